Background: an optimization exercise with open tools, aiming at small area, a short achievable clock period and few clock cycles. Do not read the settings as production practice.
Function was checked by simulation only, so behaviour that the tests miss may differ from the original.
The runs stand in the order in which they began. Some may have run side by side, so a run need not build on the results above it, and the first need not be the original design.
Not every run is shown, and edits may drop behaviour that the tests do not exercise.

## config.mk

```make
export PLATFORM = sky130hd
export DESIGN_NAME = dig_ctx
export DESIGN_NICKNAME = dig_ctx
export VERILOG_FILES = /design/flow/design.v
export SDC_FILE = /design/flow/constraint.sdc
export NUM_CORES = 4
export LEC_CHECK = 0
export CAP_MARGIN = 20
export CORE_MARGIN = 2
export CORE_UTILIZATION = 40
export PLACE_DENSITY = 0.6
export SLEW_MARGIN = 20
```

## constraint.sdc

```tcl
create_clock -name core_clock -period 10.0 [get_ports {clk}]
set_input_delay 2.0000 -clock core_clock [delete_from_list [all_inputs] [get_ports {clk}]]
set_output_delay 2.0000 -clock core_clock [all_outputs]
set_load 0.01 [all_outputs]
```

## design.v

```verilog
module dig_ctx (
  input             clk,
  input             rst,           
  input             open_valid,    
  input      [2:0]  open_alg,      
  input             rel,           
  input             exp_we,        
  input      [2:0]  exp_idx,
  input      [31:0] exp_data,
  input             in_valid,      
  input      [31:0] in_data,
  input             in_last,
  input      [2:0]  in_nbytes,     
  output            in_ready,
  output reg [1:0]  open_resp,     
  output            ctx_busy,
  output            ctx_finished,
  output reg        equal,
  output reg        no_expected,
  output reg [15:0] not_equal_cnt
);
  localparam [1:0] RESP_NONE = 2'd0, RESP_OK = 2'd1, RESP_BUSY = 2'd2, RESP_BAD = 2'd3;
  localparam [2:0] S_FREE  = 3'd0,   
                   S_LOAD  = 3'd1,   
                   S_PAD   = 3'd2,   
                   S_ROUND = 3'd3,   
                   S_UPD   = 3'd4,   
                   S_CMP   = 3'd5,   
                   S_FIN   = 3'd6;   
  reg [2:0]  state;
  reg [31:0] w [0:15];     
  reg [31:0] h [0:7];      
  reg [31:0] exp_v [0:7];  
  reg        has_exp;
  reg [31:0] len;          
  reg [3:0]  wcnt;         
  reg [5:0]  rnd;
  reg        fin;          
  reg        pad80;        
  reg        lenhi;        
  reg        final_blk;    
  reg [31:0] a, b, c, d, e, f, g, hh;
  integer i;
  localparam [255:0] IV = {32'h6a09e667, 32'hbb67ae85, 32'h3c6ef372, 32'ha54ff53a,
                             32'h510e527f, 32'h9b05688c, 32'h1f83d9ab, 32'h5be0cd19};
  reg [31:0] k_t;
  always @(*) begin
    case (rnd)
      6'd0: k_t = 32'h428a2f98;
      6'd1: k_t = 32'h71374491;
      6'd2: k_t = 32'hb5c0fbcf;
      6'd3: k_t = 32'he9b5dba5;
      6'd4: k_t = 32'h3956c25b;
      6'd5: k_t = 32'h59f111f1;
      6'd6: k_t = 32'h923f82a4;
      6'd7: k_t = 32'hab1c5ed5;
      6'd8: k_t = 32'hd807aa98;
      6'd9: k_t = 32'h12835b01;
      6'd10: k_t = 32'h243185be;
      6'd11: k_t = 32'h550c7dc3;
      6'd12: k_t = 32'h72be5d74;
      6'd13: k_t = 32'h80deb1fe;
      6'd14: k_t = 32'h9bdc06a7;
      6'd15: k_t = 32'hc19bf174;
      6'd16: k_t = 32'he49b69c1;
      6'd17: k_t = 32'hefbe4786;
      6'd18: k_t = 32'h0fc19dc6;
      6'd19: k_t = 32'h240ca1cc;
      6'd20: k_t = 32'h2de92c6f;
      6'd21: k_t = 32'h4a7484aa;
      6'd22: k_t = 32'h5cb0a9dc;
      6'd23: k_t = 32'h76f988da;
      6'd24: k_t = 32'h983e5152;
      6'd25: k_t = 32'ha831c66d;
      6'd26: k_t = 32'hb00327c8;
      6'd27: k_t = 32'hbf597fc7;
      6'd28: k_t = 32'hc6e00bf3;
      6'd29: k_t = 32'hd5a79147;
      6'd30: k_t = 32'h06ca6351;
      6'd31: k_t = 32'h14292967;
      6'd32: k_t = 32'h27b70a85;
      6'd33: k_t = 32'h2e1b2138;
      6'd34: k_t = 32'h4d2c6dfc;
      6'd35: k_t = 32'h53380d13;
      6'd36: k_t = 32'h650a7354;
      6'd37: k_t = 32'h766a0abb;
      6'd38: k_t = 32'h81c2c92e;
      6'd39: k_t = 32'h92722c85;
      6'd40: k_t = 32'ha2bfe8a1;
      6'd41: k_t = 32'ha81a664b;
      6'd42: k_t = 32'hc24b8b70;
      6'd43: k_t = 32'hc76c51a3;
      6'd44: k_t = 32'hd192e819;
      6'd45: k_t = 32'hd6990624;
      6'd46: k_t = 32'hf40e3585;
      6'd47: k_t = 32'h106aa070;
      6'd48: k_t = 32'h19a4c116;
      6'd49: k_t = 32'h1e376c08;
      6'd50: k_t = 32'h2748774c;
      6'd51: k_t = 32'h34b0bcb5;
      6'd52: k_t = 32'h391c0cb3;
      6'd53: k_t = 32'h4ed8aa4a;
      6'd54: k_t = 32'h5b9cca4f;
      6'd55: k_t = 32'h682e6ff3;
      6'd56: k_t = 32'h748f82ee;
      6'd57: k_t = 32'h78a5636f;
      6'd58: k_t = 32'h84c87814;
      6'd59: k_t = 32'h8cc70208;
      6'd60: k_t = 32'h90befffa;
      6'd61: k_t = 32'ha4506ceb;
      6'd62: k_t = 32'hbef9a3f7;
      6'd63: k_t = 32'hc67178f2;
      default: k_t = 32'd0;
    endcase
  end
  wire accept = in_valid && in_ready;
  wire exp_ok = exp_we && (state == S_LOAD || state == S_PAD || state == S_ROUND ||
                           state == S_UPD) && !fin;
  assign in_ready     = (state == S_LOAD) || (state == S_FIN);
  assign ctx_busy     = (state != S_FREE);
  assign ctx_finished = (state == S_FIN);
  reg [31:0] last_word;
  always @(*) begin
    case (in_nbytes)
      3'd0:    last_word = 32'h80000000;
      3'd1:    last_word = {in_data[31:24], 24'h800000};
      3'd2:    last_word = {in_data[31:16], 16'h8000};
      3'd3:    last_word = {in_data[31:8], 8'h80};
      default: last_word = in_data;
    endcase
  end
  wire [31:0] in_word  = in_last ? last_word : in_data;
  wire [2:0]  in_count = in_last ? (in_nbytes > 3'd4 ? 3'd4 : in_nbytes) : 3'd4;
  wire [31:0] len_hi = {29'd0, len[31:29]};
  wire [31:0] len_lo = {len[28:0], 3'b000};
  reg [31:0] pad_word;
  always @(*) begin
    if (!pad80)
      pad_word = 32'h80000000;
    else if (wcnt == 4'd14)
      pad_word = len_hi;
    else if (wcnt == 4'd15 && lenhi)
      pad_word = len_lo;
    else
      pad_word = 32'd0;
  end
  wire [31:0] s1  = {e[5:0], e[31:6]} ^ {e[10:0], e[31:11]} ^ {e[24:0], e[31:25]};
  wire [31:0] ch  = (e & f) ^ (~e & g);
  wire [31:0] t1  = hh + s1 + ch + k_t + w[0];
  wire [31:0] s0  = {a[1:0], a[31:2]} ^ {a[12:0], a[31:13]} ^ {a[21:0], a[31:22]};
  wire [31:0] maj = (a & b) ^ (a & c) ^ (b & c);
  wire [31:0] t2  = s0 + maj;
  wire [31:0] ws0   = {w[1][6:0], w[1][31:7]} ^ {w[1][17:0], w[1][31:18]} ^ (w[1] >> 3);
  wire [31:0] ws1   = {w[14][16:0], w[14][31:17]} ^ {w[14][18:0], w[14][31:19]} ^ (w[14] >> 10);
  wire [31:0] w_new = ws1 + w[9] + ws0 + w[0];
  reg hash_eq;
  always @(*) begin
    hash_eq = 1'b1;
    for (i = 0; i < 8; i = i + 1)
      if (h[i] != exp_v[i]) hash_eq = 1'b0;
  end
  task push_word(input [31:0] word);
    begin
      for (i = 0; i < 15; i = i + 1) w[i] <= w[i + 1];
      w[15] <= word;
      wcnt  <= wcnt + 4'd1;
    end
  endtask
  task start_block;
    begin
      a <= h[0]; b <= h[1]; c <= h[2]; d <= h[3];
      e <= h[4]; f <= h[5]; g <= h[6]; hh <= h[7];
      rnd   <= 6'd0;
      state <= S_ROUND;
    end
  endtask
  task clear_msg;
    begin
      for (i = 0; i < 8; i = i + 1) begin
        h[i]     <= IV[255 - 32*i -: 32];
        exp_v[i] <= 32'd0;
      end
      has_exp   <= 1'b0;
      len       <= 32'd0;
      wcnt      <= 4'd0;
      fin       <= 1'b0;
      pad80     <= 1'b0;
      lenhi     <= 1'b0;
      final_blk <= 1'b0;
    end
  endtask
  always @(posedge clk) begin
    if (rst) begin
      state         <= S_FREE;
      open_resp     <= RESP_NONE;
      equal         <= 1'b0;
      no_expected   <= 1'b0;
      not_equal_cnt <= 16'd0;
      clear_msg;
    end else begin
      if (!open_valid)
        open_resp <= RESP_NONE;
      else if (state != S_FREE)
        open_resp <= RESP_BUSY;
      else if (open_alg != 3'd0)
        open_resp <= RESP_BAD;
      else
        open_resp <= RESP_OK;
      if (exp_ok) begin
        exp_v[exp_idx] <= exp_data;
        has_exp        <= 1'b1;
      end
      if (rel) begin
        state       <= S_FREE;
        equal       <= 1'b0;
        no_expected <= 1'b0;
        clear_msg;
      end else begin
        case (state)
          S_FREE: begin
            if (open_valid && open_alg == 3'd0) begin
              clear_msg;
              state <= S_LOAD;
            end
          end
          S_LOAD, S_FIN: begin
            if (accept) begin
              if (state == S_FIN) begin
                clear_msg;
                equal       <= 1'b0;
                no_expected <= 1'b0;
                len         <= {29'd0, in_count};
              end else begin
                len <= len + {29'd0, in_count};
              end
              push_word(in_word);
              if (in_last) begin
                fin   <= 1'b1;
                pad80 <= (in_count != 3'd4);
              end
              if (wcnt == 4'd15)
                start_block;
              else if (in_last)
                state <= S_PAD;
              else
                state <= S_LOAD;
            end
          end
          S_PAD: begin
            push_word(pad_word);
            if (pad80) begin
              if (wcnt == 4'd14) lenhi <= 1'b1;
              if (wcnt == 4'd15 && lenhi) final_blk <= 1'b1;
            end
            pad80 <= 1'b1;
            if (wcnt == 4'd15)
              start_block;
          end
          S_ROUND: begin
            hh <= g; g <= f; f <= e;
            e  <= d + t1;
            d  <= c; c <= b; b <= a;
            a  <= t1 + t2;
            for (i = 0; i < 15; i = i + 1) w[i] <= w[i + 1];
            w[15] <= w_new;
            rnd   <= rnd + 6'd1;
            if (rnd == 6'd63) state <= S_UPD;
          end
          S_UPD: begin
            h[0] <= h[0] + a;  h[1] <= h[1] + b;
            h[2] <= h[2] + c;  h[3] <= h[3] + d;
            h[4] <= h[4] + e;  h[5] <= h[5] + f;
            h[6] <= h[6] + g;  h[7] <= h[7] + hh;
            if (final_blk)
              state <= S_CMP;
            else if (fin)
              state <= S_PAD;
            else
              state <= S_LOAD;
          end
          S_CMP: begin
            equal       <= has_exp && hash_eq;
            no_expected <= !has_exp;
            if (!(has_exp && hash_eq) && not_equal_cnt != 16'hffff)
              not_equal_cnt <= not_equal_cnt + 16'd1;
            state <= S_FIN;
          end
          default: state <= S_FREE;
        endcase
      end
    end
  end
endmodule
```

## run.sh

```bash
#!/bin/bash
# synth_recipe.tcl (not shown) runs the flow's synth.tcl, then flattens the netlist and writes it again
# the make line also repeats each setting of config.mk as NAME=value (left out here)
make -C /OpenROAD-flow-scripts/flow DESIGN_CONFIG=/design/flow/config.mk WORK_HOME=/design/flow/orfs CLKGATE_MAP_FILE= SYNTH_SCRIPT=/design/flow/synth_recipe.tcl finish
```

==> results.cfg, run 1 <==
[drt]
routedWlPerCell_um = 29.7
wl_met3_um = 33100
drc = 0
wl_met2_um = 134000
wl_met1_um = 133000
top_layer_used = met5
drt-initial-drc-count = 8718
dr.pass1.iters = 6
vias_per_cell = 5.94
wl_um = 319000
vias = 63630
drtAntennaViolNets = 0

[yosys]
async_flop_share_pct = 0
synthAdderAreaFrac_pct = 11.2
synthTopCellsByCount = nand2_1, edfxtp_1, a21oi_1
avgSynthCellArea_um2 = 10.0
synth_edf_count = 934
yosysTopAreaCell = edfxtp_1
synth_top_area_share_pct = 35.3
ys_types = 96
yosysWarnings = 3
synth_compound_area_share_pct = 15.7
postSynthCellCount = 7945
synth_nets = 8618
ys_seq_area_share_pct = 46.6
synthXorXnorAreaFrac_pct = 8.30
syn_area_um2 = 79400
muxShareOfSynthArea_pct = 0.681
yosysMostFrequentCell = nand2_1
synthSimpleGateAreaFrac_pct = 13.3
synth_ff_type = edfxtp_1
synth_comb_area_leader = compound AO/OA/AOI/OAI gates
netlist_top_cells_area = edfxtp_1, dfxtp_1, ha_1
ys_ff_latch = 1382

[sta]
slew_viol_final = 0
min_period_ns = 8.16
fin_setup_tns_ns = 0
fmax_mhz = 123
max_slew_margin_pct = 21.2
worst_pin_slew_ns = 1.18
hold_viol = 0
rsz0062_at_grt = false
skew_ns = 0.0522
period_share_pct = 81.6
setup_violations = 0

[cts]
postCtsResizedCells = 0
cts_tree = done
cts_root_buffer = clkbuf_16
clock-sinks = 1382
cts-buffers-inserted = 157
clk_path_buf_depth = 3
ctsHoldBuffers = 0
clk_pin_slew_ns = 0.06
insertion_delay_ns = 0.84
post_cts_buffers = 0
cts_max_level = 4

[critical_path]
arrival_ns = 8.73
cp_slowest_cell = edfxtp_1
critPathKind = reg -> reg
cp-start-kind = flop
critPathMaxFanout = 6
crit_required_ns = 10.57
critical_path.max_stage_delay_ns = 0.67
path_delay_family = adder cells
path_buf_inv = 4
end_kind = flop

[place]
io_buffers = 102
placedCellCount = 10419
hpwl_um = 239000
place_congestion = 1.00

[finish]
fin_cells = 10716
drive_above_1_share_pct = 5.25
nets = 8611
syn_to_final_growth_pct = 11.3

[floorplan]
fp.dieArea_um2 = 202000
dieWidth_um = 450
start_util_pct = 40.2
row_count = 163
ios = 103
die_h_um = 450
core_area_um2 = 197000

[grt]
grt_max_degree = 180
grtUsageTotal_pct = 30.8
grt_pass1_vias = 59331
grt_pass1_wl_um = 446000
antenna_found_initial = 29
grt-ovfl-total = 0

[outcome]
run_status = complete, no violations

[worst_hold_path]
holdCritPathClass = reg -> reg

[flow_run]
maxCapViolations = 0
## worst register-to-register path: cells and delay by family (launching register included)
family / cells / cell delay, ns
xor gates and xnor gates: 4 / 1.01
adders and majority gates: 7 / 2.88
AOI/OAI and AO/OA: 10 / 2.09
DFF: 1 / 0.67
and+or+nand+nor: 7 / 0.94
buffers and inverters: 4 / 0.29
## worst paths after layout
path | startpoint | end | slack (ns) | cells past startpoint
worst max-delay path | e[26]$_DFFE_PP_ | a[31]$_DFFE_PP_ | 1.84 | 32
worst min register to register | w[11][18]$_DFFE_PP_ | w[10][18]$_DFFE_PP_ | 0.41 | 0
worst min-delay path | w[11][18]$_DFFE_PP_ | w[10][18]$_DFFE_PP_ | 0.41 | 0
worst max register to register | e[26]$_DFFE_PP_ | a[31]$_DFFE_PP_ | 1.84 | 32
## state kept, by name, indices dropped and copies added (netlist names), 3 cells and up
| register | cells |
|---|---|
| w | 512 |
| exp_v | 256 |
| h | 256 |
| a | 32 |
| b | 32 |
| c | 32 |
| d | 32 |
| e | 32 |
| f | 32 |
| g | 32 |
| hh | 32 |
| k_t | 32 |
| len | 32 |
| not_equal_cnt | 16 |
| rnd | 6 |
| wcnt | 4 |
| state | 3 |
## stage by stage
step | hold WS (ns) | setup WS, ns | instance area [µm²] | util (%)
floorplan | 0.400 | 0.218 | 79400 | -
global placement | 0.400 | 1.79 | 83300 | 42.2
detailed placement | 0.405 | 1.86 | 83300 | 42.2
CTS | 0.404 | 1.87 | 88300 | 44.8
global route | 0.412 | 1.24 | 88400 | 44.8
finish | 0.409 | 1.84 | 88400 | 44.8
## metal layers
metal  up-vias  track usage [%]
met3       609             6.74
li1      28182                -
met4        10             15.1
met1     31350             43.1
met5         -                0
met2      3479             44.7
## placed cells by master, fill, tap and decap left out, types with 97 or more instances in the layout
cell type,count
a21o_1,220
nand2_1,1025
a22oi_1,108
o21ai_0,441
nor2_1,434
inv_1,524
clkbuf_16,159
o22ai_1,121
a21oi_1,542
xnor2_1,462
and3_1,117
xor2_1,291
nor3_1,97
fa_1,196
ha_1,397
dfxtp_1,448
nand3_1,191
clkdlybuf4s50_1,102
edfxtp_1,934
and2_1,117
## area by class of cell
| class | count | area, µm² |
|---|---|---|
| Fill cell | 18895 | 109000 |
| Multi-Input combinational cell | 5674 | 39200 |
| Sequential cell | 1382 | 37000 |
| Clock buffer | 216 | 4310 |
| Tap cell | 2640 | 3300 |
| Inverter | 529 | 2000 |
| Timing Repair Buffer | 194 | 1750 |
| Clock inverter | 74 | 756 |
| Antenna cell | 7 | 17.5 |
## logic make-up (layout without fill, tap and decap cells)
kind of cell,Yosys count,count (layout)
AOI/OAI and AO/OA,1961,1961
xor gates and xnor gates,753,753
adders and majority gates,595,595
buffers and inverters,889,1013
DFF,1382,1382
muxes,50,50
other,0,7
and+or+nand+nor,2315,2315
Testbench counts, summed over its fixed seeds: cycles 114,174.
Power of run 1 is not shown: the default activity estimate is doubtful for this run.
==> run 2, diff against run 1 <==
==> design.v (replaced) <==
module dig_ctx (
  input             clk,
  input             rst,           
  input             open_valid,    
  input      [2:0]  open_alg,      
  input             rel,           
  input             exp_we,        
  input      [2:0]  exp_idx,
  input      [31:0] exp_data,
  input             in_valid,      
  input      [31:0] in_data,
  input             in_last,
  input      [2:0]  in_nbytes,     
  output            in_ready,
  output reg [1:0]  open_resp,     
  output            ctx_busy,
  output            ctx_finished,
  output reg        equal,
  output reg        no_expected,
  output reg [15:0] not_equal_cnt
);
  localparam [1:0] RESP_NONE = 2'd0, RESP_OK = 2'd1, RESP_BUSY = 2'd2, RESP_BAD = 2'd3;
  localparam [1:0] S_FREE = 2'd0,   
                   S_PRO  = 2'd1,   
                   S_RUN  = 2'd2,   
                   S_FIN  = 2'd3;   
  localparam [255:0] IV = {32'h6a09e667, 32'hbb67ae85, 32'h3c6ef372, 32'ha54ff53a,
                           32'h510e527f, 32'h9b05688c, 32'h1f83d9ab, 32'h5be0cd19};
  reg [1:0]  state;
  reg [6:0]  kidx;         
  reg [31:0] w [0:15];     
  reg [31:0] qa [0:3];     
  reg [31:0] qe [0:3];     
  reg [31:0] exp_v [0:7];  
  reg [31:0] p;            
  reg        has_exp;
  reg [31:0] len;          
  reg        fin;          
  reg        pad80;        
  reg        lenhi;        
  reg        final_blk;    
  reg        first;        
  reg [31:0] a, b, c, d, e, f, g, hh;
  integer i;
  reg [31:0] k_t;
  always @(*) begin
    case (kidx[5:0])
      6'd0: k_t = 32'h428a2f98;
      6'd1: k_t = 32'h71374491;
      6'd2: k_t = 32'hb5c0fbcf;
      6'd3: k_t = 32'he9b5dba5;
      6'd4: k_t = 32'h3956c25b;
      6'd5: k_t = 32'h59f111f1;
      6'd6: k_t = 32'h923f82a4;
      6'd7: k_t = 32'hab1c5ed5;
      6'd8: k_t = 32'hd807aa98;
      6'd9: k_t = 32'h12835b01;
      6'd10: k_t = 32'h243185be;
      6'd11: k_t = 32'h550c7dc3;
      6'd12: k_t = 32'h72be5d74;
      6'd13: k_t = 32'h80deb1fe;
      6'd14: k_t = 32'h9bdc06a7;
      6'd15: k_t = 32'hc19bf174;
      6'd16: k_t = 32'he49b69c1;
      6'd17: k_t = 32'hefbe4786;
      6'd18: k_t = 32'h0fc19dc6;
      6'd19: k_t = 32'h240ca1cc;
      6'd20: k_t = 32'h2de92c6f;
      6'd21: k_t = 32'h4a7484aa;
      6'd22: k_t = 32'h5cb0a9dc;
      6'd23: k_t = 32'h76f988da;
      6'd24: k_t = 32'h983e5152;
      6'd25: k_t = 32'ha831c66d;
      6'd26: k_t = 32'hb00327c8;
      6'd27: k_t = 32'hbf597fc7;
      6'd28: k_t = 32'hc6e00bf3;
      6'd29: k_t = 32'hd5a79147;
      6'd30: k_t = 32'h06ca6351;
      6'd31: k_t = 32'h14292967;
      6'd32: k_t = 32'h27b70a85;
      6'd33: k_t = 32'h2e1b2138;
      6'd34: k_t = 32'h4d2c6dfc;
      6'd35: k_t = 32'h53380d13;
      6'd36: k_t = 32'h650a7354;
      6'd37: k_t = 32'h766a0abb;
      6'd38: k_t = 32'h81c2c92e;
      6'd39: k_t = 32'h92722c85;
      6'd40: k_t = 32'ha2bfe8a1;
      6'd41: k_t = 32'ha81a664b;
      6'd42: k_t = 32'hc24b8b70;
      6'd43: k_t = 32'hc76c51a3;
      6'd44: k_t = 32'hd192e819;
      6'd45: k_t = 32'hd6990624;
      6'd46: k_t = 32'hf40e3585;
      6'd47: k_t = 32'h106aa070;
      6'd48: k_t = 32'h19a4c116;
      6'd49: k_t = 32'h1e376c08;
      6'd50: k_t = 32'h2748774c;
      6'd51: k_t = 32'h34b0bcb5;
      6'd52: k_t = 32'h391c0cb3;
      6'd53: k_t = 32'h4ed8aa4a;
      6'd54: k_t = 32'h5b9cca4f;
      6'd55: k_t = 32'h682e6ff3;
      6'd56: k_t = 32'h748f82ee;
      6'd57: k_t = 32'h78a5636f;
      6'd58: k_t = 32'h84c87814;
      6'd59: k_t = 32'h8cc70208;
      6'd60: k_t = 32'h90befffa;
      6'd61: k_t = 32'ha4506ceb;
      6'd62: k_t = 32'hbef9a3f7;
      default: k_t = 32'hc67178f2;
    endcase
  end
  wire run    = (state == S_RUN);
  wire is_u   = run && (kidx == 7'd0);
  wire is_r   = run && (kidx != 7'd0);
  wire blk_run  = run && (kidx <= 7'd14 || kidx == 7'd63) && !final_blk;
  wire blk_word = (state == S_PRO) || (state == S_FIN) || blk_run;
  wire sch_word = run && kidx >= 7'd15 && kidx <= 7'd62;
  wire need_in  = (state == S_FIN) || ((state == S_PRO || blk_run) && !fin);
  wire adv      = !need_in || in_valid;
  wire accept   = need_in && in_valid;
  wire [3:0] widx = kidx[3:0] + 4'd1;    
  wire exp_ok = exp_we && (state == S_PRO || state == S_RUN) && !fin;
  assign in_ready     = need_in;
  assign ctx_busy     = (state != S_FREE);
  assign ctx_finished = (state == S_FIN);
  reg [31:0] last_word;
  always @(*) begin
    case (in_nbytes)
      3'd0:    last_word = 32'h80000000;
      3'd1:    last_word = {in_data[31:24], 24'h800000};
      3'd2:    last_word = {in_data[31:16], 16'h8000};
      3'd3:    last_word = {in_data[31:8], 8'h80};
      default: last_word = in_data;
    endcase
  end
  wire [31:0] in_word  = in_last ? last_word : in_data;
  wire [2:0]  in_count = in_last ? (in_nbytes > 3'd4 ? 3'd4 : in_nbytes) : 3'd4;
  wire [31:0] len_hi = {29'd0, len[31:29]};
  wire [31:0] len_lo = {len[28:0], 3'b000};
  reg [31:0] pad_word;
  always @(*) begin
    if (!pad80)
      pad_word = 32'h80000000;
    else if (widx == 4'd14)
      pad_word = len_hi;
    else if (widx == 4'd15 && lenhi)
      pad_word = len_lo;
    else
      pad_word = 32'd0;
  end
  function [31:0] csa_s(input [31:0] x, input [31:0] y, input [31:0] z);
    csa_s = x ^ y ^ z;
  endfunction
  function [31:0] csa_c(input [31:0] x, input [31:0] y, input [31:0] z);
    csa_c = {(x[30:0] & y[30:0]) | (x[30:0] & z[30:0]) | (y[30:0] & z[30:0]), 1'b0};
  endfunction
  wire [31:0] s1  = {e[5:0], e[31:6]} ^ {e[10:0], e[31:11]} ^ {e[24:0], e[31:25]};
  wire [31:0] ch  = (e & f) ^ (~e & g);
  wire [31:0] s0  = {a[1:0], a[31:2]} ^ {a[12:0], a[31:13]} ^ {a[21:0], a[31:22]};
  wire [31:0] maj = (a & b) ^ (a & c) ^ (b & c);
  wire [31:0] e1s = csa_s(p, d, ch),      e1c = csa_c(p, d, ch);
  wire [31:0] e2s = csa_s(e1s, e1c, s1),  e2c = csa_c(e1s, e1c, s1);
  wire [31:0] e_new = e2s + e2c;
  wire [31:0] a1s = csa_s(p, maj, ch),    a1c = csa_c(p, maj, ch);
  wire [31:0] a2s = csa_s(a1s, a1c, s0),  a2c = csa_c(a1s, a1c, s0);
  wire [31:0] a3s = csa_s(a2s, a2c, s1),  a3c = csa_c(a2s, a2c, s1);
  wire [31:0] a_new = a3s + a3c;
  wire [31:0] sum_a = qa[3] + (first ? 32'd0 : a);
  wire [31:0] sum_e = qe[3] + (first ? 32'd0 : e);
  wire ff = run && (kidx >= 7'd62 || kidx == 7'd0);
  wire [31:0] p_h   = is_u ? qe[2] : g;
  wire [31:0] p_new = p_h + k_t + w[15];
  wire [31:0] ws0   = {w[1][6:0], w[1][31:7]} ^ {w[1][17:0], w[1][31:18]} ^ (w[1] >> 3);
  wire [31:0] ws1   = {w[14][16:0], w[14][31:17]} ^ {w[14][18:0], w[14][31:19]} ^ (w[14] >> 10);
  wire [31:0] w_sch = ws1 + w[9] + ws0 + w[0];
  wire [31:0] w_in  = sch_word ? w_sch : (need_in ? in_word : pad_word);
  wire        w_sh  = (sch_word || blk_word) && adv;
  wire hash_eq = ({sum_a, qa[0], qa[1], qa[2], sum_e, qe[0], qe[1], qe[2]} ==
                  {exp_v[0], exp_v[1], exp_v[2], exp_v[3],
                   exp_v[4], exp_v[5], exp_v[6], exp_v[7]});
  wire start = (state == S_PRO || state == S_FIN) && accept;   
  wire last_u = is_u && final_blk;
  always @(posedge clk) begin
    if (w_sh) begin
      for (i = 0; i < 15; i = i + 1) w[i] <= w[i + 1];
      w[15] <= w_in;
    end
    if (run && adv) p <= p_new;
    if (is_r && adv) begin
      hh <= g; g <= f; f <= e; e <= e_new;
      d  <= c; c <= b; b <= a; a <= a_new;
    end else if (is_u && adv) begin
      a <= sum_a; b <= qa[0]; c <= qa[1]; d <= qa[2];
      e <= sum_e; f <= qe[0]; g <= qe[1]; hh <= qe[2];
    end
  end
  always @(posedge clk) begin
    if (start) begin
      qa[0] <= IV[223:192]; qa[1] <= IV[191:160]; qa[2] <= IV[159:128]; qa[3] <= IV[255:224];
      qe[0] <= IV[95:64];   qe[1] <= IV[63:32];   qe[2] <= IV[31:0];    qe[3] <= IV[127:96];
    end else if (ff && adv) begin
      qa[0] <= sum_a; qa[1] <= qa[0]; qa[2] <= qa[1]; qa[3] <= qa[2];
      qe[0] <= sum_e; qe[1] <= qe[0]; qe[2] <= qe[1]; qe[3] <= qe[2];
    end
  end
  always @(posedge clk) begin
    if ((state == S_FREE && open_valid && open_alg == 3'd0 && !rel) || (start && state == S_FIN)) begin
      for (i = 0; i < 8; i = i + 1) exp_v[i] <= 32'd0;
    end else if (exp_ok) begin
      exp_v[exp_idx] <= exp_data;
    end
  end
  always @(posedge clk) begin
    if (rst) begin
      state         <= S_FREE;
      open_resp     <= RESP_NONE;
      equal         <= 1'b0;
      no_expected   <= 1'b0;
      not_equal_cnt <= 16'd0;
      kidx          <= 7'd0;
      has_exp       <= 1'b0;
      len           <= 32'd0;
      fin           <= 1'b0;
      pad80         <= 1'b0;
      lenhi         <= 1'b0;
      final_blk     <= 1'b0;
      first         <= 1'b1;
    end else begin
      if (!open_valid)
        open_resp <= RESP_NONE;
      else if (state != S_FREE)
        open_resp <= RESP_BUSY;
      else if (open_alg != 3'd0)
        open_resp <= RESP_BAD;
      else
        open_resp <= RESP_OK;
      if (exp_ok) has_exp <= 1'b1;
      if (rel) begin
        state       <= S_FREE;
        equal       <= 1'b0;
        no_expected <= 1'b0;
      end else if (state == S_FREE) begin
        if (open_valid && open_alg == 3'd0) begin
          state     <= S_PRO;
          has_exp   <= 1'b0;
          len       <= 32'd0;
          fin       <= 1'b0;
          pad80     <= 1'b0;
          lenhi     <= 1'b0;
          final_blk <= 1'b0;
          first     <= 1'b1;
        end
      end else begin
        if (blk_word && adv) begin
          if (accept) begin
            if (in_last) begin
              fin   <= 1'b1;
              pad80 <= (in_count != 3'd4);
            end
          end else begin
            if (pad80) begin
              if (widx == 4'd14) lenhi <= 1'b1;
              if (widx == 4'd15 && lenhi) final_blk <= 1'b1;
            end
            pad80 <= 1'b1;
          end
        end
        if (accept) len <= (start ? 32'd0 : len) + {29'd0, in_count};
        if (start) begin
          state       <= S_RUN;
          kidx        <= 7'd0;
          first       <= 1'b1;
          equal       <= 1'b0;
          no_expected <= 1'b0;
          if (state == S_FIN) begin
            has_exp   <= 1'b0;
            lenhi     <= 1'b0;
            final_blk <= 1'b0;
            if (!in_last) begin
              fin   <= 1'b0;
              pad80 <= 1'b0;
            end
          end
        end else if (run && adv) begin
          if (last_u) begin
            state       <= S_FIN;
            equal       <= has_exp && hash_eq;
            no_expected <= !has_exp;
            if (!(has_exp && hash_eq) && not_equal_cnt != 16'hffff)
              not_equal_cnt <= not_equal_cnt + 16'd1;
          end
          if (is_u) first <= 1'b0;
          kidx <= (kidx == 7'd64) ? 7'd0 : kidx + 7'd1;
        end
      end
    end
  end
endmodule
==> results.cfg, run 2 <==
[outcome]
run_status = complete, no violations

[finish]
final_cell_mix = nand2_1, edfxtp_1, inv_1
reg.largest.list = w: 512 flops, exp_v: 256 flops
drive_above_1_share_pct = 5.19
nets = 7651
largest_register_ffs = 512
nFillCells = 17332
syn_to_final_growth_pct = 11.8
top_register = w
fin_cells = 9717
multi_input_area_um2 = 33600
seqCellArea_um2 = 37900
final_common_cell = nand2_1

[drt]
wl_um = 288000
drc = 0
dr.pass1.iters = 8
vias = 56001
drtAntennaViolNets = 0
drt-initial-drc-count = 7604
vias_per_cell = 5.76
routedWlPerCell_um = 29.6

[grt]
grt_max_degree = 188
grt_pass1_wl_um = 399000
grtUsageTotal_pct = 29.6
grt-ovfl-total = 0
antenna_found_initial = 20
grt_pass1_vias = 52418

[cts]
insertion_delay_ns = 0.83
cts-buffers-inserted = 153
clock-sinks = 1379
ctsHoldBuffers = 0
clk_pin_slew_ns = 0.06
cts_max_level = 4
clk_path_buf_depth = 3
cts_tree = done
cts_root_buffer = clkbuf_16
postCtsResizedCells = 0
post_cts_buffers = 0

[floorplan]
core_area_um2 = 185000
ios = 103
fp.dieArea_um2 = 190000
row_count = 158
die_h_um = 436
start_util_pct = 40.2
dieWidth_um = 436

[sta]
max_slew_margin_pct = 17.6
slew_viol_final = 0
hold_viol = 0
hold_slack_ns = 0.415
skew_ns = 0.0507
setup_violations = 0
fin_ws_ns = 2.60
period_share_pct = 74.0
fmax_mhz = 135
rsz0062_at_grt = false
min_period_ns = 7.40
worst_pin_slew_ns = 1.22

[yosys]
postSynthCellCount = 7113
ys_ff_latch = 1379
synth_top_area_share_pct = 41.2
syn_area_um2 = 74600
synthTopCellsByCount = nand2_1, edfxtp_1, inv_1
ys_seq_area_share_pct = 50.8
avgSynthCellArea_um2 = 10.5
synth_edf_count = 1024
synth_ff_type = edfxtp_1
yosysWarnings = 4
synth_nets = 7660
async_flop_share_pct = 0
ys_types = 94
yosysTopAreaCell = edfxtp_1
netlist_top_cells_area = edfxtp_1, dfxtp_1, fa_1
yosysMostFrequentCell = nand2_1

[critical_path]
arrival_ns = 8.05
cp-start-kind = flop
crit_required_ns = 10.65
critPathMaxFanout = 39
end_kind = flop
critPathKind = reg -> reg
rrSetupSlack_ns = 2.60

[flow_run]
maxCapViolations = 0

[place]
io_buffers = 102
placedCellCount = 9429
hpwl_um = 214000
place_ws_ns = 2.75
place_congestion = 1.03

[worst_hold_path]
holdCritPathClass = reg -> reg
==> run 2: cell count changes after synthesis, sizes merged, moves of 112 or more <==
cell	before	now
nand2	1030	1175
ha	397	216
xor2	291	166
a21oi	545	431
o21ai	473	321
and2	120	273
a21o	220	108
nor2	440	279
==> run 2: critical path, stage by stage (launching register included) <==
cell	delay, ns
dfxtp_2	0.80
buf_12	0.30
nor2b_1	0.08
ha_1	0.40
xnor2_1	0.58
nor3_1	0.31
a2111oi_0	0.99
buf_4	0.24
nand4_1	0.07
a2111oi_1	0.34
nand4_1	0.13
nor4b_1	0.52
nand4_1	0.18
a2111oi_0	0.35
nand4_1	0.60
o21ai_2	0.92
mux2i_1	0.26
nor2_1	0.06
==> run 2: logic make-up after synthesis <==
group / count (synthesis) / synth area share [%]
flops: 1379 / 50.8
buf+inv: 863 / 4.41
compound gates: 1343 / 11.4
xor+xnor: 612 / 7.33
fa+ha+maj: 471 / 10.4
simple gates: 2370 / 14.7
mux: 75 / 1.02
==> run 2: through the flow <==
stage	TNS [ns]	util, %	cell area [µm²]
after floorplan	-503.33	-	74600
after global placement	0	42.3	78300
after detailed placement	0	42.3	78300
after CTS	0	45.0	83300
after global routing	0	45.0	83400
final	0	45.0	83400
==> run 2: worst paths after layout <==
check                          start                            end  depth (start not counted)
setup / recovery  first$_SDFFE_PP1P_  not_equal_cnt[1]$_SDFFE_PP0P_                         17
hold / removal    w[7][29]$_DFFE_PP_             w[6][29]$_DFFE_PP_                          0
setup reg to reg  first$_SDFFE_PP1P_  not_equal_cnt[1]$_SDFFE_PP0P_                         17
hold reg to reg   w[7][29]$_DFFE_PP_             w[6][29]$_DFFE_PP_                          0
==> run 2: per-layer routing <==
layer  routed length (µm)  up-vias  global-route usage (%)
li1                     -    24615                       -
met1               119000    27761                    41.1
met2               121000     3092                    42.3
met3                32200      525                    8.15
met4                16200        8                    14.8
met5                   46        -                       0
==> run 2: area by class of cell <==
cell class | count | share of cell area, %
Sequential cell | 1379 | 45.4
Antenna cell | 6 | 0.0180
Clock buffer | 212 | 5.10
Multi-Input combinational cell | 4871 | 40.3
Tap cell | 2480 | 3.72
Clock inverter | 70 | 0.977
Inverter | 508 | 2.29
Timing Repair Buffer | 191 | 2.17
Testbench counts for the RTL of run 2, summed over its fixed seeds: cycles 91,902.
Power of run 2 is not shown: the default activity estimate is doubtful for this run.
==> run 3, diff against run 2 <==
--- a/design.v
+++ b/design.v
@@ -157,4 +157,21 @@
     csa_c = {(x[30:0] & y[30:0]) | (x[30:0] & z[30:0]) | (y[30:0] & z[30:0]), 1'b0};
   endfunction
+  function [31:0] ks_add(input [31:0] x, input [31:0] y);
+    reg [31:0] gg, pp, g2, p2;
+    integer l, k;
+    begin
+      gg = x & y;
+      pp = x ^ y;
+      for (l = 1; l < 32; l = l * 2) begin
+        g2 = gg; p2 = pp;
+        for (k = l; k < 32; k = k + 1) begin
+          g2[k] = gg[k] | (pp[k] & gg[k - l]);
+          p2[k] = pp[k] & pp[k - l];
+        end
+        gg = g2; pp = p2;
+      end
+      ks_add = (x ^ y) ^ {gg[30:0], 1'b0};
+    end
+  endfunction
   wire [31:0] s1  = {e[5:0], e[31:6]} ^ {e[10:0], e[31:11]} ^ {e[24:0], e[31:25]};
   wire [31:0] ch  = (e & f) ^ (~e & g);
@@ -163,9 +180,9 @@
   wire [31:0] e1s = csa_s(p, d, ch),      e1c = csa_c(p, d, ch);
   wire [31:0] e2s = csa_s(e1s, e1c, s1),  e2c = csa_c(e1s, e1c, s1);
-  wire [31:0] e_new = e2s + e2c;
+  wire [31:0] e_new = ks_add(e2s, e2c);
   wire [31:0] a1s = csa_s(p, maj, ch),    a1c = csa_c(p, maj, ch);
   wire [31:0] a2s = csa_s(a1s, a1c, s0),  a2c = csa_c(a1s, a1c, s0);
   wire [31:0] a3s = csa_s(a2s, a2c, s1),  a3c = csa_c(a2s, a2c, s1);
-  wire [31:0] a_new = a3s + a3c;
+  wire [31:0] a_new = ks_add(a3s, a3c);
   wire [31:0] sum_a = qa[3] + (first ? 32'd0 : a);
   wire [31:0] sum_e = qe[3] + (first ? 32'd0 : e);
--- a/config.mk
+++ b/config.mk
@@ -10,3 +10,4 @@
 export CORE_UTILIZATION = 40
 export PLACE_DENSITY = 0.6
+export SETUP_SLACK_MARGIN = 5
 export SLEW_MARGIN = 20
==> results.cfg, run 3 <==
[sta]
setup_violations = 0
hold_slack_ns = 0.395
skew_ns = 0.0496
fmax_mhz = 194
period_share_pct = 51.6
slew_viol_final = 0
hold_viol = 0
worst_pin_slew_ns = 1.15
max_slew_margin_pct = 22.9
rsz0062_at_grt = true
fin_setup_tns_ns = 0
min_period_ns = 5.16

[finish]
design_area_um2 = 89400
drive_above_1_share_pct = 14.5
nFillCells = 16979
final_common_cell = nand2_1
nets = 7930
syn_to_final_growth_pct = 19.2
fin_util_pct = 48.1
reg.largest.list = w: 512 flops, exp_v: 256 flops
largest_register_ffs = 512
top_register = w
final_cell_mix = nand2_1, edfxtp_1, inv_1

[flow_run]
maxCapViolations = 0

[yosys]
yosysMostFrequentCell = nand2_1
yosysWarnings = 4
ys_seq_area_share_pct = 50.5
ys_types = 96
yosysTopAreaCell = edfxtp_1
synth_nets = 7693
ys_ff_latch = 1379
synth_top_area_share_pct = 41.0
synth_edf_count = 1024
synth_ff_type = edfxtp_1
avgSynthCellArea_um2 = 10.5
synthTopCellsByCount = nand2_1, edfxtp_1, inv_1
syn_area_um2 = 75000
postSynthCellCount = 7146
netlist_top_cells_area = edfxtp_1, dfxtp_1, fa_1
async_flop_share_pct = 0

[drt]
dr.pass1.iters = 6
routedWlPerCell_um = 30.6
vias = 58217
drtAntennaViolNets = 0
vias_per_cell = 5.82
wl_um = 307000
drc = 0
drt-initial-drc-count = 7524

[grt]
antenna_found_initial = 23
grtUsageTotal_pct = 31.2
grt_pass1_wl_um = 420000
grt_pass1_vias = 54030
grt-ovfl-total = 0
grt_max_degree = 181

[cts]
cts_root_buffer = clkbuf_16
ctsHoldBuffers = 0
clk_path_buf_depth = 3
insertion_delay_ns = 0.84
clock-sinks = 1379
cts_max_level = 4
cts-buffers-inserted = 154
clk_pin_slew_ns = 0.06
cts_tree = done

[critical_path]
cp_slowest_cell = fa_1
path_delay_family = adder cells
critPathMaxFanout = 3
critical_path.max_stage_delay_ns = 0.57
cp-start-kind = flop
critPathKind = reg -> reg
path_buf_inv = 4
crit_chain = mux2i_2 -> buf_4 -> fa_1 -> fa_1 -> fa_1 -> buf_4 -> fa_2 -> nor2b_2 -> o21ai_2 -> a21boi_2 -> o211ai_1 -> buf_4 -> a21oi_4 -> o21ai_2 -> o21ai_2 -> o41a_1 -> buf_6 -> a31oi_4 -> xnor2_2 -> o21ai_1
crit_start = e[2]$_DFFE_PP_
end_kind = flop
crit_required_ns = 10.54
r2r-start = e[2]$_DFFE_PP_
arrival_ns = 5.70

[place]
place_congestion = 0.987
place_area_um2 = 78700
hpwl_um = 222000
io_buffers = 102

[floorplan]
fp.dieArea_um2 = 191000
start_util_pct = 40.4
row_count = 158
die_h_um = 437
ios = 103
core_area_um2 = 186000
dieWidth_um = 437

[worst_hold_path]
min_from = w[10][26]$_DFFE_PP_
holdCritPathClass = reg -> reg

[outcome]
run_status = complete, no violations
==> run 3: stage by stage <==
stage / setup slack, ns / instances
after detailed placement: 3.24 / 9447
after global placement: 3.30 / 9447
final: 4.84 / 10007
after floorplan: -1.00 / 7146
after global routing: 4.72 / 9997
after CTS: 4.84 / 9902
==> run 3: logic make-up after synthesis <==
| logic type | synth area share, % |
|---|---|
| AOI/OAI and AO/OA | 11.5 |
| xor gates and xnor gates | 7.07 |
| adders and majority gates | 10.3 |
| buffers and inverters | 4.46 |
| DFF | 50.5 |
| muxes | 1.27 |
| and+or+nand+nor | 14.9 |
==> run 3: final timing paths <==
path	slack, ns	cells after the start	to
max	4.84	20	a[29]$_DFFE_PP_
min	0.40	0	w[9][26]$_DFFE_PP_
max reg2reg	4.84	20	a[29]$_DFFE_PP_
min reg2reg	0.40	0	w[9][26]$_DFFE_PP_
==> run 3: per-layer routing <==
layer / global-route usage [%] / up-vias / part of all wire [%] / routed length [µm]
li1: - / 25334 / - / -
met1: 43.6 / 29107 / 41 / 125000
met2: 45.1 / 3212 / 42 / 129000
met5: 0 / - / 0.0078 / 24
met3: 7.54 / 560 / 11 / 34100
met4: 15.3 / 4 / 6.0 / 18300
==> run 3: area by class of cell <==
class                           instances  area, µm²  share of cell area, %
Multi-Input combinational cell       4886      37000                   41.4
Inverter                              502       1920                   2.14
Timing Repair Buffer                  460       4350                   4.87
Clock inverter                         96       1070                   1.19
Clock buffer                          193       4080                   4.56
Tap cell                             2480       3100                   3.47
Antenna cell                           11       27.5                 0.0308
Sequential cell                      1379      37900                   42.4
==> run 3: what timing repair did <==
action,4_1_cts,5_1_grt
gates resized for setup,412,260
pin swaps,112,163
cloned,7,2
setup buffers,159,92
endpoints found under the setup margin,161,125
Testbench counts for the RTL of run 3, summed over its fixed seeds: cycles 91,902.
Power of run 3 is not shown: the default activity estimate is doubtful for this run.
==> run 4, diff against run 3 <==
--- a/design.v
+++ b/design.v
@@ -21,11 +21,12 @@
 );
   localparam [1:0] RESP_NONE = 2'd0, RESP_OK = 2'd1, RESP_BUSY = 2'd2, RESP_BAD = 2'd3;
-  localparam [1:0] S_FREE = 2'd0,   
-                   S_PRO  = 2'd1,   
-                   S_RUN  = 2'd2,   
-                   S_FIN  = 2'd3;   
+  localparam [2:0] S_FREE = 3'd0,   
+                   S_PRO  = 3'd1,   
+                   S_RUN  = 3'd2,   
+                   S_CMP  = 3'd3,   
+                   S_FIN  = 3'd4;   
   localparam [255:0] IV = {32'h6a09e667, 32'hbb67ae85, 32'h3c6ef372, 32'ha54ff53a,
                            32'h510e527f, 32'h9b05688c, 32'h1f83d9ab, 32'h5be0cd19};
-  reg [1:0]  state;
+  reg [2:0]  state;
   reg [6:0]  kidx;         
   reg [31:0] w [0:15];     
@@ -33,6 +34,6 @@
   reg [31:0] qe [0:3];     
   reg [31:0] exp_v [0:7];  
+  reg [7:0]  exp_wr;       
   reg [31:0] p;            
-  reg        has_exp;
   reg [31:0] len;          
   reg        fin;          
@@ -41,4 +42,7 @@
   reg        final_blk;    
   reg        first;        
+  reg        eq_acc;       
+  reg        r63_q;        
+  reg        init_q;       
   reg [31:0] a, b, c, d, e, f, g, hh;
   integer i;
@@ -112,8 +116,8 @@
     endcase
   end
-  wire run    = (state == S_RUN);
-  wire is_u   = run && (kidx == 7'd0);
-  wire is_r   = run && (kidx != 7'd0);
-  wire blk_run  = run && (kidx <= 7'd14 || kidx == 7'd63) && !final_blk;
+  wire run     = (state == S_RUN);
+  wire r63     = r63_q;                   
+  wire init    = init_q;
+  wire blk_run  = run && (kidx <= 7'd14 || kidx >= 7'd63) && !final_blk;
   wire blk_word = (state == S_PRO) || (state == S_FIN) || blk_run;
   wire sch_word = run && kidx >= 7'd15 && kidx <= 7'd62;
@@ -123,4 +127,5 @@
   wire [3:0] widx = kidx[3:0] + 4'd1;    
   wire exp_ok = exp_we && (state == S_PRO || state == S_RUN) && !fin;
+  wire has_exp = |exp_wr;
   assign in_ready     = need_in;
   assign ctx_busy     = (state != S_FREE);
@@ -178,15 +183,20 @@
   wire [31:0] s0  = {a[1:0], a[31:2]} ^ {a[12:0], a[31:13]} ^ {a[21:0], a[31:22]};
   wire [31:0] maj = (a & b) ^ (a & c) ^ (b & c);
-  wire [31:0] e1s = csa_s(p, d, ch),      e1c = csa_c(p, d, ch);
-  wire [31:0] e2s = csa_s(e1s, e1c, s1),  e2c = csa_c(e1s, e1c, s1);
-  wire [31:0] e_new = ks_add(e2s, e2c);
-  wire [31:0] a1s = csa_s(p, maj, ch),    a1c = csa_c(p, maj, ch);
-  wire [31:0] a2s = csa_s(a1s, a1c, s0),  a2c = csa_c(a1s, a1c, s0);
-  wire [31:0] a3s = csa_s(a2s, a2c, s1),  a3c = csa_c(a2s, a2c, s1);
-  wire [31:0] a_new = ks_add(a3s, a3c);
+  wire [31:0] xa = r63 ? qa[2] : 32'd0;
+  wire [31:0] xe = r63 ? qe[2] : 32'd0;
+  wire [31:0] e1s = csa_s(p, d, xe),      e1c = csa_c(p, d, xe);
+  wire [31:0] e2s = csa_s(e1s, e1c, ch),  e2c = csa_c(e1s, e1c, ch);
+  wire [31:0] e3s = csa_s(e2s, e2c, s1),  e3c = csa_c(e2s, e2c, s1);
+  wire [31:0] e_new = ks_add(e3s, e3c);
+  wire [31:0] a1s = csa_s(p, xa, ch),     a1c = csa_c(p, xa, ch);
+  wire [31:0] b1s = csa_s(maj, s0, s1),   b1c = csa_c(maj, s0, s1);
+  wire [31:0] a2s = csa_s(a1s, a1c, b1s), a2c = csa_c(a1s, a1c, b1s);
+  wire [31:0] a4s = csa_s(a2s, a2c, b1c), a4c = csa_c(a2s, a2c, b1c);
+  wire [31:0] a_new = ks_add(a4s, a4c);
   wire [31:0] sum_a = qa[3] + (first ? 32'd0 : a);
   wire [31:0] sum_e = qe[3] + (first ? 32'd0 : e);
-  wire ff = run && (kidx >= 7'd62 || kidx == 7'd0);
-  wire [31:0] p_h   = is_u ? qe[2] : g;
+  wire ff_add = run && kidx >= 7'd62;     
+  wire ff_h0  = run && kidx == 7'd1;      
+  wire [31:0] p_h   = r63 ? qe[1] : g;
   wire [31:0] p_new = p_h + k_t + w[15];
   wire [31:0] ws0   = {w[1][6:0], w[1][31:7]} ^ {w[1][17:0], w[1][31:18]} ^ (w[1] >> 3);
@@ -195,9 +205,11 @@
   wire [31:0] w_in  = sch_word ? w_sch : (need_in ? in_word : pad_word);
   wire        w_sh  = (sch_word || blk_word) && adv;
-  wire hash_eq = ({sum_a, qa[0], qa[1], qa[2], sum_e, qe[0], qe[1], qe[2]} ==
-                  {exp_v[0], exp_v[1], exp_v[2], exp_v[3],
-                   exp_v[4], exp_v[5], exp_v[6], exp_v[7]});
+  wire [1:0]  cix   = 2'd0 - kidx[1:0];
+  wire [31:0] exp_d = exp_wr[cix]      ? exp_v[cix]      : 32'd0;
+  wire [31:0] exp_h = exp_wr[{1'b1, cix}] ? exp_v[{1'b1, cix}] : 32'd0;
+  wire        cmp_now = (d == exp_d) && (hh == exp_h);
+  wire        eq_all  = eq_acc && cmp_now;
   wire start = (state == S_PRO || state == S_FIN) && accept;   
-  wire last_u = is_u && final_blk;
+  wire shift_st = (run || state == S_CMP) && adv;
   always @(posedge clk) begin
     if (w_sh) begin
@@ -206,27 +218,28 @@
     end
     if (run && adv) p <= p_new;
-    if (is_r && adv) begin
-      hh <= g; g <= f; f <= e; e <= e_new;
-      d  <= c; c <= b; b <= a; a <= a_new;
-    end else if (is_u && adv) begin
-      a <= sum_a; b <= qa[0]; c <= qa[1]; d <= qa[2];
-      e <= sum_e; f <= qe[0]; g <= qe[1]; hh <= qe[2];
+    if (shift_st) begin
+      a <= init ? IV[255:224] : a_new;
+      e <= init ? IV[127:96]  : e_new;
+      if (r63) begin
+        b <= sum_a; c <= qa[0]; d <= qa[1];
+        f <= sum_e; g <= qe[0]; hh <= qe[1];
+      end else begin
+        b <= a; c <= b; d <= c;
+        f <= e; g <= f; hh <= g;
+      end
     end
   end
   always @(posedge clk) begin
     if (start) begin
-      qa[0] <= IV[223:192]; qa[1] <= IV[191:160]; qa[2] <= IV[159:128]; qa[3] <= IV[255:224];
-      qe[0] <= IV[95:64];   qe[1] <= IV[63:32];   qe[2] <= IV[31:0];    qe[3] <= IV[127:96];
-    end else if (ff && adv) begin
-      qa[0] <= sum_a; qa[1] <= qa[0]; qa[2] <= qa[1]; qa[3] <= qa[2];
-      qe[0] <= sum_e; qe[1] <= qe[0]; qe[2] <= qe[1]; qe[3] <= qe[2];
+      qa[0] <= IV[191:160]; qa[1] <= IV[159:128]; qa[2] <= IV[255:224]; qa[3] <= IV[223:192];
+      qe[0] <= IV[63:32];   qe[1] <= IV[31:0];    qe[2] <= IV[127:96];  qe[3] <= IV[95:64];
+    end else if ((ff_add || ff_h0) && adv) begin
+      qa[0] <= ff_h0 ? a : sum_a; qa[1] <= qa[0]; qa[2] <= qa[1]; qa[3] <= qa[2];
+      qe[0] <= ff_h0 ? e : sum_e; qe[1] <= qe[0]; qe[2] <= qe[1]; qe[3] <= qe[2];
     end
   end
   always @(posedge clk) begin
-    if ((state == S_FREE && open_valid && open_alg == 3'd0 && !rel) || (start && state == S_FIN)) begin
-      for (i = 0; i < 8; i = i + 1) exp_v[i] <= 32'd0;
-    end else if (exp_ok) begin
+    if (exp_ok)
       exp_v[exp_idx] <= exp_data;
-    end
   end
   always @(posedge clk) begin
@@ -238,5 +251,5 @@
       not_equal_cnt <= 16'd0;
       kidx          <= 7'd0;
-      has_exp       <= 1'b0;
+      exp_wr        <= 8'd0;
       len           <= 32'd0;
       fin           <= 1'b0;
@@ -245,4 +258,7 @@
       final_blk     <= 1'b0;
       first         <= 1'b1;
+      eq_acc        <= 1'b1;
+      r63_q         <= 1'b0;
+      init_q        <= 1'b0;
     end else begin
       if (!open_valid)
@@ -254,7 +270,9 @@
       else
         open_resp <= RESP_OK;
-      if (exp_ok) has_exp <= 1'b1;
+      if (exp_ok) exp_wr[exp_idx] <= 1'b1;
       if (rel) begin
         state       <= S_FREE;
+        r63_q       <= 1'b0;
+        init_q      <= 1'b0;
         equal       <= 1'b0;
         no_expected <= 1'b0;
@@ -262,5 +280,5 @@
         if (open_valid && open_alg == 3'd0) begin
           state     <= S_PRO;
-          has_exp   <= 1'b0;
+          exp_wr    <= 8'd0;
           len       <= 32'd0;
           fin       <= 1'b0;
@@ -268,5 +286,4 @@
           lenhi     <= 1'b0;
           final_blk <= 1'b0;
-          first     <= 1'b1;
         end
       end else begin
@@ -288,10 +305,12 @@
         if (start) begin
           state       <= S_RUN;
-          kidx        <= 7'd0;
+          kidx        <= 7'd64;
+          r63_q       <= 1'b1;
+          init_q      <= 1'b1;
           first       <= 1'b1;
           equal       <= 1'b0;
           no_expected <= 1'b0;
           if (state == S_FIN) begin
-            has_exp   <= 1'b0;
+            exp_wr    <= 8'd0;
             lenhi     <= 1'b0;
             final_blk <= 1'b0;
@@ -302,13 +321,23 @@
           end
         end else if (run && adv) begin
-          if (last_u) begin
+          if (kidx == 7'd1) first <= 1'b0;
+          r63_q  <= (kidx == 7'd63);
+          init_q <= 1'b0;
+          if (kidx == 7'd64 && final_blk) begin
+            state <= S_CMP;
+            kidx  <= 7'd1;
+          end else begin
+            kidx <= (kidx == 7'd64) ? 7'd1 : kidx + 7'd1;
+          end
+        end else if (state == S_CMP) begin
+          eq_acc <= (kidx == 7'd1 ? 1'b1 : eq_acc) && cmp_now;
+          kidx   <= kidx + 7'd1;
+          if (kidx == 7'd4) begin
             state       <= S_FIN;
-            equal       <= has_exp && hash_eq;
+            equal       <= has_exp && (eq_acc && cmp_now);
             no_expected <= !has_exp;
-            if (!(has_exp && hash_eq) && not_equal_cnt != 16'hffff)
+            if (!(has_exp && eq_acc && cmp_now) && not_equal_cnt != 16'hffff)
               not_equal_cnt <= not_equal_cnt + 16'd1;
           end
-          if (is_u) first <= 1'b0;
-          kidx <= (kidx == 7'd64) ? 7'd0 : kidx + 7'd1;
         end
       end
==> results.cfg, run 4 <==
[sta]
max_slew_margin_pct = 18.7
slew_viol_final = 0
min_period_ns = 5.22
hold_slack_ns = 0.390
hold_viol = 0
fin_setup_tns_ns = 0
skew_ns = 0.0589
fmax_mhz = 191
rsz0062_at_grt = true
setup_violations = 0
worst_pin_slew_ns = 1.21
period_share_pct = 52.2

[drt]
routedWlPerCell_um = 24.8
wl_um = 230000
vias_per_cell = 5.62
drtAntennaViolNets = 0
vias = 52087
drc = 0
dr.pass1.iters = 6
drt-initial-drc-count = 5329

[yosys]
synthTopCellsByCount = edfxtp_1, nand2_1, inv_1
yosysTopAreaCell = edfxtp_1
ys_seq_area_share_pct = 51.8
yosysMostFrequentCell = edfxtp_1
yosysWarnings = 4
ys_types = 96
synth_ff_type = edfxtp_1
avgSynthCellArea_um2 = 11.7
syn_area_um2 = 75400
synth_nets = 7073
async_flop_share_pct = 0
synth_edf_count = 1056
synth_top_area_share_pct = 42.1
ys_ff_latch = 1422
netlist_top_cells_area = edfxtp_1, dfxtp_1, fa_1
postSynthCellCount = 6468

[place]
hpwl_um = 160000
place_congestion = 0.927
placedCellCount = 8794
io_buffers = 102

[grt]
antenna_found_initial = 16
grt_pass1_vias = 49710
grt_max_degree = 182
grt-ovfl-total = 0
grt_pass1_wl_um = 333000
grtUsageTotal_pct = 23.4

[finish]
nets = 7246
fin_cells = 9268
fin_util_pct = 46.6
reg.largest.list = w: 512 flops, exp_v: 256 flops
largest_register_ffs = 512
top_register = w
syn_to_final_growth_pct = 16.0
final_common_cell = edfxtp_1
drive_above_1_share_pct = 15.4
final_cell_mix = edfxtp_1, nand2_1, inv_1

[cts]
cts_max_level = 4
clk_path_buf_depth = 3
clk_pin_slew_ns = 0.06
clock-sinks = 1422
ctsHoldBuffers = 0
insertion_delay_ns = 0.84
cts_tree = done
cts-buffers-inserted = 158
cts_root_buffer = clkbuf_16

[critical_path]
crit_top_cell = fa_1
path_delay_family = adder cells
cp-start-kind = flop
end_kind = flop
cp_slowest_cell = fa_1
path_buf_inv = 5
arrival_ns = 5.76
rrSetupSlack_ns = 4.78
critPathMaxFanout = 3
r2r_end = a[28]$_SDFFCE_PP0P_
crit_required_ns = 10.53
critPathKind = reg -> reg
critical_path.max_stage_delay_ns = 0.49
crit_chain = buf_6 -> xnor2_4 -> xnor2_2 -> fa_1 -> fa_1 -> inv_1 -> fa_1 -> inv_2 -> ha_4 -> inv_2 -> fa_2 -> nor2b_4 -> o2111ai_2 -> nand3b_1 -> a311oi_2 -> a21boi_4 -> a2111oi_4 -> o21bai_2 -> buf_4 -> a21oi_2 -> xor2_1 -> nor2_1
r2r-start = a[24]$_SDFFCE_PP0P_
rr_worst_depth = 22

[worst_hold_path]
min_from = w[11][20]$_DFFE_PP_
whs_endpoint = w[10][20]$_DFFE_PP_
holdCritPathClass = reg -> reg
holdPathStages = 0

[floorplan]
ios = 103
start_util_pct = 40.2
core_area_um2 = 188000
dieWidth_um = 438
fp.dieArea_um2 = 192000
die_h_um = 438
row_count = 159

[outcome]
run_status = complete, no violations

[flow_run]
maxCapViolations = 0
## run 4: changes by cell type in the layout (fill, tap and decap cells not counted), sizes merged, moves of 33 or more
cell    change
xor2      -101
and2      -190
o21ai      -67
nor2       +44
mux2      +169
nand2     -449
mux2i      -33
nor4       -37
nor2b      -50
buf       -102
o211ai     -55
inv        -71
fa         +61
mux4       +66
## run 4: worst register-to-register path: cells and delay by family, from the launching register on
family / cells / cell delay, ns
buffers and inverters: 5 / 0.46
AO/OA/AOI/OAI: 6 / 1.34
XOR/XNOR: 3 / 0.54
flip-flops: 1 / 0.41
AND/OR/NAND/NOR: 3 / 0.37
adder cells (fa/ha/maj): 5 / 1.83
## run 4: worst max path at each step
stage                           end           startpoint  cells past startpoint  slack [ns]
5_1_grt         a[28]$_SDFFCE_PP0P_  e[13]$_SDFFCE_PP0P_                     21        4.66
4_1_cts         a[30]$_SDFFCE_PP1P_  a[24]$_SDFFCE_PP0P_                     21        4.76
3_3_place_gp     r63_q$_SDFFE_PP0P_             in_valid                      6        3.11
6_report        a[28]$_SDFFCE_PP0P_  a[24]$_SDFFCE_PP0P_                     22        4.78
2_1_floorplan     w[0][0]$_DFFE_PP_             in_valid                      4        3.59
3_5_place_dp   len[25]$_SDFFE_PP0P_             in_valid                     15        3.30
## run 4: cells by family (layout without fill, tap and decap cells)
logic type,Yosys count,count (layout),synth area share (%)
buffers and inverters,770,1073,4.01
muxes,294,294,5.31
and+or+nand+nor,1762,1762,11.0
DFF,1422,1422,51.8
xor gates and xnor gates,450,450,5.23
AOI/OAI and AO/OA,1230,1230,10.7
other,0,2,0
adders and majority gates,540,540,12.0
## run 4: routing by layer
metal  global-route usage [%]  wire (µm)
met1                     31.8      96700
met2                     37.0     106000
met3                     4.48      16700
met4                     9.27       9800
met5                        0         23
## run 4: layout make-up
type	instances	area, µm²
fillers	16777	100000
flip-flops and latches	1422	39100
multi-input cells	4276	35000
clock buffers	197	4300
repair buffers	356	3260
well taps	2495	3120
inverters	426	1610
clock inverters	93	1050
repair inverters	1	5.00
diodes	2	5.00
## run 4: per-stage QoR
step	instance area (µm²)	setup WS [ns]
floorplan	75400	3.59
global placement	78900	3.11
detailed placement	78900	3.30
CTS	86000	4.76
global route	87400	4.66
finish	87400	4.78
## run 4: timing repair
action	4_1_cts	5_1_grt
pin swaps	31	84
resized for setup	149	156
gates cloned	3	1
setup buffers	113	63
endpoints found under the hold margin	0	0
endpoints found under the setup margin	181	87
Testbench counts for the RTL of run 4, summed over its fixed seeds: cycles 91,266.
Power of run 4 is not shown: the default activity estimate is doubtful for this run.
==> run 5, diff against run 4 <==
--- a/config.mk
+++ b/config.mk
@@ -10,4 +10,4 @@
 export CORE_UTILIZATION = 40
 export PLACE_DENSITY = 0.6
-export SETUP_SLACK_MARGIN = 5
+export SETUP_SLACK_MARGIN = 4
 export SLEW_MARGIN = 20
==> results.cfg, run 5 <==
[drt]
drtAntennaViolNets = 0
drc = 0
routedWlPerCell_um = 24.2
vias_per_cell = 5.58
wl_um = 221000
drt-initial-drc-count = 5343
dr.pass1.iters = 6
vias = 50881

[sta]
slew_viol_final = 0
rsz0062_at_grt = false
min_period_ns = 5.87
period_share_pct = 58.7
hold_viol = 0
fmax_mhz = 170
max_slew_margin_pct = 18.7
setup_violations = 0
fin_setup_tns_ns = 0
worst_pin_slew_ns = 1.22
skew_ns = 0.0617

[cts]
clock-sinks = 1422
cts_max_level = 4
cts_root_buffer = clkbuf_16
cts-buffers-inserted = 155
ctsHoldBuffers = 0
clk_path_buf_depth = 3
cts_tree = done
clk_pin_slew_ns = 0.06
insertion_delay_ns = 0.85

[finish]
final_cell_mix = edfxtp_1, nand2_1, inv_1
final_common_cell = edfxtp_1
seqCellArea_um2 = 39000
top_register = w
multi_input_area_um2 = 33600
nFillCells = 17105
syn_to_final_growth_pct = 12.2
nets = 7093
largest_register_ffs = 512
drive_above_1_share_pct = 10.4
reg.largest.list = w: 512 flops, exp_v: 256 flops

[yosys]
synth_nets = 7073
yosysMostFrequentCell = edfxtp_1
ys_types = 96
synth_edf_count = 1056
synthTopCellsByCount = edfxtp_1, nand2_1, inv_1
ys_seq_area_share_pct = 51.8
avgSynthCellArea_um2 = 11.7
synth_ff_type = edfxtp_1
postSynthCellCount = 6468
yosysTopAreaCell = edfxtp_1
async_flop_share_pct = 0
synth_top_area_share_pct = 42.1
netlist_top_cells_area = edfxtp_1, dfxtp_1, fa_1
syn_area_um2 = 75400
ys_ff_latch = 1422
yosysWarnings = 4

[worst_hold_path]
min_from = w[11][31]$_DFFE_PP_
holdCritPathClass = reg -> reg
whs_endpoint = w[10][31]$_DFFE_PP_
holdPathStages = 0

[flow_run]
maxCapViolations = 0

[grt]
grt_max_degree = 196
grt_pass1_vias = 48951
antenna_found_initial = 13
grtUsageTotal_pct = 22.7
grt_pass1_wl_um = 325000
grt-ovfl-total = 0

[critical_path]
path_buf_inv = 0
r2r-start = w[14][28]$_DFFE_PP_
cp-start-kind = flop
rrSetupSlack_ns = 4.13
r2r_end = w[15][30]$_DFFE_PP_
end_kind = flop
crit_required_ns = 10.52
path_delay_family = compound AO/OA/AOI/OAI gates
cp_slowest_cell = o41ai_1
critical_path.max_stage_delay_ns = 0.67
crit_chain = xnor2_1 -> xnor2_1 -> fa_1 -> fa_1 -> ha_1 -> a21o_1 -> a221o_1 -> a21oi_1 -> a41oi_1 -> a41oi_1 -> a211oi_1 -> a41o_1 -> o41ai_1 -> xor2_1 -> a21oi_1
rr_worst_depth = 15
arrival_ns = 6.39
critPathMaxFanout = 6
critPathKind = reg -> reg

[place]
hpwl_um = 158000
place_congestion = 0.917
io_buffers = 102

[floorplan]
start_util_pct = 40.2
core_area_um2 = 188000
dieWidth_um = 438
row_count = 159
ios = 103
fp.dieArea_um2 = 192000
die_h_um = 438

[outcome]
run_status = complete, no violations
## run 5: cell counts after synthesis
No cell type changed its count.
## run 5: layout make-up
cell class / instances / share of cell area, %
Sequential cell: 1422 / 46.2
Clock buffer: 200 / 4.99
Multi-Input combinational cell: 4276 / 39.7
Tap cell: 2495 / 3.69
Timing Repair Buffer: 207 / 2.24
Antenna cell: 3 / 0.00888
Inverter: 426 / 1.89
Clock inverter: 89 / 1.27
## run 5: cells by family after synthesis
family	after synthesis	share of synthesized area, %
mux	294	5.31
xor+xnor	450	5.23
flops	1422	51.8
simple gates	1762	11.0
fa+ha+maj	540	12.0
buf+inv	770	4.01
compound gates	1230	10.7
## run 5: worst max path at each step
stage	cells after the start	to	start	slack, ns
3_5_place_dp	15	len[30]$_SDFFE_PP0P_	in_valid	3.23
6_report	15	w[15][30]$_DFFE_PP_	w[14][28]$_DFFE_PP_	4.13
2_1_floorplan	4	w[0][0]$_DFFE_PP_	in_valid	3.59
4_1_cts	19	e[31]$_SDFFCE_PP0P_	r63_q$_SDFFE_PP0P_	4.04
5_1_grt	18	a[30]$_SDFFCE_PP1P_	e[10]$_SDFFCE_PP0P_	3.99
3_3_place_gp	15	len[30]$_SDFFE_PP0P_	in_valid	3.31
## run 5: layer usage
layer	global-route usage, %	wire length (µm)
met1	31.5	95800
met2	36.3	103000
met3	3.53	13700
met4	7.63	7700
met5	0	27
## run 5: through the flow
stage | cells | cell area, µm² | worst slack, ns | hold WS [ns] | utilization [%]
4_1_cts | 9086 | 84200 | 4.04 | 0.394 | 44.9
3_5_place_dp | 8795 | 78900 | 3.23 | 0.405 | 42.0
5_1_grt | 9115 | 84600 | 3.99 | 0.409 | 45.1
6_report | 9118 | 84600 | 4.13 | 0.397 | 45.1
3_3_place_gp | 8793 | 78900 | 3.31 | 0.400 | 42.0
2_1_floorplan | 6468 | 75400 | 3.59 | 0.400 | -
## run 5: worst register-to-register path, stage by stage (launching register included)
cell and delay [ns]:
edfxtp_1 0.52, xnor2_1 0.20, xnor2_1 0.45, fa_1 0.53, fa_1 0.46, ha_1 0.40, a21o_1 0.21, a221o_1 0.34
a21oi_1 0.22, a41oi_1 0.24, a41oi_1 0.41, a211oi_1 0.18, a41o_1 0.30, o41ai_1 0.67, xor2_1 0.28, a21oi_1 0.14
## run 5: timing repair
action | CTS | global route
setup endpoints to repair | 11 | 18
setup buffers | 2 | 29
pin swaps | 0 | 1
gates resized for setup | 5 | 22
Power of run 5 is not shown: the default activity estimate is doubtful for this run.
==> run 6, diff against run 5 <==
--- a/design.v
+++ b/design.v
@@ -194,6 +194,7 @@
   wire [31:0] a4s = csa_s(a2s, a2c, b1c), a4c = csa_c(a2s, a2c, b1c);
   wire [31:0] a_new = ks_add(a4s, a4c);
-  wire [31:0] sum_a = qa[3] + (first ? 32'd0 : a);
-  wire [31:0] sum_e = qe[3] + (first ? 32'd0 : e);
+  wire cmp = (state == S_CMP);
+  wire [31:0] sum_a = (cmp ? 32'd0 : qa[3]) + (first ? 32'd0 : a);
+  wire [31:0] sum_e = (cmp ? 32'd0 : qe[3]) + (first ? 32'd0 : e);
   wire ff_add = run && kidx >= 7'd62;     
   wire ff_h0  = run && kidx == 7'd1;      
@@ -205,9 +206,8 @@
   wire [31:0] w_in  = sch_word ? w_sch : (need_in ? in_word : pad_word);
   wire        w_sh  = (sch_word || blk_word) && adv;
-  wire [1:0]  cix   = 2'd0 - kidx[1:0];
-  wire [31:0] exp_d = exp_wr[cix]      ? exp_v[cix]      : 32'd0;
-  wire [31:0] exp_h = exp_wr[{1'b1, cix}] ? exp_v[{1'b1, cix}] : 32'd0;
-  wire        cmp_now = (d == exp_d) && (hh == exp_h);
-  wire        eq_all  = eq_acc && cmp_now;
+  wire [1:0]  cix   = 2'd1 - kidx[1:0];
+  wire [31:0] exp_a = exp_wr[cix]         ? exp_v[cix]         : 32'd0;
+  wire [31:0] exp_e = exp_wr[{1'b1, cix}] ? exp_v[{1'b1, cix}] : 32'd0;
+  wire        cmp_now = (sum_a == exp_a) && (sum_e == exp_e);
   wire start = (state == S_PRO || state == S_FIN) && accept;   
   wire shift_st = (run || state == S_CMP) && adv;
@@ -331,14 +331,12 @@
           end
         end else if (state == S_CMP) begin
-          eq_acc <= (kidx == 7'd1 ? 1'b1 : eq_acc) && cmp_now;
-          kidx   <= kidx + 7'd1;
-          if (kidx == 7'd4) begin
-            state       <= S_FIN;
-            equal       <= has_exp && (eq_acc && cmp_now);
-            no_expected <= !has_exp;
-            if (!(has_exp && eq_acc && cmp_now) && not_equal_cnt != 16'hffff)
-              not_equal_cnt <= not_equal_cnt + 16'd1;
-          end
+          state       <= S_FIN;
+          equal       <= has_exp && eq_acc && cmp_now;
+          no_expected <= !has_exp;
+          if (!(has_exp && eq_acc && cmp_now) && not_equal_cnt != 16'hffff)
+            not_equal_cnt <= not_equal_cnt + 16'd1;
         end
+        if (run && adv && kidx >= 7'd62)
+          eq_acc <= (kidx == 7'd62 ? 1'b1 : eq_acc) && cmp_now;
       end
     end
--- a/config.mk
+++ b/config.mk
@@ -10,4 +10,4 @@
 export CORE_UTILIZATION = 40
 export PLACE_DENSITY = 0.6
-export SETUP_SLACK_MARGIN = 4
+export SETUP_SLACK_MARGIN = 5
 export SLEW_MARGIN = 20
==> results.cfg, run 6 <==
[cts]
clk_path_buf_depth = 3
insertion_delay_ns = 0.83
clock-sinks = 1390
cts-buffers-inserted = 154
clk_pin_slew_ns = 0.06
cts_tree = done
cts_root_buffer = clkbuf_16
ctsHoldBuffers = 0
cts_max_level = 4

[sta]
fin_ws_ns = 4.30
hold_slack_ns = 0.410
period_share_pct = 57.0
min_period_ns = 5.70
setup_violations = 0
hold_viol = 0
worst_pin_slew_ns = 1.13
slew_viol_final = 0
fmax_mhz = 176
max_slew_margin_pct = 24.2
skew_ns = 0.0511
fin_setup_tns_ns = 0
rsz0062_at_grt = true

[grt]
grt_pass1_vias = 52897
grtUsageTotal_pct = 26.2
antenna_found_initial = 11
grt_pass1_wl_um = 369000
grt_max_degree = 190
grt-ovfl-total = 0

[place]
hpwl_um = 177000
io_buffers = 102
place_ws_ns = 2.41
place_congestion = 0.953

[finish]
top_register = w
final_common_cell = edfxtp_1
drive_above_1_share_pct = 20.1
final_cell_mix = edfxtp_1, nand2_1, inv_1
largest_register_ffs = 512
nets = 7637
syn_to_final_growth_pct = 20.4
reg.largest.list = w: 512 flops, exp_v: 256 flops

[yosys]
avgSynthCellArea_um2 = 11.3
ys_types = 94
synthSimpleGateAreaFrac_pct = 12.3
synthXorXnorAreaFrac_pct = 5.13
yosysMostFrequentCell = edfxtp_1
ys_seq_area_share_pct = 50.4
synth_ff_type = edfxtp_1
synth_nets = 7285
yosysTopAreaCell = edfxtp_1
synth_comb_area_leader = simple AND/OR/NAND/NOR gates
ys_ff_latch = 1390
postSynthCellCount = 6679
synth_compound_area_share_pct = 10.7
async_flop_share_pct = 0
syn_area_um2 = 75500
yosysWarnings = 4
synthTopCellsByCount = edfxtp_1, nand2_1, a21oi_1
synth_top_area_share_pct = 40.7
synth_edf_count = 1024
synthAdderAreaFrac_pct = 12.1
muxShareOfSynthArea_pct = 5.37
netlist_top_cells_area = edfxtp_1, dfxtp_1, fa_1

[critical_path]
critPathMaxFanout = 3
crit_required_ns = 10.54
arrival_ns = 6.23
end_kind = flop
cp-start-kind = flop
critPathKind = reg -> reg

[floorplan]
start_util_pct = 40.2
dieWidth_um = 438
fp.dieArea_um2 = 192000
core_area_um2 = 188000
die_h_um = 438
row_count = 159
ios = 103

[flow_run]
maxCapViolations = 0

[drt]
drc = 0
wl_um = 258000
drtAntennaViolNets = 0
vias_per_cell = 5.72
drt-initial-drc-count = 5628
routedWlPerCell_um = 26.7
vias = 55240
dr.pass1.iters = 6

[outcome]
run_status = complete, no violations

[worst_hold_path]
holdCritPathClass = reg -> reg
[run 6: what timing repair did]
| item | CTS | global route |
|---|---|---|
| resized for setup | 512 | 183 |
| pin swaps | 212 | 173 |
| setup buffers | 258 | 99 |
| gates cloned | 11 | 5 |
| endpoints found under the setup margin | 148 | 112 |
[run 6: final cells by class]
| class | count | area (µm²) |
|---|---|---|
| Fill cell | 16596 | 96700 |
| Sequential cell | 1390 | 38100 |
| Multi-Input combinational cell | 4530 | 37800 |
| Timing Repair Buffer | 556 | 5220 |
| Clock buffer | 200 | 4170 |
| Tap cell | 2495 | 3120 |
| Inverter | 397 | 1540 |
| Clock inverter | 83 | 936 |
| Timing Repair inverter | 2 | 10.0 |
| Antenna cell | 2 | 5.00 |
[run 6: critical path: stages, from the launching register on]
cell and delay [ns]:
edfxtp_1 0.55, buf_6 0.22, xnor2_1 0.13, xnor2_1 0.22
fa_1 0.47, fa_1 0.49, inv_1 0.06, fa_1 0.54
inv_2 0.05, ha_4 0.25, a2111oi_4 0.28, nand3_1 0.13
o22ai_2 0.23, o21ai_2 0.12, a221oi_4 0.33, a21oi_2 0.13
a41o_1 0.24, o41ai_4 0.31, buf_6 0.17, o2111ai_4 0.14
a21oi_2 0.16, xnor2_1 0.13, nor2_1 0.05
[run 6: path summary, 6_finish.rpt]
check                            from             endpoint  slack [ns]  cells past startpoint
hold reg to reg     w[5][6]$_DFFE_PP_    w[4][6]$_DFFE_PP_        0.41                      0
hold / removal      w[5][6]$_DFFE_PP_    w[4][6]$_DFFE_PP_        0.41                      0
setup reg to reg  a[27]$_SDFFCE_PP1P_  a[31]$_SDFFCE_PP0P_        4.30                     22
setup / recovery  a[27]$_SDFFCE_PP1P_  a[31]$_SDFFCE_PP0P_        4.30                     22
[run 6: cells by family (layout without fill, tap and decap cells)]
family | count (synthesis) | in the layout
AND/OR/NAND/NOR | 1971 | 1972
XOR/XNOR | 437 | 437
buffers and inverters | 764 | 1238
multiplexers | 303 | 303
AO/OA/AOI/OAI | 1265 | 1269
flip-flops | 1390 | 1390
other | 0 | 2
adder cells (fa/ha/maj) | 549 | 549
[run 6: per-layer routing]
layer / part of all wire (%) / track usage [%]
met1: 42 / 36.1
met2: 45 / 40.6
met3: 7.9 / 4.55
met4: 5.0 / 11.5
met5: 0 / 0
[run 6: metrics by stage]
stage	instances	area (µm²)	utilization [%]
final	9655	90900	48.5
after global routing	9653	90900	48.5
after CTS	9548	89200	47.5
after detailed placement	8996	79200	42.2
after global placement	8996	79200	42.2
after floorplan	6679	75800	-
Testbench counts for the RTL of run 6, summed over its fixed seeds: cycles 90,690.
Power of run 6 is not shown: the default activity estimate is doubtful for this run.
==> run 7, diff against run 6 <==
--- a/design.v
+++ b/design.v
@@ -25,9 +25,13 @@
                    S_RUN  = 3'd2,   
                    S_CMP  = 3'd3,   
-                   S_FIN  = 3'd4;   
+                   S_FIN  = 3'd4,   
+                   S_WAIT = 3'd5;   
   localparam [255:0] IV = {32'h6a09e667, 32'hbb67ae85, 32'h3c6ef372, 32'ha54ff53a,
                            32'h510e527f, 32'h9b05688c, 32'h1f83d9ab, 32'h5be0cd19};
   reg [2:0]  state;
   reg [6:0]  kidx;         
+  reg [3:0]  slot;         
+  reg [4:0]  m;            
+  reg [1:0]  rot;          
   reg [31:0] w [0:15];     
   reg [31:0] qa [0:3];     
@@ -45,4 +49,5 @@
   reg        r63_q;        
   reg        init_q;       
+  reg        cmp_q;        
   reg [31:0] a, b, c, d, e, f, g, hh;
   integer i;
@@ -117,14 +122,16 @@
   end
   wire run     = (state == S_RUN);
+  wire wt      = (state == S_WAIT);
   wire r63     = r63_q;                   
   wire init    = init_q;
   wire blk_run  = run && (kidx <= 7'd14 || kidx >= 7'd63) && !final_blk;
-  wire blk_word = (state == S_PRO) || (state == S_FIN) || blk_run;
+  wire new_word = (blk_run || wt) && !m[4] && (slot == m[3:0]);
   wire sch_word = run && kidx >= 7'd15 && kidx <= 7'd62;
-  wire need_in  = (state == S_FIN) || ((state == S_PRO || blk_run) && !fin);
-  wire adv      = !need_in || in_valid;
+  wire need_in  = (state == S_FIN) || ((state == S_PRO || new_word) && !fin);
   wire accept   = need_in && in_valid;
-  wire [3:0] widx = kidx[3:0] + 4'd1;    
-  wire exp_ok = exp_we && (state == S_PRO || state == S_RUN) && !fin;
+  wire pad_now  = new_word && fin;
+  wire m_inc    = new_word && (fin || in_valid);
+  wire [4:0] m_next = m + {4'd0, m_inc};
+  wire exp_ok = exp_we && (state == S_PRO || run || wt) && !fin;
   wire has_exp = |exp_wr;
   assign in_ready     = need_in;
@@ -149,7 +156,7 @@
     if (!pad80)
       pad_word = 32'h80000000;
-    else if (widx == 4'd14)
+    else if (slot == 4'd14)
       pad_word = len_hi;
-    else if (widx == 4'd15 && lenhi)
+    else if (slot == 4'd15 && lenhi)
       pad_word = len_lo;
     else
@@ -194,8 +201,9 @@
   wire [31:0] a4s = csa_s(a2s, a2c, b1c), a4c = csa_c(a2s, a2c, b1c);
   wire [31:0] a_new = ks_add(a4s, a4c);
-  wire cmp = (state == S_CMP);
+  wire cmp = cmp_q;
   wire [31:0] sum_a = (cmp ? 32'd0 : qa[3]) + (first ? 32'd0 : a);
   wire [31:0] sum_e = (cmp ? 32'd0 : qe[3]) + (first ? 32'd0 : e);
-  wire ff_add = run && kidx >= 7'd62;     
+  wire ff_add = (run && kidx >= 7'd62) ||   
+                (wt && rot != 2'd2);        
   wire ff_h0  = run && kidx == 7'd1;      
   wire [31:0] p_h   = r63 ? qe[1] : g;
@@ -204,6 +212,5 @@
   wire [31:0] ws1   = {w[14][16:0], w[14][31:17]} ^ {w[14][18:0], w[14][31:19]} ^ (w[14] >> 10);
   wire [31:0] w_sch = ws1 + w[9] + ws0 + w[0];
-  wire [31:0] w_in  = sch_word ? w_sch : (need_in ? in_word : pad_word);
-  wire        w_sh  = (sch_word || blk_word) && adv;
+  wire [31:0] w_in  = sch_word ? w_sch : accept ? in_word : pad_now ? pad_word : w[0];
   wire [1:0]  cix   = 2'd1 - kidx[1:0];
   wire [31:0] exp_a = exp_wr[cix]         ? exp_v[cix]         : 32'd0;
@@ -211,21 +218,16 @@
   wire        cmp_now = (sum_a == exp_a) && (sum_e == exp_e);
   wire start = (state == S_PRO || state == S_FIN) && accept;   
-  wire shift_st = (run || state == S_CMP) && adv;
   always @(posedge clk) begin
-    if (w_sh) begin
-      for (i = 0; i < 15; i = i + 1) w[i] <= w[i + 1];
-      w[15] <= w_in;
-    end
-    if (run && adv) p <= p_new;
-    if (shift_st) begin
-      a <= init ? IV[255:224] : a_new;
-      e <= init ? IV[127:96]  : e_new;
-      if (r63) begin
-        b <= sum_a; c <= qa[0]; d <= qa[1];
-        f <= sum_e; g <= qe[0]; hh <= qe[1];
-      end else begin
-        b <= a; c <= b; d <= c;
-        f <= e; g <= f; hh <= g;
-      end
+    for (i = 0; i < 15; i = i + 1) w[i] <= w[i + 1];
+    w[15] <= w_in;
+    p <= p_new;
+    a <= init ? qa[2] : a_new;
+    e <= init ? qe[2] : e_new;
+    if (r63) begin
+      b <= sum_a; c <= qa[0]; d <= qa[1];
+      f <= sum_e; g <= qe[0]; hh <= qe[1];
+    end else begin
+      b <= a; c <= b; d <= c;
+      f <= e; g <= f; hh <= g;
     end
   end
@@ -234,5 +236,5 @@
       qa[0] <= IV[191:160]; qa[1] <= IV[159:128]; qa[2] <= IV[255:224]; qa[3] <= IV[223:192];
       qe[0] <= IV[63:32];   qe[1] <= IV[31:0];    qe[2] <= IV[127:96];  qe[3] <= IV[95:64];
-    end else if ((ff_add || ff_h0) && adv) begin
+    end else if (ff_add || ff_h0) begin
       qa[0] <= ff_h0 ? a : sum_a; qa[1] <= qa[0]; qa[2] <= qa[1]; qa[3] <= qa[2];
       qe[0] <= ff_h0 ? e : sum_e; qe[1] <= qe[0]; qe[2] <= qe[1]; qe[3] <= qe[2];
@@ -261,4 +263,8 @@
       r63_q         <= 1'b0;
       init_q        <= 1'b0;
+      cmp_q         <= 1'b0;
+      slot          <= 4'd0;
+      m             <= 5'd0;
+      rot           <= 2'd0;
     end else begin
       if (!open_valid)
@@ -275,4 +281,5 @@
         r63_q       <= 1'b0;
         init_q      <= 1'b0;
+        cmp_q       <= 1'b0;
         equal       <= 1'b0;
         no_expected <= 1'b0;
@@ -288,17 +295,16 @@
         end
       end else begin
-        if (blk_word && adv) begin
-          if (accept) begin
-            if (in_last) begin
-              fin   <= 1'b1;
-              pad80 <= (in_count != 3'd4);
-            end
-          end else begin
-            if (pad80) begin
-              if (widx == 4'd14) lenhi <= 1'b1;
-              if (widx == 4'd15 && lenhi) final_blk <= 1'b1;
-            end
-            pad80 <= 1'b1;
+        slot <= slot + 4'd1;
+        m    <= m_next;
+        if (accept && in_last) begin
+          fin   <= 1'b1;
+          pad80 <= (in_count != 3'd4);
+        end
+        if (pad_now) begin
+          if (pad80) begin
+            if (slot == 4'd14) lenhi <= 1'b1;
+            if (slot == 4'd15 && lenhi) final_blk <= 1'b1;
           end
+          pad80 <= 1'b1;
         end
         if (accept) len <= (start ? 32'd0 : len) + {29'd0, in_count};
@@ -309,4 +315,6 @@
           init_q      <= 1'b1;
           first       <= 1'b1;
+          slot        <= 4'd1;
+          m           <= 5'd1;
           equal       <= 1'b0;
           no_expected <= 1'b0;
@@ -320,16 +328,32 @@
             end
           end
-        end else if (run && adv) begin
+        end else if (run) begin
           if (kidx == 7'd1) first <= 1'b0;
           r63_q  <= (kidx == 7'd63);
           init_q <= 1'b0;
-          if (kidx == 7'd64 && final_blk) begin
+          kidx   <= (kidx == 7'd64) ? 7'd1 : kidx + 7'd1;
+          if (kidx == 7'd15) m <= 5'd0;    
+          if (kidx == 7'd14 && !m_next[4]) begin
+            state <= S_WAIT;
+            first <= 1'b1;
+            rot   <= 2'd0;
+            r63_q <= 1'b0;
+          end
+          if (kidx == 7'd64 && final_blk && !init) begin
             state <= S_CMP;
+            cmp_q <= 1'b1;
             kidx  <= 7'd1;
-          end else begin
-            kidx <= (kidx == 7'd64) ? 7'd1 : kidx + 7'd1;
+          end
+        end else if (wt) begin
+          if (rot != 2'd2) rot <= rot + 2'd1;
+          if (slot == 4'd0 && m_next[4] && rot != 2'd0) begin
+            state  <= S_RUN;
+            kidx   <= 7'd64;
+            r63_q  <= 1'b1;
+            init_q <= 1'b1;
           end
         end else if (state == S_CMP) begin
           state       <= S_FIN;
+          cmp_q       <= 1'b0;
           equal       <= has_exp && eq_acc && cmp_now;
           no_expected <= !has_exp;
@@ -337,5 +361,5 @@
             not_equal_cnt <= not_equal_cnt + 16'd1;
         end
-        if (run && adv && kidx >= 7'd62)
+        if (run && kidx >= 7'd62)
           eq_acc <= (kidx == 7'd62 ? 1'b1 : eq_acc) && cmp_now;
       end
==> flow/run.sh (new file) <==
#!/bin/bash
# Own flow: the standard layout (standard.sh) with one change in synthesis:
# the ABC mapping runs yosys's fast delay-driven script with a 3 ns target
# (abc -fast -D 3000) instead of ORFS's abc_speed script. Everything else,
# including the registers Yosys infers, is the standard flow.
# Logs: flow.log (make and OpenROAD output) and ORFS's own logs under orfs/logs.
set -euo pipefail
here=$(pwd)

# ORFS's synth.tcl with only its abc call changed
sed 's|log_cmd abc {\*}\$abc_args|log_cmd abc {*}[lrange $abc_args 2 end] -fast -D 3000|' \
  "$FLOW_HOME/scripts/synth.tcl" > "$here/synth_fast.tcl"
grep -q 'lrange $abc_args 2 end\] -fast -D 3000' "$here/synth_fast.tcl"

# The standard flow's synthesis script, sourcing that copy
sed "s|source \$::env(SCRIPTS_DIR)/synth.tcl|source $here/synth_fast.tcl|" \
  "$here/synth_recipe.tcl" > "$here/synth_own.tcl"
grep -q "source $here/synth_fast.tcl" "$here/synth_own.tcl"

# The standard flow's layout command, with that synthesis script
sed "s|SYNTH_SCRIPT=[^ ]*synth_recipe.tcl|SYNTH_SCRIPT=$here/synth_own.tcl|" \
  "$here/standard.sh" > "$here/standard_own.sh"
grep -q "SYNTH_SCRIPT=$here/synth_own.tcl" "$here/standard_own.sh"

bash "$here/standard_own.sh" > "$here/flow.log" 2>&1
==> standard.sh (new file) <==
#!/bin/bash
# synth_recipe.tcl (not shown) runs the flow's synth.tcl, then flattens the netlist and writes it again
# the make line also repeats each setting of config.mk as NAME=value (left out here)
make -C /OpenROAD-flow-scripts/flow DESIGN_CONFIG=/design/flow/config.mk WORK_HOME=/design/flow/orfs CLKGATE_MAP_FILE= SYNTH_SCRIPT=/design/flow/synth_recipe.tcl "${@:-finish}"
removed: run.sh
==> results.cfg, run 7 <==
[sta]
max_slew_margin_pct = 24.0
fmax_mhz = 204
period_share_pct = 49.1
setup_violations = 0
hold_slack_ns = 0.301
slew_viol_final = 0
worst_pin_slew_ns = 1.12
rsz0062_at_grt = true
skew_ns = 0.0304
hold_viol = 0
fin_setup_tns_ns = 0
min_period_ns = 4.91

[finish]
top_register = w
design_area_um2 = 84500
syn_to_final_growth_pct = 17.7
drive_above_1_share_pct = 10.9
nets = 9310
reg.largest.list = w: 512 flops, exp_v: 256 flops
fin_cells = 11185
largest_register_ffs = 512
final_cell_mix = nand2_1, dfxtp_1, inv_1
final_common_cell = nand2_1
nFillCells = 17445

[cts]
cts_root_buffer = clkbuf_16
insertion_delay_ns = 0.81
clk_path_buf_depth = 3
ctsHoldBuffers = 0
clk_pin_slew_ns = 0.06
clock-sinks = 1402
cts_tree = done
cts-buffers-inserted = 150
cts_max_level = 4

[drt]
drc = 0
drtAntennaViolNets = 0
drt-initial-drc-count = 5878
routedWlPerCell_um = 25.9
dr.pass1.iters = 6
wl_um = 290000
vias_per_cell = 5.45
vias = 61008

[critical_path]
critPathMaxFanout = 5
arrival_ns = 5.57
crit_required_ns = 10.66
cp-start-kind = flop
cp_slowest_cell = xor2_1
critical_path.max_stage_delay_ns = 0.67
end_kind = flop
path_buf_inv = 3
critPathKind = reg -> reg
crit_chain = xnor2_1 -> xor2_1 -> fa_1 -> inv_1 -> fa_1 -> inv_1 -> fa_1 -> inv_1 -> ha_1 -> a21oi_1 -> o21ai_0 -> a21oi_1 -> o21ai_0 -> a41oi_4 -> xor2_2 -> o21ai_0
path_delay_family = adder cells

[place]
place_area_um2 = 75000
placedCellCount = 10724
place_congestion = 1.04
hpwl_um = 217000
io_buffers = 102

[yosys]
synthSimpleGateAreaFrac_pct = 14.9
avgSynthCellArea_um2 = 8.35
postSynthCellCount = 8592
synth_ff_type = dfxtp_1
synth_top_area_share_pct = 32.0
synth_nets = 9203
synthAdderAreaFrac_pct = 13.0
synth_edf_count = 256
ys_types = 57
synthXorXnorAreaFrac_pct = 6.70
muxShareOfSynthArea_pct = 0.0139
synthTopCellsByCount = nand2_1, dfxtp_1, inv_1
yosysTopAreaCell = dfxtp_1
synth_comb_area_leader = compound AO/OA/AOI/OAI gates
yosysMostFrequentCell = nand2_1
ys_seq_area_share_pct = 42.7
syn_area_um2 = 71800
synth_compound_area_share_pct = 15.3
netlist_top_cells_area = dfxtp_1, edfxtp_1, fa_1
async_flop_share_pct = 0
yosysWarnings = 4
ys_ff_latch = 1402

[grt]
grt_pass1_vias = 58634
grt_pass1_wl_um = 410000
grt_max_degree = 166
antenna_found_initial = 10
grt-ovfl-total = 0
grtUsageTotal_pct = 31.0

[floorplan]
row_count = 155
dieWidth_um = 428
start_util_pct = 40.2
die_h_um = 428
core_area_um2 = 178000
ios = 103
fp.dieArea_um2 = 183000

[outcome]
run_status = complete, no violations

[flow_run]
maxCapViolations = 0

[worst_hold_path]
holdCritPathClass = reg -> reg
==> run 7: cell count changes in the layout (fill, tap and decap cells not counted), moves of 88 or more <==
cell	change
inv_1	+595
dfxtp_1	+734
o21ai_0	+477
nand2_1	+628
xor2_1	+140
and2_1	-133
buf_4	-183
o21ai_1	+88
mux2_2	-170
a21oi_1	+408
edfxtp_1	-768
nor2_1	+461
o211ai_1	+94
==> run 7: repair_timing <==
item                                    in CTS  in global routing
setup buffers                              105                 51
resized for setup                          356                336
pin swaps                                   57                 96
cloned                                      14                  7
endpoints found under the setup margin     414                150
==> run 7: layout make-up <==
type                            instances  area [µm²]  share of cell area, %
Sequential cell                      1402       30700                   36.4
Clock inverter                         70         835                  0.988
Antenna cell                            7        17.5                 0.0207
Clock buffer                          206        4280                   5.06
Multi-Input combinational cell       5779       38100                   45.2
Timing Repair Buffer                  343        3500                   4.15
Tap cell                             2355        2950                   3.49
Inverter                             1019        3980                   4.71
Timing Repair inverter                  4        31.3                 0.0370
==> run 7: logic make-up after synthesis <==
family                     count (synthesis)
muxes                                      1
xor gates and xnor gates                 549
DFF                                     1402
adders and majority gates                563
and+or+nand+nor                         2658
buffers and inverters                   1415
AOI/OAI and AO/OA                       2004
==> run 7: through the flow <==
stage / utilization (%) / setup slack [ns]
CTS: 46.4 / 5.00
global placement: 42.0 / 1.49
floorplan: - / 4.91
detailed placement: 42.0 / 1.47
finish: 47.3 / 5.09
global route: 47.3 / 4.92
==> run 7: worst register-to-register path, stage by stage, from the launching register on <==
cell	delay (ns)
dfxtp_2	0.46
xnor2_1	0.18
xor2_1	0.67
fa_1	0.54
inv_1	0.09
fa_1	0.38
inv_1	0.10
fa_1	0.46
inv_1	0.09
ha_1	0.29
a21oi_1	0.26
o21ai_0	0.18
a21oi_1	0.14
o21ai_0	0.17
a41oi_4	0.32
xor2_2	0.30
o21ai_0	0.11
==> run 7: routing by layer <==
| layer | GRT usage, % | vias to the layer above | routed length, µm |
|---|---|---|---|
| li1 | - | 28256 | - |
| met1 | 39.6 | 29939 | 119000 |
| met2 | 51.1 | 2257 | 136000 |
| met3 | 4.15 | 548 | 17800 |
| met4 | 15.9 | 8 | 17000 |
| met5 | 0 | - | 43 |
==> run 7: final timing paths <==
check                          from           endpoint  slack (ns)  cells after the start
setup reg to reg       e[7]$_DFF_P_      a[29]$_DFF_P_        5.09                     16
hold reg to reg   w[13][11]$_DFF_P_  w[12][11]$_DFF_P_        0.30                      0
hold / removal    w[13][11]$_DFF_P_  w[12][11]$_DFF_P_        0.30                      0
setup / recovery       e[7]$_DFF_P_      a[29]$_DFF_P_        5.09                     16
Testbench counts for the RTL of run 7, summed over its fixed seeds: cycles 91,116.
Power of run 7 is left out: the tool's default activity adds up to more than one toggle a clock period on the data nets, which glitch-free logic cannot reach.
==> run 8, diff against run 7 <==
==> run.sh (new file) <==
#!/bin/bash
# synth_recipe.tcl (not shown) runs the flow's synth.tcl, then flattens the netlist and writes it again
# the make line also repeats each setting of config.mk as NAME=value (left out here)
make -C /OpenROAD-flow-scripts/flow DESIGN_CONFIG=/design/flow/config.mk WORK_HOME=/design/flow/orfs CLKGATE_MAP_FILE= SYNTH_SCRIPT=/design/flow/synth_recipe.tcl finish
removed: flow/run.sh
removed: standard.sh
==> results.cfg, run 8 <==
[cts]
cts-buffers-inserted = 150
clk_path_buf_depth = 3
ctsHoldBuffers = 0
cts_tree = done
clk_pin_slew_ns = 0.06
clock-sinks = 1402
cts_root_buffer = clkbuf_16
insertion_delay_ns = 0.85
cts_max_level = 4

[grt]
grt_pass1_wl_um = 348000
grt_pass1_vias = 51061
antenna_found_initial = 8
grt-ovfl-total = 0
grtUsageTotal_pct = 27.1
grt_max_degree = 162

[floorplan]
fp.dieArea_um2 = 175000
start_util_pct = 40.2
die_h_um = 419
row_count = 152
dieWidth_um = 419
core_area_um2 = 171000
ios = 103

[critical_path]
rr_worst_depth = 18
end_kind = flop
arrival_ns = 6.02
critPathKind = reg -> reg
critPathMaxFanout = 15
r2r_end = not_equal_cnt[4]$_SDFFE_PP0P_
crit_required_ns = 10.68
r2r-start = cmp_q$_SDFFE_PP0P_
rrSetupSlack_ns = 4.66
cp-start-kind = flop

[sta]
worst_pin_slew_ns = 1.15
rsz0062_at_grt = true
min_period_ns = 5.34
setup_violations = 0
fin_ws_ns = 4.66
slew_viol_final = 0
period_share_pct = 53.4
fin_setup_tns_ns = 0
skew_ns = 0.0688
fmax_mhz = 187
hold_viol = 0
max_slew_margin_pct = 22.7

[finish]
fin_util_pct = 49.8
final_common_cell = dfxtp_1
top_register = w
syn_to_final_growth_pct = 23.8
nFillCells = 15471
reg.largest.list = w: 512 flops, exp_v: 256 flops
drive_above_1_share_pct = 22.3
largest_register_ffs = 512
nets = 7725
final_cell_mix = dfxtp_1, nand2_1, inv_1

[yosys]
synth_ff_type = dfxtp_1
synth_nets = 7391
syn_area_um2 = 68900
yosysMostFrequentCell = dfxtp_1
synth_top_area_share_pct = 33.3
ys_ff_latch = 1402
netlist_top_cells_area = dfxtp_1, edfxtp_1, fa_1
synth_edf_count = 256
yosysTopAreaCell = dfxtp_1
avgSynthCellArea_um2 = 10.2
ys_types = 107
ys_seq_area_share_pct = 44.5
async_flop_share_pct = 0
synthTopCellsByCount = dfxtp_1, nand2_1, a21oi_1
yosysWarnings = 4
postSynthCellCount = 6780

[flow_run]
maxCapViolations = 0

[worst_hold_path]
whs_endpoint = w[4][20]$_DFF_P_
holdCritPathClass = reg -> reg
holdPathStages = 0
min_from = w[5][20]$_DFF_P_

[outcome]
run_status = complete, no violations

[drt]
vias = 53662
drt-initial-drc-count = 5135
drtAntennaViolNets = 0
routedWlPerCell_um = 25.7
drc = 0
wl_um = 245000
dr.pass1.iters = 6
vias_per_cell = 5.62

[place]
io_buffers = 102
hpwl_um = 170000
place_ws_ns = 2.24
place_congestion = 0.983
run 8: cell count changes in the layout (fill, tap and decap cells not counted), sizes merged, moves of 198 or more:
cell   delta
inv     -599
buf     +198
a21oi   -388
nor2    -552
nand2   -605
o21ai   -538
run 8: metal layers:
metal / up-vias / wire length [µm] / track usage (%)
li1: 24082 / - / -
met5: - / 48 / 0
met1: 26863 / 103000 / 36.4
met3: 500 / 20400 / 5.63
met4: 8 / 11300 / 10.9
met2: 2209 / 111000 / 42.4
run 8: worst max path at each step:
| stage | start | to | slack, ns | depth (start not counted) |
|---|---|---|---|---|
| 2_1_floorplan | in_valid | len[22]$_SDFFE_PP0P_ | 4.45 | 21 |
| 3_3_place_gp | in_valid | k_t[11]$_DFF_P_ | 2.30 | 21 |
| 3_5_place_dp | in_valid | k_t[11]$_DFF_P_ | 2.24 | 21 |
| 4_1_cts | e[13]$_DFF_P_ | a[30]$_DFF_P_ | 4.59 | 24 |
| 5_1_grt | r63_q$_SDFFE_PP0P_ | a[24]$_DFF_P_ | 4.46 | 24 |
| 6_report | cmp_q$_SDFFE_PP0P_ | not_equal_cnt[4]$_SDFFE_PP0P_ | 4.66 | 18 |
run 8: worst max-delay path, cell delays in order (launching register included):
cell	delay [ns]
dfxtp_4	0.50
buf_12	0.16
buf_16	0.18
nor2b_1	0.07
ha_1	0.49
nand2_1	0.17
o21ai_2	0.34
nor2b_1	0.16
a21o_1	0.21
o21a_1	0.24
xnor3_2	0.33
o211a_1	0.19
o211ai_1	0.22
nor4_4	0.60
o2111ai_4	0.25
buf_6	0.17
or4_4	0.44
and4_4	0.21
mux2_4	0.28
run 8: area by class of cell:
| cell class | count | area (µm²) | area share, % |
|---|---|---|---|
| Antenna cell | 5 | 12.5 | 0.0147 |
| Clock buffer | 201 | 4210 | 4.94 |
| Clock inverter | 74 | 1060 | 1.25 |
| Inverter | 415 | 1610 | 1.89 |
| Multi-Input combinational cell | 4595 | 39000 | 45.7 |
| Sequential cell | 1402 | 30900 | 36.2 |
| Tap cell | 2310 | 2890 | 3.39 |
| Timing Repair Buffer | 550 | 5650 | 6.62 |
run 8: cell families after synthesis:
group,count (synthesis),share of synthesized area (%)
DFF,1402,44.5
xor gates and xnor gates,463,5.99
muxes,315,6.24
adders and majority gates,532,13.1
buffers and inverters,787,4.42
AOI/OAI and AO/OA,1381,12.9
and+or+nand+nor,1900,12.9
run 8: per-stage QoR:
step                instances  cell area (µm²)  hold slack (ns)
floorplan                6780            69100            0.310
global placement         8898            72300            0.310
detailed placement       8898            72300            0.312
CTS                      9394            82100            0.305
global route             9547            85200            0.316
finish                   9552            85300            0.308
run 8: repair_timing:
action	CTS	global route
pin swaps	150	203
gates resized for setup	569	407
cloned	14	11
endpoints found under the setup margin	157	85
setup buffers	207	142
Power of run 8 is left out for the same reason.
==> run 9, diff against run 8 <==
--- a/design.v
+++ b/design.v
@@ -33,5 +33,4 @@
   reg [3:0]  slot;         
   reg [4:0]  m;            
-  reg [1:0]  rot;          
   reg [31:0] w [0:15];     
   reg [31:0] qa [0:3];     
@@ -204,6 +203,5 @@
   wire [31:0] sum_a = (cmp ? 32'd0 : qa[3]) + (first ? 32'd0 : a);
   wire [31:0] sum_e = (cmp ? 32'd0 : qe[3]) + (first ? 32'd0 : e);
-  wire ff_add = (run && kidx >= 7'd62) ||   
-                (wt && rot != 2'd2);        
+  wire ff_add = run && kidx >= 7'd62;     
   wire ff_h0  = run && kidx == 7'd1;      
   wire [31:0] p_h   = r63 ? qe[1] : g;
@@ -236,7 +234,9 @@
       qa[0] <= IV[191:160]; qa[1] <= IV[159:128]; qa[2] <= IV[255:224]; qa[3] <= IV[223:192];
       qe[0] <= IV[63:32];   qe[1] <= IV[31:0];    qe[2] <= IV[127:96];  qe[3] <= IV[95:64];
-    end else if (ff_add || ff_h0) begin
-      qa[0] <= ff_h0 ? a : sum_a; qa[1] <= qa[0]; qa[2] <= qa[1]; qa[3] <= qa[2];
-      qe[0] <= ff_h0 ? e : sum_e; qe[1] <= qe[0]; qe[2] <= qe[1]; qe[3] <= qe[2];
+    end else begin
+      qa[0] <= ff_h0 ? a : ff_add ? sum_a : qa[3];
+      qe[0] <= ff_h0 ? e : ff_add ? sum_e : qe[3];
+      qa[1] <= qa[0]; qa[2] <= qa[1]; qa[3] <= qa[2];
+      qe[1] <= qe[0]; qe[2] <= qe[1]; qe[3] <= qe[2];
     end
   end
@@ -266,5 +266,4 @@
       slot          <= 4'd0;
       m             <= 5'd0;
-      rot           <= 2'd0;
     end else begin
       if (!open_valid)
@@ -337,5 +336,4 @@
             state <= S_WAIT;
             first <= 1'b1;
-            rot   <= 2'd0;
             r63_q <= 1'b0;
           end
@@ -346,6 +344,5 @@
           end
         end else if (wt) begin
-          if (rot != 2'd2) rot <= rot + 2'd1;
-          if (slot == 4'd0 && m_next[4] && rot != 2'd0) begin
+          if (slot == 4'd0 && m_next[4]) begin
             state  <= S_RUN;
             kidx   <= 7'd64;
==> flow/run.sh (new file) <==
#!/bin/bash
# Own flow: the standard layout (standard.sh) with one change in synthesis:
# the ABC mapping runs yosys's fast delay-driven script with a 3 ns target
# (abc -fast -D 3000) instead of ORFS's abc_speed script. Everything else,
# including the registers Yosys infers, is the standard flow.
# Logs: flow.log (make and OpenROAD output) and ORFS's own logs under orfs/logs.
set -euo pipefail
here=$(pwd)

# ORFS's synth.tcl with only its abc call changed
sed 's|log_cmd abc {\*}\$abc_args|log_cmd abc {*}[lrange $abc_args 2 end] -fast -D 3000|' \
  "$FLOW_HOME/scripts/synth.tcl" > "$here/synth_fast.tcl"
grep -q 'lrange $abc_args 2 end\] -fast -D 3000' "$here/synth_fast.tcl"

# The standard flow's synthesis script, sourcing that copy
sed "s|source \$::env(SCRIPTS_DIR)/synth.tcl|source $here/synth_fast.tcl|" \
  "$here/synth_recipe.tcl" > "$here/synth_own.tcl"
grep -q "source $here/synth_fast.tcl" "$here/synth_own.tcl"

# The standard flow's layout command, with that synthesis script
sed "s|SYNTH_SCRIPT=[^ ]*synth_recipe.tcl|SYNTH_SCRIPT=$here/synth_own.tcl|" \
  "$here/standard.sh" > "$here/standard_own.sh"
grep -q "SYNTH_SCRIPT=$here/synth_own.tcl" "$here/standard_own.sh"

bash "$here/standard_own.sh" > "$here/flow.log" 2>&1
==> standard.sh (new file) <==
#!/bin/bash
# synth_recipe.tcl (not shown) runs the flow's synth.tcl, then flattens the netlist and writes it again
# the make line also repeats each setting of config.mk as NAME=value (left out here)
make -C /OpenROAD-flow-scripts/flow DESIGN_CONFIG=/design/flow/config.mk WORK_HOME=/design/flow/orfs CLKGATE_MAP_FILE= SYNTH_SCRIPT=/design/flow/synth_recipe.tcl "${@:-finish}"
removed: run.sh
==> results.cfg, run 9 <==
[critical_path]
end_kind = flop
cp-start-kind = flop
crit_required_ns = 10.71
critical_path.max_stage_delay_ns = 0.37
crit_top_cell = buf_4
critPathKind = reg -> reg
cp_slowest_cell = dfxtp_4
critPathMaxFanout = 2
arrival_ns = 5.86

[flow_run]
maxCapViolations = 0

[yosys]
postSynthCellCount = 8235
yosysTopAreaCell = dfxtp_1
ys_types = 58
yosysMostFrequentCell = nand2_1
netlist_top_cells_area = dfxtp_1, edfxtp_1, fa_1
yosysWarnings = 4
avgSynthCellArea_um2 = 8.51
ys_ff_latch = 1400
synth_nets = 8844
ys_seq_area_share_pct = 43.7
synthTopCellsByCount = nand2_1, dfxtp_1, inv_1
synth_edf_count = 256
async_flop_share_pct = 0
synth_top_area_share_pct = 32.7
syn_area_um2 = 70100
synth_ff_type = dfxtp_1

[drt]
wl_met2_um = 132000
top_layer_used = met5
vias_per_cell = 5.38
routedWlPerCell_um = 25.7
vias = 58507
drtAntennaViolNets = 0
wl_met3_um = 16100
drt-initial-drc-count = 5465
wl_met1_um = 112000
dr.pass1.iters = 6
wl_um = 280000
drc = 0

[finish]
drive_above_1_share_pct = 10.8
syn_to_final_growth_pct = 18.2
nFillCells = 16766
fin_cells = 10870
nets = 9032
final_cell_mix = nand2_1, dfxtp_1, inv_1
final_common_cell = nand2_1
largest_register_ffs = 512
fin_util_pct = 47.6
reg.largest.list = w: 512 flops, exp_v: 256 flops
top_register = w

[place]
hpwl_um = 208000
placedCellCount = 10385
io_buffers = 102
place_congestion = 1.04

[sta]
slew_viol_final = 0
hold_slack_ns = 0.305
min_period_ns = 5.14
fmax_mhz = 195
setup_violations = 0
rsz0062_at_grt = true
hold_viol = 0
fin_setup_tns_ns = 0
skew_ns = 0.0442
max_slew_margin_pct = 12.9
worst_pin_slew_ns = 1.29
period_share_pct = 51.4

[floorplan]
row_count = 153
core_area_um2 = 174000
ios = 103
fp.dieArea_um2 = 179000
start_util_pct = 40.3
die_h_um = 423
dieWidth_um = 423

[grt]
grt_max_degree = 100
grtUsageTotal_pct = 30.5
grt_pass1_wl_um = 397000
grt-ovfl-total = 0
antenna_found_initial = 3
grt_pass1_vias = 56961

[cts]
clock-sinks = 1400
clk_path_buf_depth = 3
clk_pin_slew_ns = 0.06
insertion_delay_ns = 0.82
cts_max_level = 4
cts_tree = done
cts-buffers-inserted = 151
cts_root_buffer = clkbuf_16

[outcome]
run_status = complete, no violations

[worst_hold_path]
holdCritPathClass = reg -> reg
==> run 9: final cells by class <==
class	instances	area (µm²)	area share [%]
multi-input combinational	5446	36100	43.6
sequential	1400	30700	37.1
clock buffer	210	4250	5.14
inverter	1048	4080	4.93
timing repair buffer	370	3750	4.54
tap	2325	2910	3.51
clock inverter	62	957	1.16
timing repair inverter	6	57.6	0.0695
antenna	3	7.51	0.00907
==> run 9: through the flow <==
stage | area, µm² | setup slack (ns)
after floorplan | 70100 | 4.91
after global placement | 73300 | 1.86
after detailed placement | 73400 | 1.82
after CTS | 81100 | 4.93
after global routing | 82800 | 4.83
final | 82800 | 4.86
==> run 9: kinds of logic (layout without fill, tap and decap cells) <==
family	Yosys count	after routing	synth area share [%]
compound gates	1839	1839	14.1
xor+xnor	548	548	6.85
fa+ha+maj	561	561	13.2
buf+inv	1393	1696	7.55
flops	1400	1400	43.7
mux	1	1	0.0143
other cells	0	3	0
simple gates	2493	2497	14.6
==> run 9: path summary, 6_finish.rpt <==
path / startpoint / to / slack [ns] / depth (start not counted)
setup / recovery: kidx[0]$_SDFFE_PP0N_ / r63_q$_SDFFE_PP0P_ / 4.86 / 39
hold / removal: w[8][10]$_DFF_P_ / w[7][10]$_DFF_P_ / 0.30 / 0
setup reg to reg: kidx[0]$_SDFFE_PP0N_ / r63_q$_SDFFE_PP0P_ / 4.86 / 39
hold reg to reg: w[8][10]$_DFF_P_ / w[7][10]$_DFF_P_ / 0.30 / 0
==> run 9: what timing repair did <==
action / CTS / global route
gates resized for setup: 315 / 248
setup buffers: 115 / 69
gates cloned: 16 / 10
hold buffers: 0 / 0
setup endpoints to repair: 226 / 104
pin swaps: 52 / 78
==> run 9: routing by layer <==
layer	vias to the layer above	global-route usage (%)
li1	27067	-
met1	28556	38.0
met2	2225	51.1
met3	657	4.05
met4	2	16.8
met5	-	0
==> run 9: critical path: cells and delay by family (launching register included) <==
family          cells  cell delay [ns]
compound gates      3             0.32
fa+ha+maj           1             0.15
simple gates        2             0.30
flops               1             0.37
buf+inv            33             3.95
Testbench counts for the RTL of run 9, summed over its fixed seeds: cycles 91,116.
Power of run 9 is left out for the same reason.
==> run 10, diff against run 9 <==
--- a/config.mk
+++ b/config.mk
@@ -12,2 +12,3 @@
 export SETUP_SLACK_MARGIN = 5
 export SLEW_MARGIN = 20
+export TNS_END_PERCENT = 5
==> results.cfg, run 10 <==
[yosys]
yosysTopAreaCell = dfxtp_1
ys_seq_area_share_pct = 43.7
synthTopCellsByCount = nand2_1, dfxtp_1, inv_1
syn_area_um2 = 70100
synth_edf_count = 256
async_flop_share_pct = 0
synth_ff_type = dfxtp_1
yosysMostFrequentCell = nand2_1
postSynthCellCount = 8235
ys_ff_latch = 1400
synth_nets = 8844
ys_types = 58
synth_top_area_share_pct = 32.7
avgSynthCellArea_um2 = 8.51
yosysWarnings = 4
netlist_top_cells_area = dfxtp_1, edfxtp_1, fa_1

[drt]
wl_met2_um = 130000
routedWlPerCell_um = 25.9
wl_met3_um = 17300
drt-initial-drc-count = 5627
wl_met1_um = 112000
vias_per_cell = 5.41
drc = 0
dr.pass1.iters = 8
drtAntennaViolNets = 0
top_layer_used = met5
wl_um = 280000
vias = 58505

[sta]
skew_ns = 0.0780
hold_slack_ns = 0.299
min_period_ns = 5.02
period_share_pct = 50.2
fin_setup_tns_ns = 0
fin_ws_ns = 4.98
rsz0062_at_grt = true
hold_viol = 0
fmax_mhz = 199
setup_violations = 0
max_slew_margin_pct = 21.8
worst_pin_slew_ns = 1.16
slew_viol_final = 0

[grt]
grt_pass1_wl_um = 398000
grt-ovfl-total = 0
grt_pass1_vias = 57377
grtUsageTotal_pct = 30.6
grt_max_degree = 97
antenna_found_initial = 10

[floorplan]
fp.dieArea_um2 = 179000
ios = 103
die_h_um = 423
start_util_pct = 40.3
dieWidth_um = 423
row_count = 153
core_area_um2 = 174000

[flow_run]
maxCapViolations = 0

[cts]
clock-sinks = 1400
cts-buffers-inserted = 150
cts_tree = done
clk_path_buf_depth = 3
cts_root_buffer = clkbuf_16
insertion_delay_ns = 0.84
clk_pin_slew_ns = 0.06
cts_max_level = 4

[outcome]
run_status = complete, no violations

[place]
io_buffers = 102
hpwl_um = 211000
place_congestion = 1.02
place_ws_ns = 1.89

[finish]
syn_to_final_growth_pct = 17.1
fin_util_pct = 47.2
final_cell_mix = nand2_1, dfxtp_1, inv_1
reg.largest.list = w: 512 flops, exp_v: 256 flops
nets = 8986
nFillCells = 16865
drive_above_1_share_pct = 10.6
top_register = w
final_common_cell = nand2_1
largest_register_ffs = 512

[critical_path]
end_kind = flop
cp-start-kind = flop
critPathKind = reg -> reg
arrival_ns = 5.67
critPathMaxFanout = 6
crit_required_ns = 10.65

[worst_hold_path]
holdCritPathClass = reg -> reg
run 10: changes by cell type in the layout (fill, tap and decap cells not counted), moves of 5 or more:
| cell | change |
|---|---|
| a21oi_4 | -5 |
| inv_1 | -13 |
| buf_6 | -9 |
| dfxtp_4 | -6 |
| o21ai_2 | -5 |
| inv_2 | +16 |
| a21oi_2 | +9 |
| o311ai_1 | +7 |
| nor2_2 | +8 |
| nor2_1 | -7 |
| buf_4 | -26 |
| clkinv_2 | +7 |
| clkbuf_1 | -8 |
run 10: metal layers:
layer | vias to the layer above | track usage, %
met1 | 28573 | 38.1
met3 | 632 | 4.33
met2 | 2308 | 50.7
li1 | 26986 | -
met5 | - | 0
met4 | 6 | 17.9
run 10: worst max-delay path, stage by stage, from the launching register on:
cell	delay (ns)
dfxtp_1	0.41
xnor2_1	0.38
xor2_2	0.25
fa_1	0.53
inv_1	0.05
fa_1	0.52
inv_1	0.05
fa_1	0.51
inv_1	0.05
ha_1	0.33
inv_1	0.12
nor2_1	0.16
inv_1	0.09
o21ai_1	0.36
a21oi_2	0.12
nand2_1	0.17
a41oi_2	0.20
xor2_2	0.38
o21ai_0	0.13
run 10: final timing paths:
| kind | start | endpoint | slack [ns] | depth (start not counted) |
|---|---|---|---|---|
| hold / removal | w[10][27]$_DFF_P_ | w[9][27]$_DFF_P_ | 0.30 | 0 |
| setup reg to reg | e[14]$_DFF_P_ | a[29]$_DFF_P_ | 4.98 | 18 |
| setup / recovery | e[14]$_DFF_P_ | a[29]$_DFF_P_ | 4.98 | 18 |
| hold reg to reg | w[10][27]$_DFF_P_ | w[9][27]$_DFF_P_ | 0.30 | 0 |
run 10: layout make-up:
class                      count  area (µm²)  area share, %
clock buffer                 199        4130           5.03
timing repair inverter         4        42.5         0.0518
inverter                    1048        4050           4.93
tap                         2325        2910           3.54
timing repair buffer         326        3230           3.94
sequential                  1400       30700           37.4
clock inverter                69        1080           1.31
antenna                        3        7.51        0.00915
multi-input combinational   5447       36000           43.8
run 10: kinds of logic (layout without fill, tap and decap cells):
logic type                 count (synthesis)  after routing  synth area share [%]
adders and majority gates                561            561                  13.2
xor gates and xnor gates                 548            548                  6.85
muxes                                      1              1                0.0143
other                                      0              3                     0
DFF                                     1400           1400                  43.7
and+or+nand+nor                         2493           2498                  14.6
buffers and inverters                   1393           1646                  7.55
AOI/OAI and AO/OA                       1839           1839                  14.1
run 10: metrics by stage:
stage,cells,cell area (µm²)
after floorplan,8235,70100
after global placement,10387,73400
after detailed placement,10389,73400
after CTS,10756,80700
after global routing,10819,82100
final,10821,82100
run 10: timing repair:
item,in CTS,in global routing
resized for setup,249,275
endpoints found under the setup margin,294,102
hold endpoints to repair,0,0
hold buffers,0,0
setup buffers,87,57
pin swaps,39,76
gates cloned,12,5
Power of run 10 is left out for the same reason.
==> run 11, diff against run 10 <==
--- a/design.v
+++ b/design.v
@@ -51,73 +51,23 @@
   reg [31:0] a, b, c, d, e, f, g, hh;
   integer i;
-  reg [31:0] k_t;
-  always @(*) begin
-    case (kidx[5:0])
-      6'd0: k_t = 32'h428a2f98;
-      6'd1: k_t = 32'h71374491;
-      6'd2: k_t = 32'hb5c0fbcf;
-      6'd3: k_t = 32'he9b5dba5;
-      6'd4: k_t = 32'h3956c25b;
-      6'd5: k_t = 32'h59f111f1;
-      6'd6: k_t = 32'h923f82a4;
-      6'd7: k_t = 32'hab1c5ed5;
-      6'd8: k_t = 32'hd807aa98;
-      6'd9: k_t = 32'h12835b01;
-      6'd10: k_t = 32'h243185be;
-      6'd11: k_t = 32'h550c7dc3;
-      6'd12: k_t = 32'h72be5d74;
-      6'd13: k_t = 32'h80deb1fe;
-      6'd14: k_t = 32'h9bdc06a7;
-      6'd15: k_t = 32'hc19bf174;
-      6'd16: k_t = 32'he49b69c1;
-      6'd17: k_t = 32'hefbe4786;
-      6'd18: k_t = 32'h0fc19dc6;
-      6'd19: k_t = 32'h240ca1cc;
-      6'd20: k_t = 32'h2de92c6f;
-      6'd21: k_t = 32'h4a7484aa;
-      6'd22: k_t = 32'h5cb0a9dc;
-      6'd23: k_t = 32'h76f988da;
-      6'd24: k_t = 32'h983e5152;
-      6'd25: k_t = 32'ha831c66d;
-      6'd26: k_t = 32'hb00327c8;
-      6'd27: k_t = 32'hbf597fc7;
-      6'd28: k_t = 32'hc6e00bf3;
-      6'd29: k_t = 32'hd5a79147;
-      6'd30: k_t = 32'h06ca6351;
-      6'd31: k_t = 32'h14292967;
-      6'd32: k_t = 32'h27b70a85;
-      6'd33: k_t = 32'h2e1b2138;
-      6'd34: k_t = 32'h4d2c6dfc;
-      6'd35: k_t = 32'h53380d13;
-      6'd36: k_t = 32'h650a7354;
-      6'd37: k_t = 32'h766a0abb;
-      6'd38: k_t = 32'h81c2c92e;
-      6'd39: k_t = 32'h92722c85;
-      6'd40: k_t = 32'ha2bfe8a1;
-      6'd41: k_t = 32'ha81a664b;
-      6'd42: k_t = 32'hc24b8b70;
-      6'd43: k_t = 32'hc76c51a3;
-      6'd44: k_t = 32'hd192e819;
-      6'd45: k_t = 32'hd6990624;
-      6'd46: k_t = 32'hf40e3585;
-      6'd47: k_t = 32'h106aa070;
-      6'd48: k_t = 32'h19a4c116;
-      6'd49: k_t = 32'h1e376c08;
-      6'd50: k_t = 32'h2748774c;
-      6'd51: k_t = 32'h34b0bcb5;
-      6'd52: k_t = 32'h391c0cb3;
-      6'd53: k_t = 32'h4ed8aa4a;
-      6'd54: k_t = 32'h5b9cca4f;
-      6'd55: k_t = 32'h682e6ff3;
-      6'd56: k_t = 32'h748f82ee;
-      6'd57: k_t = 32'h78a5636f;
-      6'd58: k_t = 32'h84c87814;
-      6'd59: k_t = 32'h8cc70208;
-      6'd60: k_t = 32'h90befffa;
-      6'd61: k_t = 32'ha4506ceb;
-      6'd62: k_t = 32'hbef9a3f7;
-      default: k_t = 32'hc67178f2;
-    endcase
-  end
+  localparam [2047:0] K_TAB = {
+    32'hc67178f2, 32'hbef9a3f7, 32'ha4506ceb, 32'h90befffa,
+    32'h8cc70208, 32'h84c87814, 32'h78a5636f, 32'h748f82ee,
+    32'h682e6ff3, 32'h5b9cca4f, 32'h4ed8aa4a, 32'h391c0cb3,
+    32'h34b0bcb5, 32'h2748774c, 32'h1e376c08, 32'h19a4c116,
+    32'h106aa070, 32'hf40e3585, 32'hd6990624, 32'hd192e819,
+    32'hc76c51a3, 32'hc24b8b70, 32'ha81a664b, 32'ha2bfe8a1,
+    32'h92722c85, 32'h81c2c92e, 32'h766a0abb, 32'h650a7354,
+    32'h53380d13, 32'h4d2c6dfc, 32'h2e1b2138, 32'h27b70a85,
+    32'h14292967, 32'h06ca6351, 32'hd5a79147, 32'hc6e00bf3,
+    32'hbf597fc7, 32'hb00327c8, 32'ha831c66d, 32'h983e5152,
+    32'h76f988da, 32'h5cb0a9dc, 32'h4a7484aa, 32'h2de92c6f,
+    32'h240ca1cc, 32'h0fc19dc6, 32'hefbe4786, 32'he49b69c1,
+    32'hc19bf174, 32'h9bdc06a7, 32'h80deb1fe, 32'h72be5d74,
+    32'h550c7dc3, 32'h243185be, 32'h12835b01, 32'hd807aa98,
+    32'hab1c5ed5, 32'h923f82a4, 32'h59f111f1, 32'h3956c25b,
+    32'he9b5dba5, 32'hb5c0fbcf, 32'h71374491, 32'h428a2f98
+  };
+  wire [31:0] k_t = K_TAB[{kidx[5:0], 5'd0} +: 32];
   wire run     = (state == S_RUN);
   wire wt      = (state == S_WAIT);
==> flow/run.sh (replaced) <==
#!/bin/bash
# Own flow: the standard layout (standard.sh) with one change in synthesis:
# the ABC mapping runs flow/map.abc (strash; dch -f; map -D 3000; topo;
# stime) instead of ORFS's abc_speed script. Everything else, including the
# registers Yosys infers, is the standard flow.
# Logs: flow.log (make and OpenROAD output) and ORFS's own logs under orfs/logs.
set -euo pipefail
here=$(pwd)

# ORFS's synth.tcl with only its abc call changed
sed "s|log_cmd abc {\*}\$abc_args|log_cmd abc {*}[lrange \$abc_args 2 end] -script $here/flow/map.abc -D 3000|" \
  "$FLOW_HOME/scripts/synth.tcl" > "$here/synth_map.tcl"
grep -q "flow/map.abc -D 3000" "$here/synth_map.tcl"

# The standard flow's synthesis script, sourcing that copy
sed "s|source \$::env(SCRIPTS_DIR)/synth.tcl|source $here/synth_map.tcl|" \
  "$here/synth_recipe.tcl" > "$here/synth_own.tcl"
grep -q "source $here/synth_map.tcl" "$here/synth_own.tcl"

# The standard flow's layout command, with that synthesis script
sed "s|SYNTH_SCRIPT=[^ ]*synth_recipe.tcl|SYNTH_SCRIPT=$here/synth_own.tcl|" \
  "$here/standard.sh" > "$here/standard_own.sh"
grep -q "SYNTH_SCRIPT=$here/synth_own.tcl" "$here/standard_own.sh"

bash "$here/standard_own.sh" > "$here/flow.log" 2>&1
==> flow/map.abc (new file) <==
strash
dch -f
map {D}
topo
stime -c
==> results.cfg, run 11 <==
[yosys]
yosysTopAreaCell = dfxtp_1
postSynthCellCount = 7528
synthTopCellsByCount = clkinv_1, dfxtp_1, nand2_1
netlist_top_cells_area = dfxtp_1, edfxtp_1, fa_1
ys_types = 54
avgSynthCellArea_um2 = 8.85
synth_top_area_share_pct = 33.4
synth_edf_count = 256
ys_seq_area_share_pct = 45.0
synth_ff_type = dfxtp_1
synth_nets = 8148
async_flop_share_pct = 0
syn_area_um2 = 66600
yosysMostFrequentCell = clkinv_1
ys_ff_latch = 1368
yosysWarnings = 4

[cts]
cts_max_level = 4
ctsHoldBuffers = 0
cts_tree = done
clock-sinks = 1368
clk_pin_slew_ns = 0.06
clk_path_buf_depth = 3
insertion_delay_ns = 0.83
cts-buffers-inserted = 149
cts_root_buffer = clkbuf_16

[finish]
seqCellArea_um2 = 30100
nets = 8580
largest_register_ffs = 512
final_cell_mix = clkinv_1, dfxtp_1, nand2_1
top_register = w
reg.largest.list = w: 512 flops, exp_v: 256 flops
syn_to_final_growth_pct = 19.2
nFillCells = 15890
multi_input_area_um2 = 34100
drive_above_1_share_pct = 10.2
final_common_cell = clkinv_1

[drt]
drtAntennaViolNets = 0
wl_um = 267000
drc = 0
routedWlPerCell_um = 26.0
vias = 56078
vias_per_cell = 5.46
drt-initial-drc-count = 5176
dr.pass1.iters = 8

[sta]
max_slew_margin_pct = 19.0
setup_violations = 0
fin_setup_tns_ns = 0
period_share_pct = 50.8
rsz0062_at_grt = true
hold_viol = 0
worst_pin_slew_ns = 1.22
fmax_mhz = 197
min_period_ns = 5.08
skew_ns = 0.0355
slew_viol_final = 0

[critical_path]
critPathMaxFanout = 4
crit_chain = xnor2_4 -> xor2_4 -> fa_1 -> fa_1 -> clkinv_2 -> fa_1 -> clkinv_2 -> ha_4 -> inv_4 -> fa_2 -> o221ai_4 -> a31oi_4 -> o21ai_2 -> buf_6 -> a21oi_4 -> o21ai_4 -> a21oi_4 -> o21bai_4 -> a21boi_4 -> o211ai_1 -> a31oi_2
critical_path.max_stage_delay_ns = 0.57
path_delay_family = adder cells
cp_slowest_cell = fa_1
cp-start-kind = flop
crit_top_cell = fa_1
crit_required_ns = 10.65
critPathKind = reg -> reg
path_buf_inv = 4
end_kind = flop
arrival_ns = 5.73

[floorplan]
dieWidth_um = 412
row_count = 149
die_h_um = 412
fp.dieArea_um2 = 170000
core_area_um2 = 165000
start_util_pct = 40.3
ios = 103

[outcome]
run_status = complete, no violations

[worst_hold_path]
holdCritPathClass = reg -> reg

[grt]
grt-ovfl-total = 0
grt_max_degree = 138
grtUsageTotal_pct = 31.1
grt_pass1_vias = 54172
antenna_found_initial = 7
grt_pass1_wl_um = 381000

[place]
hpwl_um = 206000
io_buffers = 102
place_congestion = 1.02

[flow_run]
maxCapViolations = 0
==> run 11: cell count changes after synthesis, sizes merged, moves of 73 or more <==
cell / delta
clkinv: +1151
inv: -1044
o21ai: -325
clkbuf: -310
nand2: -166
a21oi: -154
a22oi: +122
xnor2: -121
nand3: +85
nand4: +73
==> run 11: kinds of logic (layout without fill, tap and decap cells) <==
family | Yosys count | in the layout | synth area share [%]
adders and majority gates | 562 | 562 | 14.0
muxes | 1 | 1 | 0.0150
other | 0 | 3 | 0
AOI/OAI and AO/OA | 1594 | 1594 | 13.9
xor gates and xnor gates | 382 | 382 | 5.05
DFF | 1368 | 1368 | 45.0
and+or+nand+nor | 2466 | 2466 | 15.6
buffers and inverters | 1155 | 1704 | 6.51
==> run 11: final cells by class <==
cell class | instances | area share, %
tap | 2189 | 3.45
inverter | 1155 | 5.59
sequential | 1368 | 37.9
clock inverter | 78 | 1.32
multi-input combinational | 5005 | 43.0
timing repair buffer | 281 | 3.67
clock buffer | 190 | 5.11
antenna | 3 | 0.00945
==> run 11: per-stage QoR <==
step / instances / util [%] / hold slack [ns] / instance area, µm² / setup WS (ns)
floorplan: 7528 / - / 0.310 / 66800 / 1.41
global placement: 9904 / 43.2 / 0.310 / 71400 / 3.20
detailed placement: 9905 / 43.2 / 0.312 / 71400 / 3.19
CTS: 10230 / 47.6 / 0.314 / 78700 / 4.83
global route: 10266 / 48.1 / 0.327 / 79400 / 4.84
finish: 10269 / 48.1 / 0.319 / 79400 / 4.92
==> run 11: worst reg2reg max path: stages (launching register included) <==
cell	delay, ns
dfxtp_4	0.39
xnor2_4	0.23
xor2_4	0.30
fa_1	0.50
fa_1	0.57
clkinv_2	0.06
fa_1	0.44
clkinv_2	0.07
ha_4	0.15
inv_4	0.03
fa_2	0.37
o221ai_4	0.24
a31oi_4	0.14
o21ai_2	0.18
buf_6	0.15
a21oi_4	0.08
o21ai_4	0.22
a21oi_4	0.10
o21bai_4	0.22
a21boi_4	0.10
o211ai_1	0.23
a31oi_2	0.16
==> run 11: final timing paths <==
check               startpoint                 to  slack [ns]  depth (start not counted)
max reg2reg      a[24]$_DFF_P_      a[28]$_DFF_P_        4.92                         21
min reg2reg  w[13][22]$_DFF_P_  w[12][22]$_DFF_P_        0.32                          0
min          w[13][22]$_DFF_P_  w[12][22]$_DFF_P_        0.32                          0
max              a[24]$_DFF_P_      a[28]$_DFF_P_        4.92                         21
==> run 11: what timing repair did <==
| action | CTS | global route |
|---|---|---|
| endpoints found under the setup margin | 141 | 81 |
| pin swaps | 60 | 56 |
| gates resized for setup | 330 | 103 |
| gates cloned | 9 | 0 |
| setup buffers | 48 | 35 |
==> run 11: routing by layer <==
metal / up-vias / global-route usage (%) / share of wire [%]
met5: - / 0 / 0
met4: 0 / 14.7 / 5.7
met3: 498 / 4.68 / 6.4
met2: 2232 / 50.9 / 46
met1: 27313 / 40.2 / 42
li1: 26035 / - / -
Testbench counts for the RTL of run 11, summed over its fixed seeds: cycles 91,116.
Power of run 11 is left out for the same reason.
==> run 12, diff against run 11 <==
--- a/flow/run.sh
+++ b/flow/run.sh
@@ -1,6 +1,6 @@
 #!/bin/bash
 # Own flow: the standard layout (standard.sh) with one change in synthesis:
-# the ABC mapping runs flow/map.abc (strash; dch -f; map -D 3000; topo;
-# stime) instead of ORFS's abc_speed script. Everything else, including the
+# the ABC mapping runs flow/map.abc (strash; dch -f; map -D 3000; then
+# buffering and gate sizing to 3 ns) instead of ORFS's abc_speed script. Everything else, including the
 # registers Yosys infers, is the standard flow.
 # Logs: flow.log (make and OpenROAD output) and ORFS's own logs under orfs/logs.
==> flow/map.abc (replaced) <==
strash
dch -f
map {D}
topo
stime -c
buffer -c
upsize {D}
dnsize {D}
==> results.cfg, run 12 <==
[sta]
min_period_ns = 4.95
setup_violations = 0
fmax_mhz = 202
max_slew_margin_pct = 11.9
slew_viol_final = 0
hold_slack_ns = 0.315
worst_pin_slew_ns = 1.32
fin_ws_ns = 5.05
rsz0062_at_grt = true
skew_ns = 0.0685
period_share_pct = 49.5
fin_setup_tns_ns = 0
hold_viol = 0

[grt]
grt_pass1_wl_um = 379000
grt_max_degree = 85
grt-busiest-layer = met2
met2_usage_pct = 46.4
met3_usage_pct = 6.19
antenna_found_initial = 9
grt-ovfl-total = 0
grtUsageTotal_pct = 30.0
grt_pass1_vias = 53860
gr-usage-met1_pct = 41.2

[finish]
nets = 8559
top_register = w
syn_to_final_growth_pct = 15.6
final_cell_mix = inv_1, dfxtp_1, nand2_1
final_common_cell = inv_1
fin_cells = 10275
drive_above_1_share_pct = 8.87
reg.largest.list = w: 512 flops, exp_v: 256 flops
largest_register_ffs = 512

[drt]
vias_per_cell = 5.49
drtAntennaViolNets = 0
wl_um = 267000
drt-initial-drc-count = 6272
dr.pass1.iters = 6
routedWlPerCell_um = 26.0
vias = 56397
drc = 0

[cts]
cts-buffers-inserted = 148
cts_root_buffer = clkbuf_16
clk_pin_slew_ns = 0.06
ctsHoldBuffers = 0
cts_tree = done
clock-sinks = 1368
cts_max_level = 4
clk_path_buf_depth = 3
insertion_delay_ns = 0.85

[yosys]
postSynthCellCount = 7867
yosysMostFrequentCell = inv_1
yosysWarnings = 4
ys_types = 70
ys_seq_area_share_pct = 44.0
syn_area_um2 = 68100
synth_top_area_share_pct = 32.7
synth_edf_count = 256
synth_nets = 8487
async_flop_share_pct = 0
avgSynthCellArea_um2 = 8.65
synth_ff_type = dfxtp_1
synthTopCellsByCount = inv_1, dfxtp_1, nand2_1
netlist_top_cells_area = dfxtp_1, edfxtp_1, fa_1
ys_ff_latch = 1368
yosysTopAreaCell = dfxtp_1

[critical_path]
cp-endpoint = in_ready
critPathMaxFanout = 5
crit_start = kidx[1]$_SDFFE_PP0P_
arrival_ns = 2.95
crit_required_ns = 8.00
critPathKind = reg -> out
cp-start-kind = flop
rrSetupSlack_ns = 5.05
r2r-start = kidx[2]$_SDFFE_PP0P_
rr_worst_depth = 18
end_kind = output pin
r2r_end = p[31]$_DFF_P_

[place]
place_congestion = 1.03
hpwl_um = 205000
placedCellCount = 9909
io_buffers = 102
place_ws_ns = 3.40

[floorplan]
ios = 103
fp.dieArea_um2 = 173000
die_h_um = 417
core_area_um2 = 169000
start_util_pct = 40.2
row_count = 151
dieWidth_um = 417

[worst_hold_path]
holdCritPathClass = reg -> reg

[flow_run]
maxCapViolations = 0

[outcome]
run_status = complete, no violations
run 12: cell types whose count changed after synthesis, sizes merged:
cell	previous run	this run
clkinv	1155	1
clkbuf	0	258
buf	0	81
nand2b	0	1
or2b	1	0
inv	0	1154
run 12: layer usage:
| metal | share of wire (%) | vias up |
|---|---|---|
| met5 | 0.014 | - |
| met4 | 4.5 | 6 |
| met3 | 9.0 | 472 |
| met2 | 44 | 2663 |
| met1 | 43 | 27382 |
| li1 | - | 25874 |
run 12: through the flow:
step	instance area, µm²	utilization (%)
after floorplan	68100	-
after global placement	71100	42.0
after detailed placement	71200	42.0
after CTS	77500	45.8
after global routing	78700	46.5
final	78700	46.5
run 12: how the worst min path moves through the flow:
stage	start	to	slack [ns]	depth (start not counted)
2_1_floorplan	w[11][0]$_DFF_P_	w[10][0]$_DFF_P_	0.31	0
3_3_place_gp	w[4][2]$_DFF_P_	w[3][2]$_DFF_P_	0.31	0
3_5_place_dp	w[11][23]$_DFF_P_	w[10][23]$_DFF_P_	0.31	0
4_1_cts	w[4][19]$_DFF_P_	w[3][19]$_DFF_P_	0.32	0
5_1_grt	w[13][12]$_DFF_P_	w[12][12]$_DFF_P_	0.32	0
6_report	w[4][19]$_DFF_P_	w[3][19]$_DFF_P_	0.32	0
run 12: kinds of logic after synthesis:
family / synth area share (%)
flip-flops: 44.0
buffers and inverters: 8.39
multiplexers: 0.0147
adder cells (fa/ha/maj): 13.7
AO/OA/AOI/OAI: 13.7
XOR/XNOR: 4.94
AND/OR/NAND/NOR: 15.3
run 12: cell type report:
class / instances / area, µm²
Antenna cell: 5 / 12.5
Inverter: 1155 / 4400
Sequential cell: 1368 / 30100
Tap cell: 2218 / 2780
Timing Repair inverter: 3 / 27.5
Multi-Input combinational cell: 5007 / 33700
Clock inverter: 67 / 993
Clock buffer: 196 / 4100
Timing Repair Buffer: 256 / 2640
Fill cell: 16356 / 90600
run 12: timing repair:
action | CTS | global route
cloned | 10 | 6
setup endpoints to repair | 135 | 86
setup buffers | 36 | 45
pin swaps | 18 | 47
gates resized for setup | 191 | 168
run 12: worst max-delay path: stages, from the launching register on:
cell and delay (ns):
dfxtp_2 0.35, buf_12 0.14, buf_4 0.13, ha_1 0.20, inv_1 0.14, nor2_1 0.09
a31oi_1 0.19, nand3_2 0.15, a31oi_1 0.20, nor2_2 0.08, o21a_1 0.20, dlygate4sd2_1 0.29
Power of run 12 is left out for the same reason.
==> run 13, diff against run 12 <==
--- a/design.v
+++ b/design.v
@@ -294,5 +294,5 @@
           end
         end else if (wt) begin
-          if (slot == 4'd0 && m_next[4]) begin
+          if (slot == 4'd0 && m_next != 5'd0) begin
             state  <= S_RUN;
             kidx   <= 7'd64;
==> results.cfg, run 13 <==
[critical_path]
path_buf_inv = 4
crit_required_ns = 10.66
crit_chain = inv_2 -> xor2_4 -> fa_1 -> fa_1 -> inv_1 -> fa_1 -> inv_1 -> ha_1 -> inv_1 -> fa_2 -> o221ai_4 -> a31oi_4 -> o21ai_4 -> a21oi_2 -> o21ai_2 -> a21oi_1 -> o21bai_2 -> a21boi_2 -> xor2_1 -> o21ai_0
rr_worst_depth = 20
cp-endpoint = a[26]$_DFF_P_
critPathKind = reg -> reg
critical_path.max_stage_delay_ns = 0.55
arrival_ns = 5.63
r2r-start = a[14]$_DFF_P_
rrSetupSlack_ns = 5.03
cp-start-kind = flop
r2r_end = a[26]$_DFF_P_
path_depth = 20
path_delay_family = adder cells
end_kind = flop
cp_slowest_cell = fa_1
critPathMaxFanout = 5
crit_start = a[14]$_DFF_P_

[grt]
grt_pass1_wl_um = 375000
grt_max_degree = 84
grtUsageTotal_pct = 29.5
antenna_found_initial = 8
grt_pass1_vias = 53631
grt-ovfl-total = 0

[cts]
clock-sinks = 1368
cts_root_buffer = clkbuf_16
clk_path_buf_depth = 3
ctsHoldBuffers = 0
clk_pin_slew_ns = 0.06
cts-buffers-inserted = 147
cts_max_level = 4
cts_tree = done
insertion_delay_ns = 0.84

[floorplan]
core_area_um2 = 171000
start_util_pct = 40.2
fp.dieArea_um2 = 176000
row_count = 152
ios = 103
die_h_um = 419
dieWidth_um = 419

[sta]
rsz0062_at_grt = true
fin_setup_tns_ns = 0
min_period_ns = 4.97
max_slew_margin_pct = 27.7
slew_viol_final = 0
worst_pin_slew_ns = 1.07
fmax_mhz = 201
period_share_pct = 49.7
setup_violations = 0
hold_viol = 0
skew_ns = 0.0580

[yosys]
yosysWarnings = 4
synth_compound_area_share_pct = 13.3
synth_ff_type = dfxtp_1
yosysMostFrequentCell = inv_1
netlist_top_cells_area = dfxtp_1, edfxtp_1, fa_1
avgSynthCellArea_um2 = 8.64
yosysTopAreaCell = dfxtp_1
muxShareOfSynthArea_pct = 0.0581
synthTopCellsByCount = inv_1, dfxtp_1, nand2_1
ys_seq_area_share_pct = 43.4
synthXorXnorAreaFrac_pct = 4.98
synthSimpleGateAreaFrac_pct = 16.2
synth_comb_area_leader = simple AND/OR/NAND/NOR gates
async_flop_share_pct = 0
syn_area_um2 = 68900
ys_ff_latch = 1368
ys_types = 78
synthAdderAreaFrac_pct = 13.5
synth_nets = 8601
synth_edf_count = 256
postSynthCellCount = 7981
synth_top_area_share_pct = 32.3

[finish]
nets = 8622
largest_register_ffs = 512
syn_to_final_growth_pct = 14.3
final_cell_mix = inv_1, dfxtp_1, nand2_1
final_common_cell = inv_1
drive_above_1_share_pct = 8.24
reg.largest.list = w: 512 flops, exp_v: 256 flops
top_register = w

[place]
place_congestion = 0.992
hpwl_um = 203000
io_buffers = 102

[drt]
vias_per_cell = 5.39
vias = 56229
routedWlPerCell_um = 25.1
dr.pass1.iters = 6
drt-initial-drc-count = 5852
drtAntennaViolNets = 0
wl_um = 262000
drc = 0

[worst_hold_path]
min_from = w[8][20]$_DFF_P_
holdCritPathClass = reg -> reg

[outcome]
run_status = complete, no violations

[flow_run]
maxCapViolations = 0
==> run 13: changes by cell type after synthesis, sizes merged, moves of 10 or more <==
cell	change
a22oi	-33
nand3	+86
o21ai	+12
nand4	+18
o211ai	-14
o2111ai	-17
clkbuf	-21
buf	+31
a21oi	+25
nand3b	+10
==> run 13: logic make-up (layout without fill, tap and decap cells) <==
logic type | Yosys count | count (layout)
other cells | 0 | 9
simple gates | 2587 | 2589
buf+inv | 1506 | 1640
fa+ha+maj | 562 | 562
mux | 4 | 4
compound gates | 1568 | 1568
flops | 1368 | 1368
xor+xnor | 386 | 386
==> run 13: stage by stage <==
stage | util, % | hold slack (ns) | instance area [µm²] | worst slack, ns | instances
2_1_floorplan | - | 0.310 | 68900 | 4.77 | 7981
3_3_place_gp | 41.9 | 0.310 | 71900 | 3.38 | 10102
3_5_place_dp | 41.9 | 0.312 | 71900 | 3.43 | 10102
4_1_cts | 45.7 | 0.292 | 78200 | 4.83 | 10407
5_1_grt | 46.0 | 0.299 | 78800 | 4.87 | 10428
6_report | 46.0 | 0.296 | 78800 | 5.03 | 10436
==> run 13: what timing repair did <==
action / in CTS / in global routing
resized for setup: 177 / 95
cloned: 9 / 1
pin swaps: 20 / 19
endpoints found under the setup margin: 144 / 77
setup buffers: 32 / 19
==> run 13: worst min-delay path by stage <==
stage | end | slack, ns | cells after the start
6_report | w[7][20]$_DFF_P_ | 0.30 | 0
5_1_grt | w[7][20]$_DFF_P_ | 0.30 | 0
4_1_cts | w[7][20]$_DFF_P_ | 0.29 | 0
3_5_place_dp | w[10][15]$_DFF_P_ | 0.31 | 0
3_3_place_gp | w[4][3]$_DFF_P_ | 0.31 | 0
2_1_floorplan | w[10][0]$_DFF_P_ | 0.31 | 0
==> run 13: per-layer routing <==
metal / up-vias / wire, µm / global-route usage [%]
li1: 26149 / - / -
met1: 27376 / 116000 / 41.4
met2: 2331 / 115000 / 45.6
met3: 371 / 21000 / 5.43
met4: 2 / 9480 / 9.51
met5: - / 13 / 0
==> run 13: layout make-up <==
class / count / area, µm²
Fill cell: 16662 / 92500
Multi-Input combinational cell: 5109 / 34000
Sequential cell: 1368 / 30100
Inverter: 1157 / 4420
Clock buffer: 199 / 4150
Tap cell: 2310 / 2890
Timing Repair Buffer: 219 / 2280
Clock inverter: 65 / 1000
Antenna cell: 9 / 22.5
Testbench counts for the RTL of run 13, summed over its fixed seeds: cycles 90,876.
Power of run 13 is left out for the same reason.

-- static timing again, ports no longer ideal --
How much do the figures lean on ideal ports? The routed layouts below were timed once more, with nothing changed but the port constraints.
Step 1 assumes that a clkbuf_16 drives the clock port and a buf_2 every other input.
Step 2 also shifts input and output timing later by t, the mid clock arrival at the registers, as if the neighbouring blocks saw the same clock.
Slacks: no drivers / after step 1 / after step 2; pairs: no drivers / after step 1.
run	shift t [ns]	setup WS [ns]	worst setup path at the end	latest minus earliest clock arrival (ns)
run 1	0.894	1.842 / 1.842 / 1.842	register to register	0.055 / 0.056
run 2	0.889	2.599 / 2.599 / 2.599	register to register	0.052 / 0.053
run 3	0.899	4.838 / 4.838 / 4.295	input to register	0.051 / 0.051
run 4	0.904	4.777 / 4.777 / 4.275	input to register	0.058 / 0.058
run 5	0.907	4.134 / 4.134 / 3.349	input to register	0.062 / 0.062
run 6	0.891	4.303 / 4.303 / 4.288	input to register	0.054 / 0.054
run 7	0.889	5.087 / 5.040 / 4.283	input to register	0.036 / 0.035
run 8	0.906	4.661 / 4.661 / 4.162	input to register	0.070 / 0.070
run 9	0.872	4.859 / 4.859 / 4.263	input to register	0.044 / 0.044
run 10	0.890	4.981 / 4.921 / 4.063	input to register	0.079 / 0.078
run 11	0.899	4.923 / 4.911 / 4.291	input to register	0.042 / 0.043
run 12	0.907	5.053 / 4.960 / 4.265	input to register	0.070 / 0.069
run 13	0.907	5.028 / 4.945 / 4.402	input to register	0.059 / 0.059
After both steps every run listed still meets setup and hold. For run 10, which loses most, drivers alone change the setup slack by -0.060 ns; drivers and shift together by -0.918 ns.
